What follows belongs to an exercise in optimizing a design on an open flow for small area, a short achievable clock period and few clock cycles per item; a production flow would make more cautious choices.
At most, simulation tests tie the RTL to the original design; equivalence was not proved.
Runs are listed by start time; runs that overlapped did not see each other's results, and the first one shown may already differ from the original design.
The series may have gaps, and a smaller design here may also do less where the tests do not look.
The RTL of run 1 was laid out without a check of its function.
Power is estimated from default activity; no workload was simulated.

### design.v
module zw_ixu (
    input  wire        clk,
    input  wire        rst,
    input  wire        in_valid,
    output wire        in_ready,
    input  wire [4:0]  in_op,
    input  wire [31:0] in_a,
    input  wire [31:0] in_b,
    output reg         out_valid,
    output reg  [31:0] out_result,
    output reg  [1:0]  out_flags
);
    localparam OP_ADD    = 5'd0,  OP_SUB    = 5'd1,  OP_AND   = 5'd2,  OP_OR    = 5'd3;
    localparam OP_XOR    = 5'd4,  OP_SLL    = 5'd5,  OP_SRL   = 5'd6,  OP_SRA   = 5'd7;
    localparam OP_MIN    = 5'd8,  OP_MAX    = 5'd9,  OP_MINU  = 5'd10, OP_MAXU  = 5'd11;
    localparam OP_MUL    = 5'd12, OP_MULH   = 5'd13, OP_DIV   = 5'd14, OP_DIVU  = 5'd15;
    localparam OP_ADDS   = 5'd16, OP_SUBS   = 5'd17, OP_NEGS  = 5'd18, OP_ABSS  = 5'd19;
    localparam OP_SLLS   = 5'd20, OP_MULQ31 = 5'd21, OP_MULQ16 = 5'd22;
    localparam OP_DIVQ31 = 5'd23, OP_DIVQ16 = 5'd24;
    localparam [31:0] MAXPOS = 32'h7FFF_FFFF;
    localparam [31:0] MAXNEG = 32'h8000_0000;
    localparam S_IDLE = 2'd0, S_EXEC = 2'd1, S_DIV = 2'd2, S_DONE = 2'd3;
    reg [1:0]  state;
    reg [4:0]  op_q;
    reg [31:0] a_q, b_q;
    assign in_ready = (state == S_IDLE);
    wire signed [31:0] sa = a_q;
    wire signed [31:0] sb = b_q;
    wire [4:0] shamt = b_q[4:0];
    wire signed [32:0] sum33  = {sa[31], sa} + {sb[31], sb};
    wire signed [32:0] diff33 = {sa[31], sa} - {sb[31], sb};
    wire signed [32:0] neg33  = 33'sd0 - {sa[31], sa};
    wire signed [32:0] abs33  = sa[31] ? neg33 : {sa[31], sa};
    wire [63:0] slls_wide = {{32{a_q[31]}}, a_q} << shamt;
    wire        slls_fits = (slls_wide[63:31] == {33{1'b0}}) || (slls_wide[63:31] == {33{1'b1}});
    wire signed [63:0] prod = sa * sb;
    wire signed [63:0] q31_rnd = (prod + 64'sd1073741824) >>> 31;
    wire signed [63:0] q16_rnd = (prod + 64'sd32768) >>> 16;
    function [33:0] sat32;   
        input [63:0] v;
        begin
            if (v[63:31] == {33{1'b0}} || v[63:31] == {33{1'b1}})
                sat32 = {1'b0, 1'b0, v[31:0]};
            else if (v[63])
                sat32 = {1'b0, 1'b1, MAXNEG};
            else
                sat32 = {1'b0, 1'b1, MAXPOS};
        end
    endfunction
    function [33:0] sat33;   
        input [32:0] v;
        begin
            if (v[32] == v[31])
                sat33 = {1'b0, 1'b0, v[31:0]};
            else if (v[32])
                sat33 = {1'b0, 1'b1, MAXNEG};
            else
                sat33 = {1'b0, 1'b1, MAXPOS};
        end
    endfunction
    reg [31:0] exec_res;
    reg        exec_sat;
    reg [33:0] tmp;
    always @(*) begin
        exec_res = 32'd0;
        exec_sat = 1'b0;
        tmp      = 34'd0;
        case (op_q)
            OP_ADD:  exec_res = a_q + b_q;
            OP_SUB:  exec_res = a_q - b_q;
            OP_AND:  exec_res = a_q & b_q;
            OP_OR:   exec_res = a_q | b_q;
            OP_XOR:  exec_res = a_q ^ b_q;
            OP_SLL:  exec_res = a_q << shamt;
            OP_SRL:  exec_res = a_q >> shamt;
            OP_SRA:  exec_res = sa >>> shamt;
            OP_MIN:  exec_res = (sa < sb) ? a_q : b_q;
            OP_MAX:  exec_res = (sa < sb) ? b_q : a_q;
            OP_MINU: exec_res = (a_q < b_q) ? a_q : b_q;
            OP_MAXU: exec_res = (a_q < b_q) ? b_q : a_q;
            OP_MUL:  exec_res = prod[31:0];
            OP_MULH: exec_res = prod[63:32];
            OP_ADDS: begin tmp = sat33(sum33);  exec_res = tmp[31:0]; exec_sat = tmp[32]; end
            OP_SUBS: begin tmp = sat33(diff33); exec_res = tmp[31:0]; exec_sat = tmp[32]; end
            OP_NEGS: begin tmp = sat33(neg33);  exec_res = tmp[31:0]; exec_sat = tmp[32]; end
            OP_ABSS: begin tmp = sat33(abs33);  exec_res = tmp[31:0]; exec_sat = tmp[32]; end
            OP_SLLS: begin
                if (slls_fits)
                    exec_res = slls_wide[31:0];
                else begin
                    exec_res = a_q[31] ? MAXNEG : MAXPOS;
                    exec_sat = 1'b1;
                end
            end
            OP_MULQ31: begin tmp = sat32(q31_rnd); exec_res = tmp[31:0]; exec_sat = tmp[32]; end
            OP_MULQ16: begin tmp = sat32(q16_rnd); exec_res = tmp[31:0]; exec_sat = tmp[32]; end
            default: ;
        endcase
    end
    wire is_div_in = (in_op == OP_DIV) || (in_op == OP_DIVU) ||
                     (in_op == OP_DIVQ31) || (in_op == OP_DIVQ16);
    wire        div_signed = (op_q != OP_DIVU);
    wire        a_neg      = div_signed & a_q[31];
    wire        b_neg      = div_signed & b_q[31];
    wire [31:0] a_mag      = a_neg ? (32'd0 - a_q) : a_q;
    wire [31:0] b_mag      = b_neg ? (32'd0 - b_q) : b_q;
    wire [63:0] numer      = (op_q == OP_DIVQ31) ? ({32'd0, a_mag} << 31) :
                             (op_q == OP_DIVQ16) ? ({32'd0, a_mag} << 16) :
                                                   {32'd0, a_mag};
    reg [31:0] prem;       
    reg [32:0] num_lo;    
    reg [32:0] quo;       
    reg [31:0] dvs;       
    reg        q_neg;     
    reg        q_ovf;     
    reg [5:0]  count;
    wire [32:0] trial    = {prem, num_lo[32]};
    wire        trial_ge = (trial >= {1'b0, dvs});
    wire [32:0] trial_rm = trial - {1'b0, dvs};
    wire [32:0] quo_neg = 33'd0 - quo;
    reg  [31:0] div_res;
    reg  [1:0]  div_flags;
    always @(*) begin
        div_res   = 32'd0;
        div_flags = 2'b00;
        if (b_q == 32'd0) begin
            div_flags = 2'b10;
            if (op_q == OP_DIVU)
                div_res = (a_q != 32'd0) ? 32'hFFFF_FFFF : 32'd0;
            else if (a_q[31])
                div_res = MAXNEG;
            else if (a_q != 32'd0)
                div_res = MAXPOS;
            else
                div_res = 32'd0;
        end else if (op_q == OP_DIVU) begin
            div_res = quo[31:0];
        end else if (op_q == OP_DIV) begin
            div_res = q_neg ? quo_neg[31:0] : quo[31:0];
        end else begin
            if (q_neg) begin
                if (q_ovf || quo > 33'h0_8000_0000) begin
                    div_res   = MAXNEG;
                    div_flags = 2'b01;
                end else
                    div_res = quo_neg[31:0];
            end else begin
                if (q_ovf || quo > 33'h0_7FFF_FFFF) begin
                    div_res   = MAXPOS;
                    div_flags = 2'b01;
                end else
                    div_res = quo[31:0];
            end
        end
    end
    always @(posedge clk) begin
        if (rst) begin
            state     <= S_IDLE;
            out_valid <= 1'b0;
        end else begin
            out_valid <= 1'b0;
            case (state)
                S_IDLE: begin
                    if (in_valid) begin
                        op_q  <= in_op;
                        a_q   <= in_a;
                        b_q   <= in_b;
                        state <= is_div_in ? S_DIV : S_EXEC;
                        count <= 6'd0;
                    end
                end
                S_EXEC: begin
                    out_result <= exec_res;
                    out_flags  <= {1'b0, exec_sat};
                    out_valid  <= 1'b1;
                    state      <= S_IDLE;
                end
                S_DIV: begin
                    if (count == 6'd0) begin
                        prem    <= numer[63:33] ;
                        num_lo <= numer[32:0];
                        dvs    <= b_mag;
                        quo    <= 33'd0;
                        q_neg  <= a_neg ^ b_neg;
                        q_ovf  <= ({1'b0, numer[63:33]} >= b_mag);
                        count  <= 6'd1;
                    end else begin
                        prem    <= trial_ge ? trial_rm[31:0] : trial[31:0];
                        num_lo <= {num_lo[31:0], 1'b0};
                        quo    <= {quo[31:0], trial_ge};
                        count  <= count + 6'd1;
                        if (count == 6'd33)
                            state <= S_DONE;
                    end
                end
                S_DONE: begin
                    out_result <= div_res;
                    out_flags  <= div_flags;
                    out_valid  <= 1'b1;
                    state      <= S_IDLE;
                end
            endcase
        end
    end
endmodule
### run.sh
#!/bin/bash
# synth_recipe.tcl (not shown) runs the flow's synth.tcl, then flattens the netlist and writes it again
# the make line also repeats each setting of config.mk as NAME=value (left out here)
make -C /OpenROAD-flow-scripts/flow DESIGN_CONFIG=/design/flow/config.mk WORK_HOME=/design/flow/orfs CLKGATE_MAP_FILE= SYNTH_SCRIPT=/design/flow/synth_recipe.tcl finish
### config.mk
export PLATFORM = sky130hd
export DESIGN_NAME = zw_ixu
export DESIGN_NICKNAME = zw_ixu
export VERILOG_FILES = /design/flow/design.v
export SDC_FILE = /design/flow/constraint.sdc
export NUM_CORES = 4
export LEC_CHECK = 0
export CAP_MARGIN = 30
export CORE_MARGIN = 2
export CORE_UTILIZATION = 40
export SLEW_MARGIN = 20
### constraint.sdc
create_clock -name core_clock -period 14.0 [get_ports {clk}]
set_input_delay 2.8000 -clock core_clock [delete_from_list [all_inputs] [get_ports {clk}]]
set_output_delay 2.8000 -clock core_clock [all_outputs]
set_load 0.01 [all_outputs]
==> results of run 1 <==
path summary, 6_finish.rpt:
kind / to / from / slack (ns) / cells after the start
max reg2reg: out_result[24] / a_q[27] / 1.0 / 32
max: out_result[24] / a_q[27] / 1.0 / 32
min reg2reg: num_lo[3] / num_lo[2] / 0.53 / 2
min: num_lo[3] / num_lo[2] / 0.53 / 2
registers in the layout, summed over array words and instances, names as in the netlist:
signal and flops:
state 2, op_q 5, q_neg 1, q_ovf 1, dvs 32, out_result 32, a_q 32, prem 32
out_valid 1, b_q 32, quo 33, out_flags 2, num_lo 33, count 6
metrics by stage:
stage	hold WS (ns)	worst slack, ns	area, um2	utilization [%]	cells
floorplan	0.4963	1.404	65570	-	7850
global placement	0.5006	1.007	69830	42.90	9926
detailed placement	0.5171	1.404	70120	43.08	9944
CTS	0.5291	1.372	71320	43.82	10008
global route	0.5447	0.6169	71450	43.89	10019
finish	0.5278	0.9979	71490	43.92	10036
tightest hold or removal path, cell delays in order (launching register included):
cell and delay [ns]:
edfxtp_1 0.32, nand2_1 0.04, o21ai_0 0.06
synth_stat cells, types with 33 or more instances:
master,n
o31ai_1,35
a21o_1,67
and2_1,69
nor3_1,133
o211ai_1,64
a31oi_1,47
xor2_1,66
o22ai_1,45
a211oi_1,53
nand2_1,851
xnor2_1,265
o21ai_0,313
nand3_1,113
nand2b_1,43
or3_1,62
edfxtp_1,241
fa_1,1085
a21oi_1,441
nor4_1,40
mux2i_1,96
ha_1,357
nor2_1,995
a221oi_1,44
buf_1,115
inv_1,1106
nand4_1,66
clkbuf_1,365
and3_1,33
cell families (layout without fill, tap and decap cells):
logic type,Yosys count,in the layout,synth area share (%)
compound gates,1493,1493,14.86
xor+xnor,332,332,4.446
fa+ha+maj,1442,1442,39.94
buf+inv,1649,1643,9.528
flops,244,244,11.13
mux,156,156,3.063
other cells,0,17,0
simple gates,2534,2534,17.04
cell type report:
cell class                 instances  area, um2
inverter                        1138       4272
tap                             2175       2721
sequential                       244       7297
clock inverter                    23      247.7
timing repair buffer             441       3819
antenna                           17      42.54
clock buffer                      41      949.7
multi-input combinational       5957      52140
fill                           16268      91280
layer usage:
layer  global-route usage [%]  vias up
met5                        0        -
met3                    12.52     1082
li1                         -    25760
met4                    26.38       16
met1                    53.56    32011
met2                    61.06     4246
==> impl_results.md, run 1 <==
- Outcome: no timing/DRC/antenna violations
- Port-buffer cells: between 100 and 150
- RSZ-0062 raised after global routing: false
- Critical path class: flop to flop
- Total Neg Setup Slack: 0 ns
- Top routing layer in use: met5
- Hold_buf cts: 0
- Ys flop type: edfxtp_1
- Async SR Flop Fraction: 0%
- First-pass GRT wire length: 491700 um
- Clock tree buffer depth: 3
- Initial DRC Count: ~8500
- Commonest cells after routing, fill and taps aside: inv_1, fa_1, nor2_1
- FP Rows: 148
- Clock sinks: 244
- Die Y: 408.9 um
- Core Area: 0.1628 mm2
- Skew final: about 0.11 ns
- DR DRC count: 0
- Worst-path fanout max: 23
- TritonRoute pass-1 iters: 6
- Crit-path max cell delay: 0.78 ns
- Die W: roughly 410 um
- H-tree level count: 2
- Final hold violations: 0
- Layout area overhead: 9.030%
- Total vias in the final route: 63115
- Share of layout cells above drive strength 1: between 7 and 8%
- Register area share after synthesis: 11.13%
- Resized Gates After CTS: 0
- CTS tree: done
- Clock latency (worst-skew pair): approximately 0.7 ns
- Worst setup SP type: flop
- Vias in the first global route: 63459
- Top cell by count, worst path: fa_1
- Total Wirelength: 350800 um
- Antenna violations before repair: 37
- Setup bufs post-CTS: 0
- Cell family with most CP delay: adder cells
- GP Congestion: 1.125
- Detailed Place HPWL: approximately 280000 um
- Syn Nets: between 9000 and 10000
- #FFs+latches synth: 244
- Number of nets still failing antenna checks after routing: 0
- Met3 wire length: roughly 41000 um
- Largest net degree at the start of global routing: 106
- Die ar.: 0.1672 mm2
- CP required: 14.38 ns
- Min-delay worst type: flop to flop
- Metal-1 WL: 135200 um
- CTS root buf: clkbuf_16
- CP max stage cell: clkinv_1
- Top cell type by total area after synthesis: fa_1
- Period minus WS final: 13.00 ns
- Vias per cell: 6.289
- Synth area leaders: fa_1, edfxtp_1, ha_1, inv_1, nor2_1
- Syn avg cell area: 8.353 um2
- Initial Util: 40.28%
- All-Layer GR Usage: 41.68%
- Warnings, synthesis: 1
- Clk slew on worst S/H paths: 0.06 ns
- Cell count after synthesis: 7850
- Ports: between 100 and 150
- Met2 WL: roughly 150000 um
- Worst-margin pin slew: 1.189 ns
- Max-slew headroom: between 20% and 30%
- Crit path buf inv count: 7
- Fmax: between 70 and 80 MHz
- Final nets: 9332
- Arr. time, crit path: 13.38 ns
- Synthesized area: 0.06557 mm2
- GRT Residual Overflow: 0
- Final setup viols: 0
- Number of enable flip-flop cells after synthesis: 241
- Fin crit share: between 90% and 100%
- Routed wire length per instance: ~35 um
- Commonest non-fill, non-tap cell in the layout: inv_1
- Synth top area share: 33.13%
- Endpoint class of the critical path: flop
- Max Cap Violations: 0
- Num CTS Buffers: 36
- Slew Viols, Final: 0
- Synth cell types: about 110
Power of run 1 is not shown: default switching activity piles up to over one toggle a cycle in this logic, so the estimate is an artifact.
==> inputs of run 2 (changes only) <==
==> design.v (replaced) <==
module zw_ixu (
    input  wire        clk,
    input  wire        rst,
    input  wire        in_valid,
    output wire        in_ready,
    input  wire [4:0]  in_op,
    input  wire [31:0] in_a,
    input  wire [31:0] in_b,
    output reg         out_valid,
    output reg  [31:0] out_result,
    output reg  [1:0]  out_flags
);
    localparam OP_ADD    = 5'd0,  OP_SUB    = 5'd1,  OP_AND   = 5'd2,  OP_OR    = 5'd3;
    localparam OP_XOR    = 5'd4,  OP_SLL    = 5'd5,  OP_SRL   = 5'd6,  OP_SRA   = 5'd7;
    localparam OP_MIN    = 5'd8,  OP_MAX    = 5'd9,  OP_MINU  = 5'd10, OP_MAXU  = 5'd11;
    localparam OP_MUL    = 5'd12, OP_MULH   = 5'd13, OP_DIV   = 5'd14, OP_DIVU  = 5'd15;
    localparam OP_ADDS   = 5'd16, OP_SUBS   = 5'd17, OP_NEGS  = 5'd18, OP_ABSS  = 5'd19;
    localparam OP_SLLS   = 5'd20, OP_MULQ31 = 5'd21, OP_MULQ16 = 5'd22;
    localparam OP_DIVQ31 = 5'd23, OP_DIVQ16 = 5'd24;
    localparam [31:0] MAXPOS = 32'h7FFF_FFFF;
    localparam [31:0] MAXNEG = 32'h8000_0000;
    wire i_add   = (in_op == OP_ADD)  || (in_op == OP_SUB);
    wire i_and   = (in_op == OP_AND);
    wire i_or    = (in_op == OP_OR);
    wire i_log   = (in_op == OP_AND)  || (in_op == OP_OR) || (in_op == OP_XOR);
    wire i_shl   = (in_op == OP_SLL);
    wire i_shr   = (in_op == OP_SRL)  || (in_op == OP_SRA);
    wire i_sra   = (in_op == OP_SRA);
    wire i_mm    = (in_op == OP_MIN)  || (in_op == OP_MAX) || (in_op == OP_MINU) || (in_op == OP_MAXU);
    wire i_mmmax = (in_op == OP_MAX)  || (in_op == OP_MAXU);
    wire i_mmsgn = (in_op == OP_MIN)  || (in_op == OP_MAX);
    wire i_sat   = (in_op == OP_ADDS) || (in_op == OP_SUBS) || (in_op == OP_NEGS) || (in_op == OP_ABSS);
    wire i_slls  = (in_op == OP_SLLS);
    wire i_sub   = (in_op == OP_SUB)  || (in_op == OP_SUBS);
    wire i_nega  = (in_op == OP_NEGS) || ((in_op == OP_ABSS) && in_a[31]);
    wire i_abspos = (in_op == OP_ABSS) && !in_a[31];
    wire i_mul   = (in_op == OP_MUL)  || (in_op == OP_MULH) || (in_op == OP_MULQ31) || (in_op == OP_MULQ16);
    wire i_div   = (in_op == OP_DIV)  || (in_op == OP_DIVU) || (in_op == OP_DIVQ31) || (in_op == OP_DIVQ16);
    reg        rdy_q;        
    reg        v1;           
    reg        st_mul;       
    reg        st_d2;        
    reg        st_dit;       
    reg        st_fin;       
    reg [4:0]  op_q;
    reg        c_add, c_and, c_or, c_log, c_shl, c_shr, c_sra, c_mm, c_mmmax, c_mmsgn;
    reg        c_sat, c_slls, c_sub, c_nega, c_abspos, c_mul, c_div;
    reg [31:0] a_q, b_q;     
    reg [33:0] b3_q;         
    reg [33:0] p_q;          
    reg [31:0] d_q;          
    reg [1:0]  cy_q;         
    reg [5:0]  la_q, lb_q;   
    reg [4:0]  cnt;          
    reg        qneg_q;       
    reg        azero_q, bzero_q, asign_q;
    assign in_ready = rdy_q;
    wire [31:0] a = a_q;
    wire [31:0] b = b_q;
    wire [4:0]  n = b[4:0];
    wire [31:0] add_x  = c_nega ? 32'd0 : a;
    wire [31:0] add_y  = c_sub ? ~b : c_nega ? ~a : c_abspos ? 32'd0 : b;
    wire        add_ci = c_sub | c_nega;
    wire [31:0] add_s  = add_x + add_y + {31'd0, add_ci};
    wire        add_ovf = (add_x[31] == add_y[31]) && (add_s[31] != add_x[31]);
    wire        add_sat = c_sat & add_ovf;
    wire [31:0] arith_res = add_sat ? (add_x[31] ? MAXNEG : MAXPOS) : add_s;
    wire        lt_u   = a < b;
    wire        lt     = (c_mmsgn && (a[31] ^ b[31])) ? a[31] : lt_u;
    wire [31:0] mm_res = (lt ^ c_mmmax) ? a : b;
    function [31:0] rev32;
        input [31:0] x;
        integer i;
        begin
            for (i = 0; i < 32; i = i + 1)
                rev32[i] = x[31 - i];
        end
    endfunction
    wire        sh_fill = c_sra & a[31];
    wire [31:0] sh_x0 = c_shr ? rev32(a) : a;
    wire [31:0] sh_x1 = n[0] ? {sh_x0[30:0], sh_fill}      : sh_x0;
    wire [31:0] sh_x2 = n[1] ? {sh_x1[29:0], {2{sh_fill}}}  : sh_x1;
    wire [31:0] sh_x3 = n[2] ? {sh_x2[27:0], {4{sh_fill}}}  : sh_x2;
    wire [31:0] sh_x4 = n[3] ? {sh_x3[23:0], {8{sh_fill}}}  : sh_x3;
    wire [31:0] sh_x5 = n[4] ? {sh_x4[15:0], {16{sh_fill}}} : sh_x4;
    wire [31:0] sh_res = c_shr ? rev32(sh_x5) : sh_x5;
    wire [31:0] slls_mask = ~(32'h7FFF_FFFF >> n);
    wire        slls_fit  = ((a ^ {32{a[31]}}) & slls_mask) == 32'd0;
    wire [31:0] slls_res  = slls_fit ? sh_res : (a[31] ? MAXNEG : MAXPOS);
    wire [31:0] log_res = c_and ? (a & b) : c_or ? (a | b) : (a ^ b);
    wire        first = !st_mul;           
    wire [1:0]  mgrp  = first ? 2'd0 : cnt[1:0];
    wire [32:0] b_ext = {b, 1'b0};
    reg  [8:0]  mb;
    always @(*) begin
        case (mgrp)
            2'd0: mb = b_ext[8:0];
            2'd1: mb = b_ext[16:8];
            2'd2: mb = b_ext[24:16];
            default: mb = b_ext[32:24];
        endcase
    end
    wire [33:0] a34 = {{2{a[31]}}, a};
    function [33:0] booth_pp;    
        input [2:0]  bits;       
        input [33:0] m;
        reg one, two, neg;
        reg [33:0] r;
        begin
            one = bits[0] ^ bits[1];
            two = (bits[2] & ~bits[1] & ~bits[0]) | (~bits[2] & bits[1] & bits[0]);
            neg = bits[2];
            r   = ((one ? m : 34'd0) | (two ? {m[32:0], 1'b0} : 34'd0)) ^ {34{neg}};
            booth_pp = {~r[33], r[32:0]};
        end
    endfunction
    wire [33:0] pp0 = booth_pp(mb[2:0], a34);
    wire [33:0] pp1 = booth_pp(mb[4:2], a34);
    wire [33:0] pp2 = booth_pp(mb[6:4], a34);
    wire [33:0] pp3 = booth_pp(mb[8:6], a34);
    wire [33:0] rnd_init = (op_q == OP_MULQ31) ? (34'd1 << 30) :
                           (op_q == OP_MULQ16) ? (34'd1 << 15) : 34'd0;
    wire [33:0] acc_s = first ? rnd_init : p_q;
    wire [33:0] acc_c = first ? 34'd0 : b3_q;
    wire [1:0]  acc_y = first ? 2'd0 : cy_q;
    wire [41:0] o0 = {8'd0, acc_s};
    wire [41:0] o1 = {8'd0, acc_c};
    wire [41:0] o2 = {8'd0, pp0};
    wire [41:0] o3 = {6'd0, pp1, 1'b0, mb[2]};
    wire [41:0] o4 = {4'd0, pp2, 1'b0, mb[4], acc_y[1], acc_y[0]};
    wire [41:0] o5 = {2'd0, pp3, 1'b0, mb[6], 4'd0};
    wire [41:0] s1 = o0 ^ o1 ^ o2;
    wire [41:0] k1 = {(o0 & o1 | o0 & o2 | o1 & o2), 1'b0};
    wire [41:0] s2 = o3 ^ o4 ^ o5;
    wire [41:0] k2 = {(o3 & o4 | o3 & o5 | o4 & o5), 1'b0};
    wire [41:0] s3 = s1 ^ k1 ^ s2;
    wire [41:0] k3 = {(s1 & k1 | s1 & s2 | k1 & s2), 1'b0};
    wire [41:0] s4 = s3 ^ k3 ^ k2;
    wire [41:0] k4 = {(s3 & k3 | s3 & k2 | k3 & k2), 1'b0};
    wire [9:0]  mlow = {2'b00, s4[7:0]} + {2'b00, k4[7:0]} + {3'b000, mb[8], 6'd0};
    wire [31:0] mh = p_q[31:0] + b3_q[31:0] + {30'd0, cy_q} + 32'h5555_5556;
    wire        q31_fit = (mh[31] == mh[30]);
    wire        q16_fit = (mh[31:15] == 17'd0) || (mh[31:15] == 17'h1FFFF);
    reg  [31:0] mul_res;
    reg         mul_sat;
    always @(*) begin
        mul_sat = 1'b0;
        case (op_q)
            OP_MUL:  mul_res = d_q;
            OP_MULH: mul_res = mh;
            OP_MULQ31: begin
                mul_res = q31_fit ? {mh[30:0], d_q[31]} : (mh[31] ? MAXNEG : MAXPOS);
                mul_sat = !q31_fit;
            end
            default: begin
                mul_res = q16_fit ? {mh[15:0], d_q[31:16]} : (mh[31] ? MAXNEG : MAXPOS);
                mul_sat = !q16_fit;
            end
        endcase
    end
    function [5:0] lzc32;    
        input [31:0] x;
        integer i;
        reg found;
        begin
            lzc32 = 6'd32;
            found = 1'b0;
            for (i = 31; i >= 0; i = i - 1)
                if (!found && x[i]) begin
                    lzc32 = 6'd31 - i[5:0];
                    found = 1'b1;
                end
        end
    endfunction
    function ones_then_zeros;
        input [31:0] x;
        begin
            ones_then_zeros = x[31] && ((~x[31:1] & x[30:0]) == 31'd0);
        end
    endfunction
    wire        dv_signed = (op_q != OP_DIVU);
    wire        neg_a = dv_signed & a[31];
    wire        neg_b = dv_signed & b[31];
    wire [31:0] xa = a ^ {32{neg_a}};
    wire [31:0] xb = b ^ {32{neg_b}};
    wire [31:0] mag_a = xa + {31'd0, neg_a};
    wire [31:0] mag_b = xb + {31'd0, neg_b};
    wire [33:0] mag_b3 = {2'b00, xb} + {1'b0, xb, 1'b0} + {32'd0, neg_b, neg_b};
    wire [5:0]  lz_a = lzc32(xa) - {5'd0, neg_a & ones_then_zeros(a)};
    wire [5:0]  lz_b = lzc32(xb) - {5'd0, neg_b & ones_then_zeros(b)};
    wire        dq31 = (op_q == OP_DIVQ31);
    wire        dq16 = (op_q == OP_DIVQ16);
    wire        dqop = dq31 | dq16;
    wire [6:0]  dv_s = dq31 ? 7'd31 : dq16 ? 7'd16 : 7'd0;
    wire [6:0]  kk = {1'b0, lb_q} + dv_s + 7'd33 - {1'b0, la_q};
    wire        k_odd  = kk[0];
    wire        k_none = azero_q || (kk <= 7'd32);              
    wire        k_big  = (kk >= 7'd65);                         
    wire [6:0]  k_pairs = (kk - 7'd31) >> 1;                    
    wire [31:0] a_norm = a << la_q[4:0];
    wire [31:0] b_norm = b << lb_q[4:0];
    wire [33:0] b3_norm = b3_q << lb_q[4:0];
    wire [63:0] num0 = k_odd ? {2'b00, a_norm, 30'd0} : {1'b0, a_norm, 31'd0};
    wire        dv_sat_early = dqop & k_big;
    wire [31:0] divz_val = !dv_signed ? (azero_q ? 32'd0 : 32'hFFFF_FFFF) :
                           asign_q ? MAXNEG : azero_q ? 32'd0 : MAXPOS;
    wire [33:0] trial = {p_q[31:0], d_q[31:30]};
    wire [34:0] t1 = {1'b0, trial} - {3'b000, b};
    wire [34:0] t2 = {1'b0, trial} - {2'b00, b, 1'b0};
    wire [34:0] t3 = {1'b0, trial} - {1'b0, b3_q};
    wire [1:0]  qd = !t3[34] ? 2'd3 : !t2[34] ? 2'd2 : !t1[34] ? 2'd1 : 2'd0;
    wire [31:0] rem_n = !t3[34] ? t3[31:0] : !t2[34] ? t2[31:0] : !t1[34] ? t1[31:0] : trial[31:0];
    wire [31:0] dq_neg = 32'd0 - d_q;
    wire        dq_sat = dqop & d_q[31] & (!qneg_q | (d_q[30:0] != 31'd0)) & !bzero_q;
    reg  [31:0] div_res;
    reg  [1:0]  div_fl;
    always @(*) begin
        if (bzero_q) begin
            div_res = d_q;
            div_fl  = 2'b10;
        end else if (dq_sat) begin
            div_res = qneg_q ? MAXNEG : MAXPOS;
            div_fl  = 2'b01;
        end else begin
            div_res = qneg_q ? dq_neg : d_q;
            div_fl  = 2'b00;
        end
    end
    wire        one_simple = v1 & !c_mul & !c_div;
    reg  [31:0] res_n;
    reg  [1:0]  fl_n;
    always @(*) begin
        res_n = ({32{c_add | c_sat}} & arith_res) |
                ({32{c_log}}  & log_res)  |
                ({32{c_shl | c_shr}} & sh_res) |
                ({32{c_slls}} & slls_res) |
                ({32{c_mm}}   & mm_res);
        fl_n  = {1'b0, add_sat | (c_slls & !slls_fit)};
        if (st_fin) begin
            res_n = c_mul ? mul_res : div_res;
            fl_n  = c_mul ? {1'b0, mul_sat} : div_fl;
        end
    end
    wire take = in_valid & rdy_q;
    wire d1   = v1 & c_div;        
    wire m0   = v1 & c_mul;        
    always @(posedge clk) begin
        if (rdy_q) begin
            op_q  <= in_op;
            c_add <= i_add;  c_and <= i_and;  c_or  <= i_or;   c_log <= i_log;
            c_shl <= i_shl;  c_shr <= i_shr;  c_sra <= i_sra;  c_mm  <= i_mm;
            c_mmmax <= i_mmmax;  c_mmsgn <= i_mmsgn;  c_sat <= i_sat;  c_slls <= i_slls;
            c_sub <= i_sub;  c_nega <= i_nega;  c_abspos <= i_abspos;
            c_mul <= i_mul;  c_div <= i_div;
        end
        if (rdy_q)
            a_q <= in_a;
        else if (d1)
            a_q <= mag_a;
        if (rdy_q)
            b_q <= in_b;
        else if (d1)
            b_q <= mag_b;
        else if (st_d2)
            b_q <= b_norm;
        out_result <= res_n;
        out_flags  <= fl_n;
        if (d1) begin
            la_q    <= lz_a;
            lb_q    <= lz_b;
            qneg_q  <= neg_a ^ neg_b;
            azero_q <= (a == 32'd0);
            bzero_q <= (b == 32'd0);
            asign_q <= a[31];
        end
        if (m0 || st_mul) begin
            p_q  <= s4[41:8];
            b3_q <= k4[41:8];
            cy_q <= mlow[9:8];
            d_q  <= {mlow[7:0], d_q[31:8]};
            cnt  <= mgrp + 2'd1;
        end else if (d1) begin
            b3_q <= mag_b3;
        end else if (st_d2) begin
            b3_q <= b3_norm;
            p_q  <= {2'b00, num0[63:32]};
            cnt  <= k_pairs[4:0];
            if (bzero_q)
                d_q <= divz_val;
            else if (k_none || dv_sat_early)
                d_q <= dv_sat_early ? 32'hFFFF_FFFF : 32'd0;
            else
                d_q <= num0[31:0];
        end else if (st_dit) begin
            p_q <= {2'b00, rem_n};
            d_q <= {d_q[29:0], qd};
            cnt <= cnt - 5'd1;
        end
        if (rst) begin
            rdy_q     <= 1'b1;
            v1        <= 1'b0;
            st_mul    <= 1'b0;
            st_d2     <= 1'b0;
            st_dit    <= 1'b0;
            st_fin    <= 1'b0;
            out_valid <= 1'b0;
        end else begin
            v1        <= take;
            out_valid <= (one_simple & !st_fin) | st_fin;
            st_fin    <= 1'b0;
            if (take)
                rdy_q <= !(i_mul | i_div);
            if (m0) begin
                st_mul <= 1'b1;
            end else if (st_mul && cnt[1:0] == 2'd3) begin
                st_mul <= 1'b0;
                st_fin <= 1'b1;
                rdy_q  <= 1'b1;
            end
            if (d1)
                st_d2 <= 1'b1;
            if (st_d2) begin
                st_d2 <= 1'b0;
                if (bzero_q || k_none || dv_sat_early) begin
                    st_fin <= 1'b1;
                    rdy_q  <= 1'b1;
                end else begin
                    st_dit <= 1'b1;
                end
            end
            if (st_dit && cnt == 5'd1) begin
                st_dit <= 1'b0;
                st_fin <= 1'b1;
                rdy_q  <= 1'b1;
            end
        end
    end
endmodule
--- a/config.mk
+++ b/config.mk
@@ -7,2 +7,3 @@
 export LEC_CHECK = 0
+export ABC_AREA = 1
 export CAP_MARGIN = 30
==> impl_results.md, run 2 <==
- Register area share after synthesis: 15.26% (+4.1 points)
- Period minus WS final: 7.015 ns (-5.987 ns)
- Async SR Flop Fraction: 0% (unchanged)
- Top cell type by total area after synthesis: edfxtp_1
- Synthesized area: 0.04612 mm2 (-30%)
- Worst hold stages: 2 (unchanged)
- Worst reg-to-reg path cell count: 24 (-25%)
- Synth top area share: 13.48% (-20 points)
- Min-delay worst type: flop to flop
- #FFs+latches synth: 248 (+1.6%)
- Max Cap Violations: 0 (unchanged)
- Setup bufs post-CTS: 0 (unchanged)
- Beginning of the worst hold path: v1
- Cell with the most instances after synthesis: nand2_1
- Routed wire length per instance: 27.67 um (-21%)
- GP Congestion: 1.040 (-7.6%)
- FP Rows: 124 (-16%)
- Initial DRC Count: 6674 (-21%)
- Ys flop type: edfxtp_1
- Detailed Place HPWL: 179800 um (-35%)
- Resized Gates After CTS: 0 (unchanged)
- Clock sinks: 248 (+1.6%)
- Outcome: no timing/DRC/antenna violations
- Synth cell types: 73 (-34%)
- Final setup viols: 0 (unchanged)
- Endpoint class of the critical path: flop
- Synth area leaders: edfxtp_1, nand2_1, ha_1, o21ai_0, inv_1
- Final nets: 7475 (-20%)
- Commonest non-fill, non-tap cell in the layout: nand2_1
- Initial Util: 40.33% (+0.049 points)
- Total Wirelength: 233000 um (-34%)
- Layout area overhead: 9.002% (about the same)
- Cell count after synthesis: 6958 (-11%)
- Clock tree buffer depth: 3 (unchanged)
- Total Neg Setup Slack: 0 ns (unchanged)
- Warnings, synthesis: 1 (unchanged)
- Number of enable flip-flop cells after synthesis: 207 (-14%)
- GRT Residual Overflow: 0 (unchanged)
- Antenna violations before repair: 6 (-84%)
- TritonRoute pass-1 iters: 8 (+2)
- Maximum VDD drop: around 96 uV
- Fmax: 142.6 MHz (+85%)
- Fin crit share: 50.11% (-43 points)
- H-tree level count: 2 (unchanged)
- Die ar.: 0.1180 mm2 (-29%)
- Die W: 343.5 um (-16%)
- Top reg by flops: b3_q
- Worst-margin pin slew: 1.199 ns (+0.009293 ns)
- Vias per cell: 6.162 (-2.0%)
- Hold_buf cts: 0 (unchanged)
- Ports: 108 (unchanged)
- Commonest cells after routing, fill and taps aside: nand2_1, inv_1, o21ai_0
- Max FFs per register: 34
- R2r setup slk: 6.98 ns (+5.99 ns)
- First-pass GRT wire length: 330400 um (-33%)
- Critical path class: flop to flop
- Slew Viols, Final: 0 (unchanged)
- Port-buffer cells: 107 (unchanged)
- Largest net degree at the start of global routing: 98 (-7.5%)
- Vias in the first global route: 47574 (-25%)
- Final hold violations: 0 (unchanged)
- All-Layer GR Usage: 38.24% (-3.4 points)
- Die Y: 343.5 um (-16%)
- Clk slew on worst S/H paths: 0.06 ns (about the same)
- Number of nets still failing antenna checks after routing: 0 (unchanged)
- Worst-path fanout max: 72 (+210%)
- Syn Nets: 7563 (-19%)
- RSZ-0062 raised after global routing: false
- CP required: 14.36 ns (-0.02 ns)
- Commonest cells post-synth: nand2_1, inv_1, o21ai_0
- Leakage: between 20 and 25 nW
- Total vias in the final route: 51884 (-18%)
- DR DRC count: 0 (unchanged)
- Syn avg cell area: 6.628 um2 (-21%)
- Power per cell area: 154.3 mW/mm2
- Reg2reg end: cy_q[0]
- Clock latency (worst-skew pair): 0.64 ns (-0.08 ns)
- Share of layout cells above drive strength 1: 5.320% (-2.1 points)
- R2R Path Start: st_mul
- Skew final: 0.06147 ns (-0.04496 ns)
- CTS root buf: clkbuf_16
- CTS tree: done
- Hold path endpoint: out_valid
- Max-slew headroom: 19.24% (-0.89 points)
- Worst setup SP type: flop
- Num CTS Buffers: 38 (+5.6%)
- Hold Worst Slack: 0.5335 ns (+0.005772 ns)
- Core Area: 0.1143 mm2 (-30%)
- Arr. time, crit path: 7.37 ns (-6.01 ns)
==> run 2: changes by cell type in the layout (fill, tap and decap cells not counted), moves of 76 or more <==
cell / delta
nor2_1: -452
o21ai_0: +383
a21oi_1: +151
inv_1: -253
xnor2_1: -185
fa_1: -942
o22ai_1: +108
nand2_1: +546
buf_4: -146
xor2_1: +250
nand3_1: +76
==> run 2: worst max path at each step <==
| stage | from | end | cells past startpoint | slack (ns) |
|---|---|---|---|---|
| final | st_mul | cy_q[0] | 24 | 6.98 |
| after global routing | st_mul | cy_q[0] | 24 | 6.66 |
| after CTS | st_mul | cy_q[0] | 24 | 7.16 |
| after detailed placement | st_mul | cy_q[0] | 24 | 7.17 |
| after global placement | st_mul | cy_q[0] | 24 | 6.74 |
| after floorplan | st_mul | cy_q[0] | 22 | 8.16 |
==> run 2: layout make-up <==
cell class,count,area (um2)
Antenna cell,9,22.52
Clock buffer,49,1012
Clock inverter,20,205.2
Fill cell,12053,64080
Inverter,895,3359
Multi-Input combinational cell,5408,34250
Sequential cell,248,7042
Tap cell,1512,1892
Timing Repair Buffer,279,2487
==> run 2: per-layer routing <==
metal	wire (um)	GRT usage, %	share of wire (%)
met5	22	0	0.0094
met4	14550	19.58	6.2
met3	27400	9.394	12
met2	95980	56.25	41
met1	95030	51.71	41
==> run 2: power by group <==
group | switching [mW] | total [mW] | internal [mW]
Sequential | 0.171 | 1.13 | 0.959
Clock | 0.436 | 1.00 | 0.569
Combinational | 3.74 | 5.62 | 1.88
Total | 4.35 | 7.75 | 3.40
==> run 2: metrics by stage <==
step	power [mW]	worst slack (ns)	area, um2	util [%]	cells
after floorplan	4.478	8.157	46120	-	6958
after global placement	6.529	6.741	48810	42.68	8329
after detailed placement	6.535	7.172	49000	42.85	8339
after CTS	7.562	7.155	50220	43.92	8408
after global routing	8.209	6.659	50250	43.94	8411
final	7.755	6.985	50270	43.96	8420
==> run 2: kinds of logic after synthesis <==
family          count (synthesis)  share of synthesized area (%)
fa+ha+maj                     533                          16.79
simple gates                 2392                          21.69
buf+inv                      1302                          10.78
compound gates               1974                          25.14
mux                           100                          2.170
xor+xnor                      409                          8.175
flops                         248                          15.26
==> run 2: critical path, stage by stage (launching register included) <==
cell      delay [ns]
dfxtp_2         0.31
buf_4           0.65
nand2_1         0.24
inv_1           0.19
ha_1            0.17
clkinv_1        0.23
o22ai_1         0.29
o22ai_4         0.09
buf_4           0.32
or2_2           0.38
nand2_1         0.06
nand2_1         0.37
o22ai_1         0.29
xor2_1          0.13
fa_1            0.54
inv_1           0.07
fa_1            0.56
fa_1            0.45
fa_1            0.48
ha_1            0.28
inv_1           0.09
nor2_1          0.06
o21ai_0         0.16
nand2_1         0.08
xor2_1          0.14
Testbench counts for the RTL of run 2, summed over its fixed seeds: cycles 33,657, items 12,000.
==> inputs of run 3 (changes only) <==
==> design.v (replaced) <==
module zw_ixu (
    input  wire        clk,
    input  wire        rst,
    input  wire        in_valid,
    output wire        in_ready,
    input  wire [4:0]  in_op,
    input  wire [31:0] in_a,
    input  wire [31:0] in_b,
    output reg         out_valid,
    output reg  [31:0] out_result,
    output reg  [1:0]  out_flags
);
    localparam OP_ADD    = 5'd0,  OP_SUB    = 5'd1,  OP_AND   = 5'd2,  OP_OR    = 5'd3;
    localparam OP_XOR    = 5'd4,  OP_SLL    = 5'd5,  OP_SRL   = 5'd6,  OP_SRA   = 5'd7;
    localparam OP_MIN    = 5'd8,  OP_MAX    = 5'd9,  OP_MINU  = 5'd10, OP_MAXU  = 5'd11;
    localparam OP_MUL    = 5'd12, OP_MULH   = 5'd13, OP_DIV   = 5'd14, OP_DIVU  = 5'd15;
    localparam OP_ADDS   = 5'd16, OP_SUBS   = 5'd17, OP_NEGS  = 5'd18, OP_ABSS  = 5'd19;
    localparam OP_SLLS   = 5'd20, OP_MULQ31 = 5'd21, OP_MULQ16 = 5'd22;
    localparam OP_DIVQ31 = 5'd23, OP_DIVQ16 = 5'd24;
    localparam [31:0] MAXPOS = 32'h7FFF_FFFF;
    localparam [31:0] MAXNEG = 32'h8000_0000;
    function [35:0] sadd;
        input [35:0] x, y;
        input        c;
        reg   [35:0] g, p, gg, pp, g2, p2;
        integer i, d;
        begin
            g  = x & y;
            p  = x ^ y;
            gg = {g[35:1], g[0] | (p[0] & c)};
            pp = p;
            for (d = 1; d < 36; d = d * 2) begin
                g2 = gg;
                p2 = pp;
                for (i = 0; i < 36; i = i + 1)
                    if ((i & d) != 0) begin
                        g2[i] = gg[i] | (pp[i] & gg[(i & ~(d - 1)) - 1]);
                        p2[i] = pp[i] & pp[(i & ~(d - 1)) - 1];
                    end
                gg = g2;
                pp = p2;
            end
            sadd = p ^ {gg[34:0], c};
        end
    endfunction
    wire i_and   = (in_op == OP_AND);
    wire i_or    = (in_op == OP_OR);
    wire i_log   = (in_op == OP_AND)  || (in_op == OP_OR) || (in_op == OP_XOR);
    wire i_shl   = (in_op == OP_SLL);
    wire i_shr   = (in_op == OP_SRL)  || (in_op == OP_SRA);
    wire i_sra   = (in_op == OP_SRA);
    wire i_mm    = (in_op == OP_MIN)  || (in_op == OP_MAX) || (in_op == OP_MINU) || (in_op == OP_MAXU);
    wire i_mmmax = (in_op == OP_MAX)  || (in_op == OP_MAXU);
    wire i_mmsgn = (in_op == OP_MIN)  || (in_op == OP_MAX);
    wire i_arith = (in_op == OP_ADD)  || (in_op == OP_SUB) || (in_op == OP_ADDS) ||
                   (in_op == OP_SUBS) || (in_op == OP_NEGS) || (in_op == OP_ABSS);
    wire i_sat   = (in_op == OP_ADDS) || (in_op == OP_SUBS) || (in_op == OP_NEGS) || (in_op == OP_ABSS);
    wire i_slls  = (in_op == OP_SLLS);
    wire i_sub   = (in_op == OP_SUB)  || (in_op == OP_SUBS);
    wire i_nega  = (in_op == OP_NEGS) || ((in_op == OP_ABSS) && in_a[31]);
    wire i_abspos = (in_op == OP_ABSS) && !in_a[31];
    wire i_mul   = (in_op == OP_MUL)  || (in_op == OP_MULH) || (in_op == OP_MULQ31) || (in_op == OP_MULQ16);
    wire i_div   = (in_op == OP_DIV)  || (in_op == OP_DIVU) || (in_op == OP_DIVQ31) || (in_op == OP_DIVQ16);
    wire i_dsgn  = (in_op == OP_DIV)  || (in_op == OP_DIVQ31) || (in_op == OP_DIVQ16);
    reg        rdy_q;        
    reg        v1;           
    reg        st_mul;       
    reg        st_d2;        
    reg        st_dit;       
    reg        fin_q;        
    reg        f_mul;        
    reg [4:0]  f_op;         
    reg [4:0]  op_q;
    reg        c_and, c_or, c_log, c_shl, c_shr, c_sra, c_mm, c_mmmax, c_mmsgn;
    reg        c_arith, c_sat, c_slls, c_sub, c_nega, c_abspos, c_mul, c_div;
    reg        c_dsgn, c_dnega, c_dnegb;
    reg [31:0] a_q, b_q;     
    reg [33:0] b3_q;         
    reg [33:0] p_q;          
    reg [31:0] d_q;          
    reg [1:0]  cy_q;         
    reg [11:0] bc_q;         
    reg [4:0]  sh_q;         
    reg [5:0]  la_q, lb_q;   
    reg [4:0]  cnt;          
    reg        qneg_q;       
    reg        azero_q, bzero_q, asign_q;
    reg        m_valid;
    reg [31:0] m_sum;        
    reg [31:0] m_oth;        
    reg        m_use_sum;
    reg        m_sat;        
    reg        m_satneg;     
    reg        m_chk_add;    
    reg        m_x31, m_y31;         
    assign in_ready = rdy_q;
    wire [31:0] a = a_q;
    wire [31:0] b = b_q;
    wire [4:0]  n = sh_q;
    wire [31:0] add_x  = c_nega ? 32'd0 : a;
    wire [31:0] add_y  = c_sub ? ~b : c_nega ? ~a : c_abspos ? 32'd0 : b;
    wire        add_ci = c_sub | c_nega;
    wire [35:0] add_w  = sadd({4'd0, add_x}, {4'd0, add_y}, add_ci);
    wire [31:0] add_s  = add_w[31:0];
    wire        add_ovf = (add_x[31] == add_y[31]) && (add_s[31] != add_x[31]);
    wire [35:0] cmp_w  = sadd({4'd0, a}, {4'hF, ~b}, 1'b1);
    wire        lt_u   = cmp_w[32];
    wire        lt     = (c_mmsgn && (a[31] ^ b[31])) ? a[31] : lt_u;
    wire [31:0] mm_res = (lt ^ c_mmmax) ? a : b;
    function [31:0] rev32;
        input [31:0] x;
        integer i;
        begin
            for (i = 0; i < 32; i = i + 1)
                rev32[i] = x[31 - i];
        end
    endfunction
    wire        sh_fill = c_sra & a[31];
    wire [31:0] sh_x0 = c_shr ? rev32(a) : a;
    wire [31:0] sh_x1 = n[0] ? {sh_x0[30:0], sh_fill}      : sh_x0;
    wire [31:0] sh_x2 = n[1] ? {sh_x1[29:0], {2{sh_fill}}}  : sh_x1;
    wire [31:0] sh_x3 = n[2] ? {sh_x2[27:0], {4{sh_fill}}}  : sh_x2;
    wire [31:0] sh_x4 = n[3] ? {sh_x3[23:0], {8{sh_fill}}}  : sh_x3;
    wire [31:0] sh_x5 = n[4] ? {sh_x4[15:0], {16{sh_fill}}} : sh_x4;
    wire [31:0] sh_res = c_shr ? rev32(sh_x5) : sh_x5;
    wire [31:0] slls_mask = ~(32'h7FFF_FFFF >> n);
    wire        slls_fit  = ((a ^ {32{a[31]}}) & slls_mask) == 32'd0;
    wire [31:0] log_res = c_and ? (a & b) : c_or ? (a | b) : (a ^ b);
    wire [8:0]  mb_next = b[15:7];
    wire [33:0] a34 = {{2{a[31]}}, a};
    function [2:0] booth_dec;    
        input [2:0]  bits;       
        begin
            booth_dec = {bits[2],
                         (bits[2] & ~bits[1] & ~bits[0]) | (~bits[2] & bits[1] & bits[0]),
                         bits[0] ^ bits[1]};
        end
    endfunction
    function [11:0] booth_dec4;
        input [8:0] bits;
        begin
            booth_dec4 = {booth_dec(bits[8:6]), booth_dec(bits[6:4]),
                          booth_dec(bits[4:2]), booth_dec(bits[2:0])};
        end
    endfunction
    function [33:0] booth_pp;    
        input [2:0]  ctl;        
        input [33:0] m;
        reg [33:0] r;
        begin
            r   = ((ctl[0] ? m : 34'd0) | (ctl[1] ? {m[32:0], 1'b0} : 34'd0)) ^ {34{ctl[2]}};
            booth_pp = {~r[33], r[32:0]};
        end
    endfunction
    wire [33:0] pp0 = booth_pp(bc_q[2:0], a34);
    wire [33:0] pp1 = booth_pp(bc_q[5:3], a34);
    wire [33:0] pp2 = booth_pp(bc_q[8:6], a34);
    wire [33:0] pp3 = booth_pp(bc_q[11:9], a34);
    wire [3:0]  mneg = {bc_q[11], bc_q[8], bc_q[5], bc_q[2]};
    wire [33:0] rnd_init = (op_q == OP_MULQ31) ? (34'd1 << 30) :
                           (op_q == OP_MULQ16) ? (34'd1 << 15) : 34'd0;
    wire [33:0] acc_s = st_mul ? p_q : rnd_init;
    wire [33:0] acc_c = st_mul ? b3_q : 34'd0;
    wire [1:0]  acc_y = st_mul ? cy_q : 2'd0;
    wire [41:0] o0 = {8'd0, acc_s};
    wire [41:0] o1 = {8'd0, acc_c};
    wire [41:0] o2 = {8'd0, pp0};
    wire [41:0] o3 = {6'd0, pp1, 1'b0, mneg[0]};
    wire [41:0] o4 = {4'd0, pp2, 1'b0, mneg[1], acc_y[1], acc_y[0]};
    wire [41:0] o5 = {2'd0, pp3, 1'b0, mneg[2], 4'd0};
    wire [41:0] s1 = o0 ^ o1 ^ o2;
    wire [41:0] k1 = {(o0 & o1 | o0 & o2 | o1 & o2), 1'b0};
    wire [41:0] s2 = o3 ^ o4 ^ o5;
    wire [41:0] k2 = {(o3 & o4 | o3 & o5 | o4 & o5), 1'b0};
    wire [41:0] s3 = s1 ^ k1 ^ s2;
    wire [41:0] k3 = {(s1 & k1 | s1 & s2 | k1 & s2), 1'b0};
    wire [41:0] s4 = s3 ^ k3 ^ k2;
    wire [41:0] k4 = {(s3 & k3 | s3 & k2 | k3 & k2), 1'b0};
    wire [9:0]  mlow = {2'b00, s4[7:0]} + {2'b00, k4[7:0]} + {3'b000, mneg[3], 6'd0};
    wire [31:0] mk  = cy_q[1] ? 32'h5555_5558 : 32'h5555_5556;
    wire [31:0] mhs = p_q[31:0] ^ b3_q[31:0] ^ mk;
    wire [31:0] mhc = {(p_q[30:0] & b3_q[30:0]) | (p_q[30:0] & mk[30:0]) | (b3_q[30:0] & mk[30:0]), 1'b0};
    wire [35:0] mh_w = sadd({4'd0, mhs}, {4'd0, mhc}, cy_q[0]);
    wire [31:0] mh  = mh_w[31:0];
    wire        q31_fit = (mh[31] == mh[30]);
    wire        q16_fit = (mh[31:15] == 17'd0) || (mh[31:15] == 17'h1FFFF);
    reg  [31:0] mul_res;
    reg         mul_sat;
    always @(*) begin
        mul_sat = 1'b0;
        case (f_op)
            OP_MUL:  mul_res = d_q;
            OP_MULH: mul_res = mh;
            OP_MULQ31: begin
                mul_res = {mh[30:0], d_q[31]};
                mul_sat = !q31_fit;
            end
            default: begin
                mul_res = {mh[15:0], d_q[31:16]};
                mul_sat = !q16_fit;
            end
        endcase
    end
    function [5:0] lzc32;    
        input [31:0] x;
        integer i;
        reg found;
        begin
            lzc32 = 6'd32;
            found = 1'b0;
            for (i = 31; i >= 0; i = i - 1)
                if (!found && x[i]) begin
                    lzc32 = 6'd31 - i[5:0];
                    found = 1'b1;
                end
        end
    endfunction
    function ones_then_zeros;
        input [31:0] x;
        begin
            ones_then_zeros = x[31] && ((~x[31:1] & x[30:0]) == 31'd0);
        end
    endfunction
    wire [31:0] xa = a ^ {32{c_dnega}};
    wire [31:0] xb = b ^ {32{c_dnegb}};
    wire [35:0] mag_a_w = sadd({4'd0, xa}, 36'd0, c_dnega);
    wire [35:0] mag_b_w = sadd({4'd0, xb}, 36'd0, c_dnegb);
    wire [31:0] mag_a = mag_a_w[31:0];
    wire [31:0] mag_b = mag_b_w[31:0];
    wire [5:0]  lz_a = lzc32(xa) - {5'd0, c_dnega & ones_then_zeros(a)};
    wire [5:0]  lz_b = lzc32(xb) - {5'd0, c_dnegb & ones_then_zeros(b)};
    wire        dq31 = (op_q == OP_DIVQ31);
    wire        dq16 = (op_q == OP_DIVQ16);
    wire        dqop = dq31 | dq16;
    wire [6:0]  dv_s = dq31 ? 7'd31 : dq16 ? 7'd16 : 7'd0;
    wire [6:0]  kk = {1'b0, lb_q} + dv_s + 7'd33 - {1'b0, la_q};
    wire        k_odd  = kk[0];
    wire        k_none = azero_q || (kk <= 7'd32);              
    wire        k_big  = (kk >= 7'd65);                         
    wire [6:0]  k_pairs = (kk - 7'd31) >> 1;                    
    wire [6:0]  dv_t = 7'd31 + {1'b0, la_q} - {1'b0, lb_q} - {6'd0, k_odd};
    wire [63:0] num0 = {32'd0, a} << dv_t[5:0];
    wire [35:0] b3_w = sadd({4'd0, b}, {3'd0, b, 1'b0}, 1'b0);
    wire        dv_sat_early = dqop & k_big;
    wire [31:0] divz_val = !c_dsgn ? (azero_q ? 32'd0 : 32'hFFFF_FFFF) :
                           asign_q ? MAXNEG : azero_q ? 32'd0 : MAXPOS;
    wire [33:0] trial = {p_q[31:0], d_q[31:30]};
    wire [35:0] t1w = sadd({2'b00, trial}, ~{4'b0000, b}, 1'b1);
    wire [35:0] t2w = sadd({2'b00, trial}, ~{3'b000, b, 1'b0}, 1'b1);
    wire [35:0] t3w = sadd({2'b00, trial}, ~{2'b00, b3_q}, 1'b1);
    wire [34:0] t1 = t1w[34:0];
    wire [34:0] t2 = t2w[34:0];
    wire [34:0] t3 = t3w[34:0];
    wire [1:0]  qd = !t3[34] ? 2'd3 : !t2[34] ? 2'd2 : !t1[34] ? 2'd1 : 2'd0;
    wire [31:0] rem_n = !t3[34] ? t3[31:0] : !t2[34] ? t2[31:0] : !t1[34] ? t1[31:0] : trial[31:0];
    wire [35:0] dq_neg_w = sadd({4'd0, ~d_q}, 36'd0, 1'b1);
    wire [31:0] dq_neg = dq_neg_w[31:0];
    wire        f_dqop = (f_op == OP_DIVQ31) || (f_op == OP_DIVQ16);
    wire        dq_sat = f_dqop & d_q[31] & (!qneg_q | (d_q[30:0] != 31'd0)) & !bzero_q;
    wire [31:0] div_res = (qneg_q & !bzero_q) ? dq_neg : d_q;
    wire        fin_sat = f_mul ? mul_sat : dq_sat;
    wire        fin_neg = f_mul ? mh[31] : qneg_q;
    wire [31:0] fin_res = fin_sat ? (fin_neg ? MAXNEG : MAXPOS) : f_mul ? mul_res : div_res;
    wire [1:0]  fin_fl  = {!f_mul & bzero_q, fin_sat};
    wire        one_simple = v1 & !c_mul & !c_div;
    wire [31:0] oth_n = ({32{c_log}} & log_res) |
                        ({32{c_shl | c_shr | c_slls}} & sh_res) |
                        ({32{c_mm}} & mm_res);
    wire        sat_n = c_slls & !slls_fit;
    wire        satneg_n = a[31];
    wire        m_ovf  = (m_x31 == m_y31) && (m_sum[31] != m_x31);
    wire        f_sat  = m_sat | (m_chk_add & m_ovf);
    wire        f_neg  = m_chk_add ? m_x31 : m_satneg;
    wire take = in_valid & rdy_q;
    wire d1   = v1 & c_div;        
    wire m0   = v1 & c_mul;        
    always @(posedge clk) begin
        if (rdy_q) begin
            op_q  <= in_op;
            c_and <= i_and;  c_or  <= i_or;   c_log <= i_log;
            c_shl <= i_shl;  c_shr <= i_shr;  c_sra <= i_sra;  c_mm  <= i_mm;
            c_mmmax <= i_mmmax;  c_mmsgn <= i_mmsgn;  c_arith <= i_arith;
            c_sat <= i_sat;  c_slls <= i_slls;
            c_sub <= i_sub;  c_nega <= i_nega;  c_abspos <= i_abspos;
            c_mul <= i_mul;  c_div <= i_div;
            c_dsgn  <= i_dsgn;
            c_dnega <= i_dsgn & in_a[31];
            c_dnegb <= i_dsgn & in_b[31];
        end
        if (rdy_q)
            a_q <= in_a;
        else if (d1)
            a_q <= mag_a;
        if (rdy_q)
            b_q <= in_b;
        else if (d1)
            b_q <= mag_b;
        else if (m0 || st_mul)
            b_q <= {8'd0, b_q[31:8]};
        if (rdy_q)
            bc_q <= booth_dec4({in_b[7:0], 1'b0});
        else if (m0 || st_mul)
            bc_q <= booth_dec4(mb_next);
        if (rdy_q && (i_shl || i_shr || i_slls))
            sh_q <= in_b[4:0];
        m_sum     <= add_s;
        m_oth     <= oth_n;
        m_use_sum <= c_arith;
        m_sat     <= sat_n;
        m_satneg  <= satneg_n;
        m_chk_add <= c_sat;
        m_x31     <= add_x[31];
        m_y31     <= add_y[31];
        if (fin_q) begin
            out_result <= fin_res;
            out_flags  <= fin_fl;
        end else begin
            out_result <= f_sat ? (f_neg ? MAXNEG : MAXPOS) : m_use_sum ? m_sum : m_oth;
            out_flags  <= {1'b0, f_sat};
        end
        if (m0 || d1) begin
            f_mul <= m0;
            f_op  <= op_q;
        end
        if (d1) begin
            la_q    <= lz_a;
            lb_q    <= lz_b;
            qneg_q  <= c_dnega ^ c_dnegb;
            azero_q <= (a == 32'd0);
            bzero_q <= (b == 32'd0);
            asign_q <= a[31];
        end
        if (m0 || st_mul) begin
            p_q  <= s4[41:8];
            b3_q <= k4[41:8];
            cy_q <= mlow[9:8];
            d_q  <= {mlow[7:0], d_q[31:8]};
            cnt  <= st_mul ? cnt + 5'd1 : 5'd1;
        end else if (st_d2) begin
            b3_q <= b3_w[33:0];
            p_q  <= {2'b00, num0[63:32]};
            cnt  <= k_pairs[4:0];
            if (bzero_q)
                d_q <= divz_val;
            else if (k_none || dv_sat_early)
                d_q <= dv_sat_early ? 32'hFFFF_FFFF : 32'd0;
            else
                d_q <= num0[31:0];
        end else if (st_dit) begin
            p_q <= {2'b00, rem_n};
            d_q <= {d_q[29:0], qd};
            cnt <= cnt - 5'd1;
        end
        if (rst) begin
            rdy_q     <= 1'b1;
            v1        <= 1'b0;
            st_mul    <= 1'b0;
            st_d2     <= 1'b0;
            st_dit    <= 1'b0;
            fin_q     <= 1'b0;
            m_valid   <= 1'b0;
            out_valid <= 1'b0;
        end else begin
            v1        <= take;
            m_valid   <= one_simple;
            out_valid <= m_valid | fin_q;
            fin_q     <= 1'b0;
            if (take)
                rdy_q <= !(i_mul | i_div);
            if (m0) begin
                st_mul <= 1'b1;
            end else if (st_mul && cnt[1:0] == 2'd2) begin
                rdy_q  <= 1'b1;               
            end else if (st_mul && cnt[1:0] == 2'd3) begin
                st_mul <= 1'b0;
                fin_q  <= 1'b1;
            end
            if (d1)
                st_d2 <= 1'b1;
            if (st_d2) begin
                st_d2 <= 1'b0;
                if (bzero_q || k_none || dv_sat_early) begin
                    fin_q  <= 1'b1;
                    rdy_q  <= 1'b1;
                end else begin
                    st_dit <= 1'b1;
                    if (k_pairs == 7'd1)
                        rdy_q <= 1'b1;        
                end
            end
            if (st_dit && cnt == 5'd2)
                rdy_q <= 1'b1;                
            if (st_dit && cnt == 5'd1) begin
                st_dit <= 1'b0;
                fin_q  <= 1'b1;
            end
        end
    end
endmodule
--- a/config.mk
+++ b/config.mk
@@ -10,3 +10,4 @@
 export CORE_MARGIN = 2
-export CORE_UTILIZATION = 40
+export CORE_UTILIZATION = 50
+export PLACE_DENSITY = 0.65
 export SLEW_MARGIN = 20
==> impl_results.md, run 3 <==
- Post-synthesis xor/xnor area fraction: 7.176% (-1.0 points)
- Warnings, synthesis: 1 (unchanged)
- Pre-CTS setup slack: 7.773 ns (+0.6009 ns)
- TritonRoute pass-1 iters: 6 (-2)
- Max FFs per register: 34 (unchanged)
- Reg2reg end: p_q[20]
- Synth cell types: 80 (+9.6%)
- Adder-cell area share of the yosys netlist: 19.00% (+2.2 points)
- Resized Gates After CTS: 0 (unchanged)
- Core Area: 0.08865 mm2 (-22%)
- Register area share after synthesis: 20.58% (+5.3 points)
- Final Worst Setup Slack: 7.607 ns (+0.6216 ns)
- Skew final: 0.03489 ns (-0.02658 ns)
- Slew Viols, Final: 0 (unchanged)
- Critical path, cell by cell: inv_1 -> nand2_1 -> inv_1 -> nand4_1 -> fa_1 -> inv_1 -> ha_1 -> inv_1 -> ha_1 -> ha_1 -> clkinv_1 -> nand2_1 -> o21ai_0 -> nand2_1 -> o21ai_0 -> o21ai_0 -> inv_1 -> nand2_1 -> o21ai_0 -> a221oi_1 -> a21oi_1
- Clock sinks: 345 (+39%)
- Final core occ: 54.96% (+11 points)
- Multiplexer share of the synthesized area: 1.608% (-0.56 points)
- Top cell type by total area after synthesis: edfxtp_1
- Fmax: 156.4 MHz (+9.7%)
- Synthesized area: 0.04490 mm2 (-2.6%)
- Leakage: 22.91 nW (about the same)
- Number of enable flip-flop cells after synthesis: 233 (+13%)
- Cell with the most instances after synthesis: nand2_1
- Total Wirelength: 201900 um (-13%)
- Power per cell area: 149.8 mW/mm2 (-2.9%)
- Largest family of logic cells by synthesized area: simple AND/OR/NAND/NOR gates
- Top cell by count, worst path: inv_1
- Ys flop type: edfxtp_1
- Worst reg-to-reg path cell count: 21 (-13%)
- Share of layout cells above drive strength 1: 5.860% (+0.54 points)
- Cell family with most CP delay: adder cells
- GRT Residual Overflow: 0 (unchanged)
- Crit path buf inv count: 6 (unchanged)
- FP Rows: 109 (-12%)
- Syn avg cell area: 7.105 um2 (+7.2%)
- Final hold violations: 0 (unchanged)
- Final setup viols: 0 (unchanged)
- #FFs+latches synth: 345 (+39%)
- Crit-path max cell delay: 0.94 ns (+0.29 ns)
- Vias in the first global route: 43083 (-9.4%)
- Setup bufs post-CTS: 0 (unchanged)
- Critical path class: flop to flop
- Max-slew headroom: 31.41% (+12 points)
- Initial DRC Count: 5976 (-10%)
- Synth area leaders: edfxtp_1, nand2_1, ha_1, fa_1, inv_1
- Syn Nets: 6972 (-7.8%)
- Top reg by flops: b3_q
- Hold path endpoint: m_use_sum
- Initial Util: 50.65% (+10 points)
- Die Y: 303.7 um (-12%)
- DR DRC count: 0 (unchanged)
- Commonest non-fill, non-tap cell in the layout: nand2_1
- Num CTS Buffers: 46 (+21%)
- Die W: 303.7 um (-12%)
- Arr. time, crit path: 6.77 ns (-0.60 ns)
- R2R Path Start: op_q[3]
- Ports: 108 (unchanged)
- Worst setup SP type: flop
- Outcome: no timing/DRC/antenna violations
- Synth top area share: 15.58% (+2.1 points)
- Clock latency (worst-skew pair): 0.66 ns (+0.02 ns)
- Clk slew on worst S/H paths: 0.06 ns (about the same)
- Layout area overhead: 8.519%
- First-pass GRT wire length: 290500 um (-12%)
- Die ar.: 0.09221 mm2 (-22%)
- Largest net degree at the start of global routing: 94 (-4.1%)
- Min-delay worst type: flop to flop
- Worst-margin pin slew: 1.029 ns (-0.1699 ns)
- Cell count after synthesis: 6319 (-9.2%)
- Number of nets still failing antenna checks after routing: 0 (unchanged)
- Fin crit share: 45.67% (-4.4 points)
- R2r setup slk: 7.61 ns (+0.62 ns)
- CP max stage cell: clkinv_1
- Async SR Flop Fraction: 0% (unchanged)
- Simple-Gate Fraction of Synth Area: 22.00% (+0.32 points)
- Total power: 7.300 mW (-5.9%)
- Port-buffer cells: 107 (unchanged)
- Routed wire length per instance: 27.05 um (-2.2%)
- Commonest cells post-synth: nand2_1, inv_1, o21ai_0
- Maximum VDD drop: 99.05 uV (+3.5%)
- Total Neg Setup Slack: 0 ns (unchanged)
- Antenna violations before repair: 9 (+3)
- Worst-path fanout max: 26 (-64%)
- RSZ-0062 raised after global routing: false
- Endpoint class of the critical path: flop
- CP required: 14.38 ns (+0.02 ns)
- Beginning of the worst hold path: c_arith
- Period minus WS final: 6.393 ns (-0.6216 ns)
- Final nets: 6912 (-7.5%)
- All-Layer GR Usage: 42.46% (+4.2 points)
- Compound-Gate Fraction of Synth Area: 18.91% (-6.2 points)
- CTS tree: done
- Hold_buf cts: 0 (unchanged)
- Detailed Place HPWL: 155300 um (-14%)
- Total vias in the final route: 46439 (-10%)
- Worst hold stages: 0 (-2)
- Commonest cells after routing, fill and taps aside: nand2_1, inv_1, o21ai_0
- GP Congestion: 1.055 (+1.4%)
- CTS root buf: clkbuf_16
- H-tree level count: 2 (unchanged)
- Clock tree buffer depth: 3 (unchanged)
- Max Cap Violations: 0 (unchanged)
- Vias per cell: 6.221 (+0.96%)
==> run 3: cell count changes after synthesis, sizes merged, moves of 26 or more <==
cell | previous run | this run
edfxtp | 207 | 233
a21oi | 592 | 327
o21ai | 701 | 509
nand3 | 192 | 247
mux2i | 100 | 71
xor2 | 330 | 244
xnor2 | 79 | 108
nor2 | 566 | 424
a31oi | 64 | 26
clkbuf | 327 | 281
dfxtp | 41 | 112
a211oi | 53 | 24
==> run 3: per-stage QoR <==
stage,hold WS [ns],area (um2),instances
2_1_floorplan,0.3233,44900,6319
3_3_place_gp,0.3287,47070,7371
3_5_place_dp,0.3285,47110,7373
4_1_cts,0.3430,48640,7459
5_1_grt,0.3601,48720,7462
6_report,0.3445,48720,7465
==> run 3: cells by family after synthesis <==
family                   after synthesis
AO/OA/AOI/OAI                       1403
XOR/XNOR                             352
adder cells (fa/ha/maj)              581
buffers and inverters               1254
flip-flops                           345
multiplexers                          72
AND/OR/NAND/NOR                     2312
==> run 3: final cells by class <==
cell class	instances	area [um2]
Tap cell	1165	1458
Sequential cell	345	9245
Clock inverter	27	245.2
Fill cell	8780	39920
Timing Repair Buffer	250	2217
Multi-Input combinational cell	4720	30900
Antenna cell	3	7.507
Clock buffer	59	1284
Inverter	896	3363
==> run 3: per-layer routing <==
metal  global-route usage [%]  vias to the layer above  wire length (um)
met4                    31.02                       16             18020
li1                         -                    21095                 -
met5                        0                        -               115
met3                    10.26                      731             22760
met2                    62.84                     2953             83390
met1                    53.99                    21644             77640
==> run 3: worst max-delay path by stage <==
stage | endpoint | start | depth (start not counted) | slack [ns]
after floorplan | d_q[31] | op_q[3] | 23 | 9.51
after global placement | p_q[20] | op_q[3] | 21 | 7.89
after detailed placement | p_q[20] | op_q[3] | 21 | 7.77
after CTS | p_q[20] | op_q[3] | 21 | 7.75
after global routing | p_q[20] | op_q[3] | 21 | 7.14
final | p_q[20] | op_q[3] | 21 | 7.61
==> run 3: where the power goes <==
part / switching, mW / internal, mW / leakage (nW)
Combinational: 3.00 / 1.52 / 18.9
Clock: 0.546 / 0.708 / 0.749
Sequential: 0.197 / 1.33 / 3.22
Testbench counts for the RTL of run 3, summed over its fixed seeds: cycles 30,378, items 12,000.
==> inputs of run 4 (changes only) <==
--- a/design.v
+++ b/design.v
@@ -76,2 +76,3 @@
     reg        c_dsgn, c_dnega, c_dnegb;
+    reg        c_q31, c_q16;         
     reg [31:0] a_q, b_q;     
@@ -159,4 +160,3 @@
     wire [3:0]  mneg = {bc_q[11], bc_q[8], bc_q[5], bc_q[2]};
-    wire [33:0] rnd_init = (op_q == OP_MULQ31) ? (34'd1 << 30) :
-                           (op_q == OP_MULQ16) ? (34'd1 << 15) : 34'd0;
+    wire [33:0] rnd_init = {3'd0, c_q31 & c_mul, 14'd0, c_q16 & c_mul, 15'd0};
     wire [33:0] acc_s = st_mul ? p_q : rnd_init;
@@ -231,4 +231,4 @@
     wire [5:0]  lz_b = lzc32(xb) - {5'd0, c_dnegb & ones_then_zeros(b)};
-    wire        dq31 = (op_q == OP_DIVQ31);
-    wire        dq16 = (op_q == OP_DIVQ16);
+    wire        dq31 = c_q31;
+    wire        dq16 = c_q16;
     wire        dqop = dq31 | dq16;
@@ -286,2 +286,4 @@
             c_dsgn  <= i_dsgn;
+            c_q31   <= (in_op == OP_MULQ31) || (in_op == OP_DIVQ31);
+            c_q16   <= (in_op == OP_MULQ16) || (in_op == OP_DIVQ16);
             c_dnega <= i_dsgn & in_a[31];
--- a/config.mk
+++ b/config.mk
@@ -12,2 +12,2 @@
 export PLACE_DENSITY = 0.65
-export SLEW_MARGIN = 20
+export SLEW_MARGIN = 60
==> impl_results.md, run 4 <==
- GP Congestion: 1.016 (-3.7%)
- Antenna violations before repair: 11 (+2)
- First-pass GRT wire length: 286300 um (-1.4%)
- Hold Worst Slack: 0.3487 ns (+0.004179 ns)
- All-Layer GR Usage: 42.64% (+0.18 points)
- Syn Nets: 6863 (-1.6%)
- Outcome: no timing/DRC/antenna violations
- Worst hold stages: 0 (unchanged)
- Synthesized area: 0.04450 mm2 (-0.89%)
- CTS root buf: clkbuf_16
- GRT Residual Overflow: 0 (unchanged)
- Routed wire length per instance: 26.88 um (-0.62%)
- Power per cell area: 149.3 mW/mm2 (-0.35%)
- Slew Viols, Final: 0 (unchanged)
- Worst-margin pin slew: 0.7045 ns (-0.3243 ns)
- Area occupied by multi-input gates: 0.03098 mm2 (+0.26%)
- CP required: 14.51 ns (+0.13 ns)
- Num CTS Buffers: 48 (+4.3%)
- Min-delay worst type: flop to flop
- RSZ-0062 raised after global routing: false
- Final nets: 6801 (-1.6%)
- Clock sinks: 347 (+0.58%)
- Dpl cell area: 0.04703 mm2 (-0.18%)
- Ys flop type: edfxtp_1
- Clock network power share: 19.1% (+1.9 points)
- Max FFs per register: 34 (unchanged)
- Cell with the most instances after synthesis: nand2_1
- Total Wirelength: 197600 um (-2.1%)
- Detailed Place HPWL: 153100 um (-1.4%)
- Seq pwr share: 20.5% (-0.4 points)
- Finished Cell Area: 0.04896 mm2 (+0.48%)
- Initial Util: 50.43% (-0.22 points)
- Die Y: 302.3 um (-0.44%)
- Cell count after synthesis: 6207 (-1.8%)
- Share of layout cells above drive strength 1: 7.728% (+1.9 points)
- Number of enable flip-flop cells after synthesis: 235 (+0.86%)
- NetSw: 3.650 mW (-2.5%)
- Max-slew headroom: 52.86% (+21 points)
- Critical path class: flop to flop
- Max Cap Violations: 0 (unchanged)
- FP Rows: 109 (unchanged)
- Layout area overhead: 10.02%
- Total Neg Setup Slack: 0 ns (unchanged)
- Arr. time, crit path: 6.31 ns (-0.46 ns)
- Clock latency (worst-skew pair): 0.65 ns (about the same)
- Syn avg cell area: 7.169 um2 (+0.90%)
- Initial DRC Count: 5773 (-3.4%)
- Synth top area share: 15.86% (+0.27 points)
- Total vias in the final route: 45560 (-1.9%)
- Skew final: 0.02871 ns (-0.006180 ns)
- Fin crit share: 41.39% (-4.3 points)
- Synth cell types: 78 (-2.5%)
- DR DRC count: 0 (unchanged)
- Synth area leaders: edfxtp_1, ha_1, nand2_1, fa_1, inv_1
- Die ar.: 0.09140 mm2 (-0.87%)
- Period minus WS final: 5.794 ns (-0.5992 ns)
- Logic pwr share: 60.4% (-1.5 points)
- Resized Gates After CTS: 0 (unchanged)
- Die W: 302.3 um (-0.44%)
- Warnings, synthesis: 1 (unchanged)
- Setup bufs post-CTS: 0 (unchanged)
- Core Area: 0.08824 mm2 (-0.46%)
- Final hold violations: 0 (unchanged)
- Vias per cell: 6.197 (-0.38%)
- Final setup viols: 0 (unchanged)
- CTS tree: done
- # fillers: 8644 (-1.5%)
- TritonRoute pass-1 iters: 8 (+2)
- Worst setup SP type: flop
- Fmax: 172.6 MHz (+10%)
- Hold_buf cts: 0 (unchanged)
- Leakage: 22.70 nW (-0.92%)
- Maximum VDD drop: 119.9 uV (+21%)
- Commonest non-fill, non-tap cell in the layout: nand2_1
- Number of nets still failing antenna checks after routing: 0 (unchanged)
- Sequential cell area: 0.009305 mm2 (+0.65%)
- H-tree level count: 2 (unchanged)
- Worst-path fanout max: 22 (-15%)
- Clk slew on worst S/H paths: 0.06 ns (about the same)
- Port-buffer cells: 107 (unchanged)
- Worst reg-to-reg path cell count: 18 (-14%)
- Async SR Flop Fraction: 0% (unchanged)
- Internal power: 3.659 mW (+2.9%)
- Largest net degree at the start of global routing: 96 (+2.1%)
- Ports: 108 (unchanged)
- Commonest cells after routing, fill and taps aside: nand2_1, inv_1, o21ai_0
- #FFs+latches synth: 347 (+0.58%)
- Top reg by flops: b3_q
- Vias in the first global route: 42344 (-1.7%)
- Net Sw Frac: 49.94% (-1.3 points)
- Commonest cells post-synth: nand2_1, inv_1, o21ai_0
- Register area share after synthesis: 20.90% (+0.32 points)
- Endpoint class of the critical path: flop
- Clock tree buffer depth: 3 (unchanged)
- Top cell type by total area after synthesis: edfxtp_1
## run 4: final cells by class
| cell class | count | area share (%) |
|---|---|---|
| diodes | 2 | 0.01022 |
| clock buffers | 59 | 2.814 |
| clock inverters | 31 | 0.7386 |
| inverters | 844 | 6.499 |
| multi-input cells | 4648 | 63.29 |
| flip-flops and latches | 347 | 19.01 |
| well taps | 1165 | 2.977 |
| repair buffers | 256 | 4.669 |
## run 4: final timing paths
kind	slack, ns	startpoint	end
worst min-delay path	0.35	c_arith	m_use_sum
worst max register to register	8.21	c_q31	d_q[24]
worst min register to register	0.35	c_arith	m_use_sum
worst max-delay path	8.21	c_q31	d_q[24]
## run 4: power groups by stage
stage	logic (mW)	clock network, mW	registers, mW
2_1_floorplan	2.75	0	1.47
3_3_place_gp	4.14	0	1.53
3_5_place_dp	4.24	0	1.52
4_1_cts	4.27	1.40	1.50
5_1_grt	4.82	1.44	1.51
6_report	4.42	1.40	1.50
## run 4: logic make-up (layout without fill, tap and decap cells)
| kind of cell | after synthesis | after routing | share of synthesized area (%) |
|---|---|---|---|
| buf+inv | 1212 | 1190 | 10.48 |
| xor+xnor | 367 | 367 | 7.417 |
| flops | 347 | 347 | 20.90 |
| simple gates | 2182 | 2182 | 20.88 |
| other cells | 0 | 2 | 0 |
| mux | 65 | 65 | 1.465 |
| compound gates | 1450 | 1450 | 19.60 |
| fa+ha+maj | 584 | 584 | 19.25 |
## run 4: layer usage
metal	track usage, %	wire length, um	vias to the layer above
met4	31.02	17390	2
met5	0	17	-
li1	-	-	20821
met3	10.26	22080	654
met2	63.66	82760	2764
met1	53.80	75380	21319
## run 4: critical path: stages (launching register included)
cell,delay [ns]
edfxtp_1,0.41
inv_1,0.26
fa_1,0.48
inv_1,0.14
ha_1,0.16
inv_1,0.04
ha_1,0.27
ha_1,0.16
inv_1,0.06
fa_2,0.90
clkinv_1,0.57
buf_4,0.40
o21ai_0,0.52
o21ai_0,0.25
o21ai_1,0.54
nand3_1,0.14
a21oi_1,0.15
o221ai_1,0.12
nand2_1,0.09
## run 4: through the flow
stage	instances	power, mW	setup slack [ns]	util (%)
floorplan	6207	4.214	9.419	-
global placement	7229	5.667	7.633	52.67
detailed placement	7250	5.762	8.274	53.29
CTS	7340	7.166	8.239	55.27
global route	7350	7.765	7.541	55.48
finish	7352	7.309	8.206	55.48
Testbench counts for the RTL of run 4, summed over its fixed seeds: cycles 30,378, items 12,000.
==> inputs of run 5 (changes only) <==
--- a/config.mk
+++ b/config.mk
@@ -12,2 +12,2 @@
 export PLACE_DENSITY = 0.65
-export SLEW_MARGIN = 60
+export SLEW_MARGIN = 65
==> impl_results.md, run 5 <==
- Hold Worst Slack: 0.3416 ns (-0.007014 ns)
- CP max stage cell: edfxtp_1
- TritonRoute pass-1 iters: 6 (-2)
- Final core occ: 55.89% (+0.41 points)
- Syn avg cell area: 7.169 um2 (unchanged)
- DR DRC count: 0 (unchanged)
- H-tree level count: 2 (unchanged)
- Compound-Gate Fraction of Synth Area: 19.60% (unchanged)
- Final setup viols: 0 (unchanged)
- Initial DRC Count: 5939 (+2.9%)
- Min-delay worst type: flop to flop
- Period minus WS final: 5.831 ns (+0.03637 ns)
- Multiplexer share of the synthesized area: 1.465% (unchanged)
- CTS tree: done
- RSZ-0062 raised after global routing: false
- Crit path buf inv count: 3 (-3)
- Arr. time, crit path: 6.33 ns (+0.02 ns)
- Synth area leaders: edfxtp_1, ha_1, nand2_1, fa_1, inv_1
- Die ar.: 0.09140 mm2 (unchanged)
- Ys flop type: edfxtp_1
- Synth cell types: 78 (unchanged)
- Async SR Flop Fraction: 0% (unchanged)
- Cell with the most instances after synthesis: nand2_1
- Setup bufs post-CTS: 0 (unchanged)
- Critical path class: flop to flop
- Initial Util: 50.43% (unchanged)
- Warnings, synthesis: 1 (unchanged)
- CP required: 14.50 ns (about the same)
- Logic pwr share: 61.6% (+1.2 points)
- Clock sinks: 347 (unchanged)
- Adder-cell area share of the yosys netlist: 19.25% (unchanged)
- Max FFs per register: 34 (unchanged)
- Endpoint class of the critical path: flop
- Top cell type by total area after synthesis: edfxtp_1
- Slew Viols, Final: 0 (unchanged)
- Final nets: 6814 (+0.19%)
- Register area share after synthesis: 20.90% (unchanged)
- Critical path depth in cells: 30 (+12)
- Worst reg-to-reg path cell count: 30 (+12)
- Resized Gates After CTS: 0 (unchanged)
- First-pass GRT wire length: 287500 um (+0.40%)
- Worst setup SP type: flop
- #FFs+latches synth: 347 (unchanged)
- GP Congestion: 1.016 (unchanged)
- All-Layer GR Usage: 42.88% (+0.24 points)
- Syn Nets: 6863 (unchanged)
- Worst-path fanout max: 34 (+55%)
- # fillers: 8606 (-0.44%)
- Top cell by count, worst path: nand2_1
- Share of layout cells above drive strength 1: 8.731% (+1.0 points)
- Number of enable flip-flop cells after synthesis: 235 (unchanged)
- Final hold violations: 0 (unchanged)
- Worst-margin pin slew: 0.5887 ns (-0.1158 ns)
- Port-buffer cells: 107 (unchanged)
- NetSw: 3.660 mW (+0.28%)
- Ports: 108 (unchanged)
- Fin crit share: 41.65% (+0.26 points)
- Clk slew on worst S/H paths: 0.07 ns (about the same)
- Power per cell area: 147.6 mW/mm2 (-1.1%)
- Crit-path max cell delay: 0.58 ns (-0.32 ns)
- Largest net degree at the start of global routing: 96 (unchanged)
- Fmax: 171.5 MHz (-0.62%)
- Simple-Gate Fraction of Synth Area: 20.88% (unchanged)
- Worst hold stages: 0 (unchanged)
- FP Rows: 109 (unchanged)
- Total vias in the final route: 45741 (+0.40%)
- Cell family with most CP delay: simple AND/OR/NAND/NOR gates
- Vias in the first global route: 42452 (+0.26%)
- Total Neg Setup Slack: 0 ns (unchanged)
- Total Wirelength: 198200 um (+0.28%)
- Synthesized area: 0.04450 mm2 (unchanged)
- Routed wire length per instance: 26.91 um (+0.10%)
- Clock tree buffer depth: 3 (unchanged)
- Skew final: 0.04199 ns (+0.01327 ns)
- Largest family of logic cells by synthesized area: simple AND/OR/NAND/NOR gates
- Antenna violations before repair: 10 (-1)
- Post-synthesis xor/xnor area fraction: 7.417% (unchanged)
- Hold_buf cts: 0 (unchanged)
- Outcome: no timing/DRC/antenna violations
- Clock latency (worst-skew pair): 0.64 ns (about the same)
- Clock network power share: 18.0% (-1.1 points)
- Maximum VDD drop: 107.9 uV (-10%)
- Layout area overhead: 10.82%
- CTS root buf: clkbuf_16
- Net Sw Frac: 50.27% (+0.33 points)
- Die W: 302.3 um (unchanged)
- Synth top area share: 15.86% (unchanged)
- Leakage: 22.80 nW (+0.45%)
- Number of nets still failing antenna checks after routing: 0 (unchanged)
- Vias per cell: 6.211 (+0.22%)
- Seq pwr share: 20.4% (about the same)
- Max Cap Violations: 0 (unchanged)
- Num CTS Buffers: 46 (-4.2%)
- Commonest cells post-synth: nand2_1, inv_1, o21ai_0
- Commonest cells after routing, fill and taps aside: nand2_1, inv_1, o21ai_0
- Cell count after synthesis: 6207 (unchanged)
- Detailed Place HPWL: 153800 um (+0.48%)
- Total power: 7.282 mW (-0.38%)
- Max-slew headroom: 60.75% (+7.9 points)
- Top reg by flops: b3_q
- Die Y: 302.3 um (unchanged)
- Commonest non-fill, non-tap cell in the layout: nand2_1
- Internal power: 3.621 mW (-1.0%)
- Core Area: 0.08824 mm2 (unchanged)
- GRT Residual Overflow: 0 (unchanged)
-- run 5: cell counts after synthesis --
Identical to the previous run, type by type.
-- run 5: worst paths after layout --
path	startpoint	to	slack, ns
setup / recovery	p_q[0]	out_result[8]	8.17
hold / removal	c_arith	m_use_sum	0.34
hold reg to reg	c_arith	m_use_sum	0.34
setup reg to reg	p_q[0]	out_result[8]	8.17
-- run 5: power groups by stage --
stage          clock (mW)  combinational (mW)  sequential (mW)
2_1_floorplan           0                2.75             1.47
3_3_place_gp            0                4.14             1.53
3_5_place_dp            0                4.30             1.51
4_1_cts              1.32                4.32             1.48
5_1_grt              1.35                4.89             1.50
6_report             1.31                4.49             1.49
-- run 5: final cells by class --
type | instances | area, um2 | area share (%)
multi-input combinational | 4648 | 31260 | 63.38
sequential | 347 | 9305 | 18.87
inverter | 844 | 3202 | 6.492
timing repair buffer | 271 | 2471 | 5.011
tap | 1165 | 1458 | 2.956
clock buffer | 64 | 1384 | 2.806
clock inverter | 22 | 230.2 | 0.4668
antenna | 4 | 10.01 | 0.02030
-- run 5: cells by family (layout without fill, tap and decap cells) --
kind of cell	count (synthesis)	after routing
AND/OR/NAND/NOR	2182	2182
AO/OA/AOI/OAI	1450	1450
buffers and inverters	1212	1201
adder cells (fa/ha/maj)	584	584
XOR/XNOR	367	367
flip-flops	347	347
multiplexers	65	65
other	0	4
-- run 5: worst register-to-register path, delay by kind of cell, from the launching register on --
kind	cells	cell delay (ns)
adders and majority gates	4	1.47
DFF	1	0.58
xor gates and xnor gates	1	0.19
and+or+nand+nor	19	2.32
AOI/OAI and AO/OA	3	0.85
buffers and inverters	3	0.31
-- run 5: stage by stage --
| stage | worst slack [ns] | std cells | cell area (um2) |
|---|---|---|---|
| after floorplan | 9.419 | 6207 | 44500 |
| after global placement | 7.633 | 7229 | 46480 |
| final | 8.169 | 7365 | 49320 |
| after global routing | 7.620 | 7361 | 49310 |
| after detailed placement | 8.242 | 7266 | 47430 |
| after CTS | 8.256 | 7352 | 49040 |
-- run 5: routing by layer --
| metal | GRT usage (%) | vias up | routed length, um |
|---|---|---|---|
| met3 | 9.574 | 601 | 22200 |
| li1 | - | 20873 | - |
| met5 | 0 | - | 13 |
| met1 | 54.66 | 21466 | 75450 |
| met2 | 64.77 | 2799 | 84060 |
| met4 | 29.31 | 2 | 16460 |
==> inputs of run 6 (changes only) <==
--- a/design.v
+++ b/design.v
@@ -85,2 +85,3 @@
     reg [5:0]  la_q, lb_q;   
+    reg        f_pneg;       
     reg [4:0]  cnt;          
@@ -184,4 +185,11 @@
     wire [31:0] mh  = mh_w[31:0];
-    wire        q31_fit = (mh[31] == mh[30]);
-    wire        q16_fit = (mh[31:15] == 17'd0) || (mh[31:15] == 17'h1FFFF);
+    wire [31:0] mhp = mhs ^ mhc;
+    wire [31:0] mhz = {1'b0, (mhs[30:0] | mhc[30:0]) ~^ mhp[31:1]};    
+    wire [31:0] mho = {1'b0, (mhs[30:0] & mhc[30:0]) ^ mhp[31:1]};     
+    wire [35:0] mc15_w = sadd({21'd0, mhs[14:0]}, {21'd0, mhc[14:0]}, cy_q[0]);
+    wire [35:0] mc30_w = sadd({6'd0, mhs[29:0]}, {6'd0, mhc[29:0]}, cy_q[0]);
+    wire        mc15 = mc15_w[15];
+    wire        mc30 = mc30_w[30];
+    wire        q31_fit = ((mc30 == mhp[30]) & mhz[30]) | ((mc30 != mhp[30]) & mho[30]);
+    wire        q16_fit = ((mc15 == mhp[15]) & (&mhz[30:15])) | ((mc15 != mhp[15]) & (&mho[30:15]));
     reg  [31:0] mul_res;
@@ -229,3 +237,3 @@
     wire [31:0] mag_b = mag_b_w[31:0];
-    wire [5:0]  lz_a = lzc32(xa) - {5'd0, c_dnega & ones_then_zeros(a)};
+    wire [5:0]  lz_a = lzc32(xa) + ((c_dnega & ones_then_zeros(a)) ? 6'b111110 : 6'b111111);
     wire [5:0]  lz_b = lzc32(xb) - {5'd0, c_dnegb & ones_then_zeros(b)};
@@ -235,3 +243,3 @@
     wire [6:0]  dv_s = dq31 ? 7'd31 : dq16 ? 7'd16 : 7'd0;
-    wire [6:0]  kk = {1'b0, lb_q} + dv_s + 7'd33 - {1'b0, la_q};
+    wire [6:0]  kk = {1'b0, lb_q} + dv_s + 7'd32 - {la_q[5], la_q};
     wire        k_odd  = kk[0];
@@ -240,3 +248,4 @@
     wire [6:0]  k_pairs = (kk - 7'd31) >> 1;                    
-    wire [6:0]  dv_t = 7'd31 + {1'b0, la_q} - {1'b0, lb_q} - {6'd0, k_odd};
+    wire [35:0] dv_t_w = sadd({30'd0, la_q}, {31'd0, ~lb_q[4:0]}, ~k_odd);
+    wire [6:0]  dv_t = {1'b0, dv_t_w[5:0]};
     wire [63:0] num0 = {32'd0, a} << dv_t[5:0];
@@ -261,3 +270,3 @@
     wire        fin_sat = f_mul ? mul_sat : dq_sat;
-    wire        fin_neg = f_mul ? mh[31] : qneg_q;
+    wire        fin_neg = f_mul ? f_pneg : qneg_q;
     wire [31:0] fin_res = fin_sat ? (fin_neg ? MAXNEG : MAXPOS) : f_mul ? mul_res : div_res;
@@ -323,4 +332,5 @@
         if (m0 || d1) begin
-            f_mul <= m0;
-            f_op  <= op_q;
+            f_mul  <= m0;
+            f_op   <= op_q;
+            f_pneg <= a_q[31] ^ b_q[31];
         end
==> impl_results.md, run 6 <==
- Fin crit share: 39.06% (-2.6 points)
- Commonest non-fill, non-tap cell in the layout: nand2_1
- Total Neg Setup Slack: 0 ns (unchanged)
- Detailed Place HPWL: 155800 um (+1.3%)
- Fmax: 182.8 MHz (+6.6%)
- Power per cell area: 146.7 mW/mm2 (-0.67%)
- Synth cell types: 74 (-5.1%)
- Die ar.: 0.09158 mm2 (+0.20%)
- Commonest cells post-synth: nand2_1, inv_1, o21ai_0
- Syn avg cell area: 7.302 um2 (+1.8%)
- All-Layer GR Usage: 43.16% (+0.28 points)
- Top cell type by total area after synthesis: edfxtp_1
- Cell with the most instances after synthesis: nand2_1
- CP max stage cell: fa_1
- First-pass GRT wire length: 288000 um (+0.18%)
- Worst-path fanout max: 21 (-38%)
- Hold_buf cts: 0 (unchanged)
- CP required: 14.53 ns (+0.03 ns)
- Clock tree buffer depth: 3 (unchanged)
- Top reg by flops: b3_q
- # fillers: 8598 (-0.093%)
- Synth area leaders: edfxtp_1, ha_1, nand2_1, fa_1, inv_1
- Ports: 108 (unchanged)
- FP Rows: 109 (unchanged)
- Antenna violations before repair: 14 (+4)
- Synthesized area: 0.04459 mm2 (+0.20%)
- GP Congestion: 1.065 (+4.8%)
- Worst hold stages: 0 (unchanged)
- Commonest cells after routing, fill and taps aside: nand2_1, inv_1, o21ai_0
- Final setup viols: 0 (unchanged)
- Max FFs per register: 34 (unchanged)
- Ys flop type: edfxtp_1
- CTS root buf: clkbuf_16
- DR DRC count: 0 (unchanged)
- Warnings, synthesis: 1 (unchanged)
- Crit path buf inv count: 6 (+3)
- Setup bufs post-CTS: 0 (unchanged)
- Num CTS Buffers: 46 (unchanged)
- Layout area overhead: 11.07%
- Skew final: 0.05164 ns (+0.009655 ns)
- Total vias in the final route: 45486 (-0.56%)
- Vias per cell: 6.212 (about the same)
- Critical path depth in cells: 28 (-6.7%)
- Share of layout cells above drive strength 1: 8.958% (+0.23 points)
- Register area share after synthesis: 20.92% (+0.025 points)
- Async SR Flop Fraction: 0% (unchanged)
- Outcome: no timing/DRC/antenna violations
- GRT Residual Overflow: 0 (unchanged)
- Leakage: 22.63 nW (-0.78%)
- Total Wirelength: 200800 um (+1.3%)
- Routed wire length per instance: 27.42 um (+1.9%)
- Min-delay worst type: flop to flop
- Initial Util: 50.46% (about the same)
- Cell count after synthesis: 6107 (-1.6%)
- Arr. time, crit path: 6.00 ns (-0.33 ns)
- Period minus WS final: 5.469 ns (-0.3616 ns)
- Number of enable flip-flop cells after synthesis: 236 (+0.43%)
- Crit-path max cell delay: 0.62 ns (+0.04 ns)
- Resized Gates After CTS: 0 (unchanged)
- Critical path class: flop to flop
- Sequential cell area: 0.009335 mm2 (+0.32%)
- #FFs+latches synth: 348 (+0.29%)
- Final hold violations: 0 (unchanged)
- Die Y: 302.6 um (about the same)
- Endpoint class of the critical path: flop
- Clock latency (worst-skew pair): 0.68 ns (+0.04 ns)
- Slew Viols, Final: 0 (unchanged)
- Largest net degree at the start of global routing: 92 (-4.2%)
- Core Area: 0.08837 mm2 (+0.15%)
- CTS tree: done
- Cell family with most CP delay: simple AND/OR/NAND/NOR gates
- Max-slew headroom: 60.89% (+0.14 points)
- Die W: 302.6 um (about the same)
- Hold Worst Slack: 0.3423 ns (+0.0006280 ns)
- H-tree level count: 2 (unchanged)
- Maximum VDD drop: 111.2 uV (+3.0%)
- Area occupied by multi-input gates: 0.03099 mm2 (-0.86%)
- Max Cap Violations: 0 (unchanged)
- Final nets: 6780 (-0.50%)
- Port-buffer cells: 107 (unchanged)
- Initial DRC Count: 5693 (-4.1%)
- Worst-margin pin slew: 0.5860 ns (-0.002717 ns)
- Vias in the first global route: 41965 (-1.1%)
- Clk slew on worst S/H paths: 0.06 ns (about the same)
- Top cell by count, worst path: nand2_1
- Clock sinks: 348 (+0.29%)
- Worst setup SP type: flop
- Worst reg-to-reg path cell count: 28 (-6.7%)
- RSZ-0062 raised after global routing: false
- Synth top area share: 15.89% (+0.035 points)
- Number of nets still failing antenna checks after routing: 0 (unchanged)
- TritonRoute pass-1 iters: 7 (+1)
- Syn Nets: 6773 (-1.3%)
-- run 6: changes by cell type in the layout (fill, tap and decap cells not counted), moves of 27 or more --
cell	change
inv_1	+29
a21oi_2	-35
buf_4	+38
nand4_1	-27
nand3_1	-61
nand2_1	-161
o211ai_1	+50
o21ai_0	+40
-- run 6: final timing paths --
check,startpoint,endpoint,slack (ns)
setup / recovery,p_q[2],out_result[26],8.53
hold reg to reg,c_arith,m_use_sum,0.34
setup reg to reg,p_q[2],out_result[26],8.53
hold / removal,c_arith,m_use_sum,0.34
-- run 6: cells by family (layout without fill, tap and decap cells) --
group,Yosys count,count (layout),synth area share (%)
buffers and inverters,1233,1277,10.61
AO/OA/AOI/OAI,1503,1503,20.23
XOR/XNOR,392,392,7.994
adder cells (fa/ha/maj),594,594,19.65
multiplexers,72,72,1.619
AND/OR/NAND/NOR,1965,1965,18.98
flip-flops,348,348,20.92
other,0,6,0
-- run 6: worst reg2reg max path, delay by kind of cell, from the launching register on --
family	cells	cell delay (ns)
flip-flops	1	0.47
adder cells (fa/ha/maj)	2	0.91
AND/OR/NAND/NOR	16	1.86
AO/OA/AOI/OAI	4	1.19
buffers and inverters	6	0.88
-- run 6: final cells by class --
cell class	count	area share [%]
Tap cell	1165	2.943
Antenna cell	6	0.03032
Clock inverter	29	0.7200
Multi-Input combinational cell	4526	62.57
Sequential cell	348	18.85
Inverter	876	6.707
Timing Repair Buffer	316	5.694
Clock buffer	56	2.483
-- run 6: per-stage QoR --
stage | std cells | utilization (%) | setup slack, ns | instance area [um2] | power, mW
floorplan | 6107 | - | 9.496 | 44590 | 4.155
global placement | 7148 | 52.82 | 8.378 | 46680 | 5.655
detailed placement | 7224 | 53.93 | 8.591 | 47660 | 5.770
CTS | 7309 | 55.72 | 8.554 | 49250 | 7.061
global route | 7316 | 56.02 | 7.927 | 49510 | 7.660
finish | 7322 | 56.04 | 8.531 | 49530 | 7.263
-- run 6: metal layers --
layer / GRT usage, % / wire [um] / vias up
met5: 0 / 31 / -
met4: 26.74 / 15120 / 4
met3: 15.04 / 27950 / 651
met2: 60.62 / 79580 / 2886
met1: 56.52 / 78080 / 21349
li1: - / - / 20596
-- run 6: where the power goes --
part	switching (mW)	internal, mW	leakage, nW	total (mW)
clock	0.552	0.728	0.767	1.28
combinational	2.96	1.54	18.6	4.50
sequential	0.145	1.34	3.26	1.49
Testbench counts for the RTL of run 6, summed over its fixed seeds: cycles 30,378, items 12,000.
==> inputs of run 7 (changes only) <==
--- a/config.mk
+++ b/config.mk
@@ -10,4 +10,4 @@
 export CORE_MARGIN = 2
-export CORE_UTILIZATION = 50
-export PLACE_DENSITY = 0.65
-export SLEW_MARGIN = 65
+export CORE_UTILIZATION = 45
+export PLACE_DENSITY = 0.6
+export SLEW_MARGIN = 70
==> impl_results.md, run 7 <==
- CTS root buf: clkbuf_16
- Maximum VDD drop: 118.4 uV (+6.6%)
- Number of enable flip-flop cells after synthesis: 236 (unchanged)
- Clock latency (worst-skew pair): 0.68 ns (about the same)
- Fin crit share: 37.11% (-2.0 points)
- Total Wirelength: 205900 um (+2.6%)
- Core Area: 0.09828 mm2 (+11%)
- Critical path class: flop to flop
- CTS tree: done
- Cell count after synthesis: 6107 (unchanged)
- Syn avg cell area: 7.302 um2 (unchanged)
- Top reg by flops: b3_q
- All-Layer GR Usage: 39.42% (-3.7 points)
- DR DRC count: 0 (unchanged)
- Commonest cells after routing, fill and taps aside: nand2_1, inv_1, o21ai_0
- Worst-path fanout max: 27 (+29%)
- Clock network power share: 18.2% (+0.6 points)
- Arr. time, crit path: 5.77 ns (-0.23 ns)
- Port-buffer cells: 107 (unchanged)
- Net Sw Frac: 50.02% (-0.26 points)
- Ports: 108 (unchanged)
- Dpl cell area: 0.04819 mm2 (+1.1%)
- Async SR Flop Fraction: 0% (unchanged)
- Worst setup SP type: flop
- Top cell type by total area after synthesis: edfxtp_1
- Number of nets still failing antenna checks after routing: 0 (unchanged)
- Finished Cell Area: 0.05027 mm2 (+1.5%)
- Max-slew headroom: 65.31% (+4.4 points)
- Crit-path max cell delay: 0.49 ns (-0.13 ns)
- Power per cell area: 147.3 mW/mm2 (+0.45%)
- CP max stage cell: fa_1
- Final setup viols: 0 (unchanged)
- Hold Worst Slack: 0.3397 ns (-0.002563 ns)
- Total Neg Setup Slack: 0 ns (unchanged)
- Setup bufs post-CTS: 0 (unchanged)
- Final nets: 6802 (+0.32%)
- Synth top area share: 15.89% (unchanged)
- NetSw: 3.704 mW (+1.4%)
- Syn Nets: 6773 (unchanged)
- Worst-margin pin slew: 0.5198 ns (-0.06627 ns)
- Skew final: 0.04169 ns (-0.009952 ns)
- Cell family with most CP delay: compound AO/OA/AOI/OAI gates
- Layout area overhead: 12.73%
- Fmax: 192.5 MHz (+5.3%)
- Share of layout cells above drive strength 1: 10.19% (+1.2 points)
- Crit path buf inv count: 4 (-2)
- Num CTS Buffers: 46 (unchanged)
- Max Cap Violations: 0 (unchanged)
- Resized Gates After CTS: 0 (unchanged)
- Largest net degree at the start of global routing: 70 (-24%)
- Synth cell types: 74 (unchanged)
- First-pass GRT wire length: 293900 um (+2.1%)
- Vias per cell: 6.087 (-2.0%)
- Endpoint class of the critical path: flop
- Cell with the most instances after synthesis: nand2_1
- Total vias in the final route: 45438 (-0.11%)
- #FFs+latches synth: 348 (unchanged)
- Ys flop type: edfxtp_1
- Clock sinks: 348 (unchanged)
- Hold_buf cts: 0 (unchanged)
- R2r setup slk: 8.80 ns (+0.27 ns)
- Top cell by count, worst path: nand2_1
- Period minus WS final: 5.195 ns (-0.2737 ns)
- Slew Viols, Final: 0 (unchanged)
- GRT Residual Overflow: 0 (unchanged)
- Outcome: no timing/DRC/antenna violations
- Internal power: 3.701 mW (+2.5%)
- CP required: 14.57 ns (+0.04 ns)
- Synthesized area: 0.04459 mm2 (unchanged)
- Detailed Place HPWL: 161000 um (+3.3%)
- Pre-CTS setup slack: 8.764 ns (+0.1736 ns)
- FP Rows: 115 (+5.5%)
- Routed wire length per instance: 27.59 um (+0.61%)
- Commonest cells post-synth: nand2_1, inv_1, o21ai_0
- Logic pwr share: 61.9% (about the same)
- TritonRoute pass-1 iters: 6 (-1)
- Seq pwr share: 19.9% (-0.6 points)
- Initial DRC Count: 5502 (-3.4%)
- Die Y: 318.8 um (+5.3%)
- DP Cell Count: 7360 (+1.9%)
- GP Congestion: 1.032 (-3.2%)
- Final hold violations: 0 (unchanged)
- Commonest non-fill, non-tap cell in the layout: nand2_1
- Antenna violations before repair: 6 (-8)
- Clock tree buffer depth: 3 (unchanged)
- Die ar.: 0.1016 mm2 (+11%)
- Clk slew on worst S/H paths: 0.06 ns (about the same)
- Die W: 318.8 um (+5.3%)
- Synth area leaders: edfxtp_1, ha_1, nand2_1, fa_1, inv_1
- Register area share after synthesis: 20.92% (unchanged)
- Warnings, synthesis: 1 (unchanged)
- # fillers: 9768 (+14%)
- Leakage: 22.85 nW (+0.99%)
- Min-delay worst type: flop to flop
- Initial Util: 45.37% (-5.1 points)
- Non-Filler Instances: 7465 (+2.0%)
- Final Worst Setup Slack: 8.805 ns (+0.2737 ns)
- RSZ-0062 raised after global routing: false
- Vias in the first global route: 42182 (+0.52%)
- H-tree level count: 2 (unchanged)
- Max FFs per register: 34 (unchanged)
-- run 7: area by class of cell --
cell class	count	area [um2]	area share, %
clock inverters	28	384.1	0.7642
inverters	876	3373	6.711
well taps	1287	1610	3.204
multi-input cells	4526	31290	62.25
flip-flops and latches	348	9338	18.58
diodes	4	10.01	0.01991
clock buffers	58	1309	2.604
repair buffers	338	2950	5.869
-- run 7: worst paths after layout --
path	startpoint	endpoint	cells past startpoint
worst min-delay path	c_sat	m_chk_add	0
worst max-delay path	c_nega	m_sum[31]	28
worst min register to register	c_sat	m_chk_add	0
worst max register to register	c_nega	m_sum[31]	28
-- run 7: stage by stage --
stage | utilization [%] | power [mW]
after detailed placement | 49.04 | 5.866
after floorplan | - | 4.155
after global placement | 47.76 | 5.725
after CTS | 50.76 | 7.234
after global routing | 51.14 | 7.831
final | 51.15 | 7.405
-- run 7: power by group through the flow --
stage / clock (mW) / combinational (mW) / sequential, mW
2_1_floorplan: 0 / 2.69 / 1.47
3_3_place_gp: 0 / 4.19 / 1.54
3_5_place_dp: 0 / 4.38 / 1.49
4_1_cts: 1.36 / 4.41 / 1.47
5_1_grt: 1.39 / 4.95 / 1.49
6_report: 1.35 / 4.58 / 1.47
-- run 7: worst register-to-register path, delay by kind of cell (launching register included) --
| kind | cells | cell delay [ns] |
|---|---|---|
| AO/OA/AOI/OAI | 10 | 1.80 |
| flip-flops | 1 | 0.38 |
| adder cells (fa/ha/maj) | 2 | 0.94 |
| buffers and inverters | 4 | 0.71 |
| AND/OR/NAND/NOR | 11 | 1.14 |
| XOR/XNOR | 1 | 0.17 |
-- run 7: routing by layer --
metal,routed length (um),vias up,part of all wire [%],global-route usage (%)
li1,-,20649,-,-
met1,82510,21451,40,52.05
met2,83640,2725,41,56.66
met3,24910,609,12,11.40
met4,14840,4,7.2,24.00
met5,27,-,0.013,0
-- run 7: cell families after synthesis --
| logic type | count (synthesis) | share of synthesized area [%] |
|---|---|---|
| AOI/OAI and AO/OA | 1503 | 20.23 |
| xor gates and xnor gates | 392 | 7.994 |
| adders and majority gates | 594 | 19.65 |
| buffers and inverters | 1233 | 10.61 |
| DFF | 348 | 20.92 |
| muxes | 72 | 1.619 |
| and+or+nand+nor | 1965 | 18.98 |
==> inputs of run 8 (changes only) <==
--- a/design.v
+++ b/design.v
@@ -86,2 +86,3 @@
     reg        f_pneg;       
+    reg        f_q31ovf;     
     reg [4:0]  cnt;          
@@ -189,6 +190,4 @@
     wire [35:0] mc15_w = sadd({21'd0, mhs[14:0]}, {21'd0, mhc[14:0]}, cy_q[0]);
-    wire [35:0] mc30_w = sadd({6'd0, mhs[29:0]}, {6'd0, mhc[29:0]}, cy_q[0]);
     wire        mc15 = mc15_w[15];
-    wire        mc30 = mc30_w[30];
-    wire        q31_fit = ((mc30 == mhp[30]) & mhz[30]) | ((mc30 != mhp[30]) & mho[30]);
+    wire        q31_fit = !f_q31ovf;
     wire        q16_fit = ((mc15 == mhp[15]) & (&mhz[30:15])) | ((mc15 != mhp[15]) & (&mho[30:15]));
@@ -335,2 +334,3 @@
             f_pneg <= a_q[31] ^ b_q[31];
+            f_q31ovf <= (a_q == 32'h8000_0000) && (b_q == 32'h8000_0000);
         end
==> impl_results.md, run 8 <==
- Outcome: no timing/DRC/antenna violations
- Warnings, synthesis: 1 (unchanged)
- Max Cap Violations: 0 (unchanged)
- Final nets: 7051 (+3.7%)
- Largest net degree at the start of global routing: 65 (-7.1%)
- Top cell type by total area after synthesis: edfxtp_1
- Maximum VDD drop: 116.5 uV (-1.7%)
- Final hold violations: 0 (unchanged)
- Clock latency (worst-skew pair): 0.68 ns (about the same)
- Resized Gates After CTS: 0 (unchanged)
- Total Wirelength: 216200 um (+5.0%)
- Hold_buf cts: 0 (unchanged)
- H-tree level count: 2 (unchanged)
- Die W: 319.8 um (+0.32%)
- Number of enable flip-flop cells after synthesis: 237 (+0.42%)
- DP Cell Count: 7608 (+3.4%)
- Die Y: 319.8 um (+0.32%)
- Total power: 7.404 mW (about the same)
- Syn avg cell area: 7.083 um2 (-3.0%)
- GRT Residual Overflow: 0 (unchanged)
- Min-delay worst type: flop to flop
- Core Area: 0.09856 mm2 (+0.29%)
- Routed wire length per instance: 28.03 um (+1.6%)
- Power per cell area: 144.8 mW/mm2 (-1.7%)
- Clock sinks: 349 (+0.29%)
- Register area share after synthesis: 20.85% (-0.068 points)
- Fmax: 183.1 MHz (-4.9%)
- Non-Filler Instances: 7714 (+3.3%)
- Initial DRC Count: 5808 (+5.6%)
- CP max stage cell: edfxtp_1
- Share of layout cells above drive strength 1: 9.935% (-0.25 points)
- Clock tree buffer depth: 3 (unchanged)
- Commonest cells post-synth: nand2_1, inv_1, o21ai_0
- Top reg by flops: b3_q
- Layout area overhead: 13.95%
- GP Congestion: 1.082 (+4.9%)
- Critical path class: flop to flop
- Cell with the most instances after synthesis: nand2_1
- Slew Viols, Final: 0 (unchanged)
- Die ar.: 0.1023 mm2 (+0.64%)
- Antenna violations before repair: 2 (-4)
- Synth cell types: 75 (+1.4%)
- Total vias in the final route: 46756 (+2.9%)
- Top cell by count, worst path: nand2_1
- Synth area leaders: edfxtp_1, ha_1, nand2_1, fa_1, inv_1
- Skew final: 0.05207 ns (+0.01039 ns)
- All-Layer GR Usage: 41.40% (+2.0 points)
- Total Neg Setup Slack: 0 ns (unchanged)
- Vias per cell: 6.061 (-0.42%)
- Ys flop type: edfxtp_1
- Vias in the first global route: 43826 (+3.9%)
- Cell count after synthesis: 6336 (+3.7%)
- Syn Nets: 7004 (+3.4%)
- First-pass GRT wire length: 307900 um (+4.8%)
- # fillers: 9808 (+0.41%)
- Ports: 108 (unchanged)
- Commonest cells after routing, fill and taps aside: nand2_1, inv_1, o21ai_0
- Final core occ: 51.89% (+0.74 points)
- Setup bufs post-CTS: 0 (unchanged)
- FP Rows: 115 (unchanged)
- Arr. time, crit path: 6.02 ns (+0.25 ns)
- CTS tree: done
- Num CTS Buffers: 49 (+6.5%)
- Initial Util: 45.53% (+0.16 points)
- Worst-path fanout max: 26 (-3.7%)
- RSZ-0062 raised after global routing: false
- DR DRC count: 0 (unchanged)
- Clk slew on worst S/H paths: 0.06 ns (about the same)
- CTS root buf: clkbuf_16
- Worst setup SP type: flop
- Async SR Flop Fraction: 0% (unchanged)
- Number of nets still failing antenna checks after routing: 0 (unchanged)
- Hold Worst Slack: 0.3413 ns (+0.001637 ns)
- Worst-margin pin slew: 0.5200 ns (+0.0002497 ns)
- TritonRoute pass-1 iters: 8 (+2)
- Max FFs per register: 34 (unchanged)
- Crit-path max cell delay: 0.51 ns (+0.02 ns)
- Leakage: 23.56 nW (+3.1%)
- Detailed Place HPWL: 169900 um (+5.5%)
- Synthesized area: 0.04488 mm2 (+0.65%)
- CP required: 14.56 ns (about the same)
- Fin crit share: 39.02% (+1.9 points)
- Commonest non-fill, non-tap cell in the layout: nand2_1
- Synth top area share: 15.86% (-0.036 points)
- Period minus WS final: 5.463 ns (+0.2675 ns)
- Port-buffer cells: 107 (unchanged)
- Endpoint class of the critical path: flop
- Max-slew headroom: 65.10% (-0.21 points)
- #FFs+latches synth: 349 (+0.29%)
- Final setup viols: 0 (unchanged)
[run 8: changes by cell type after synthesis, moves of 24 or more]
cell     change
nand2_1    +195
a21oi_1     +24
nor2_1      +33
mux2i_1     -30
inv_1       +28
nand3_1     +77
[run 8: per-stage QoR]
stage               setup slack [ns]  cell area (um2)
finish                         8.537            51140
global route                   8.062            51130
CTS                            8.622            50750
detailed placement             8.626            49090
global placement               8.483            47460
floorplan                      9.543            44880
[run 8: critical path: cells and delay by family, from the launching register on]
kind	cells	cell delay, ns
flip-flops	1	0.51
adder cells (fa/ha/maj)	2	0.94
buffers and inverters	3	0.62
AO/OA/AOI/OAI	10	1.83
AND/OR/NAND/NOR	12	1.45
[run 8: final timing paths]
kind          endpoint  startpoint  slack (ns)  cells after the start
max reg2reg  m_sum[30]      c_nega        8.54                     27
min          m_use_sum     c_arith        0.34                      0
max          m_sum[30]      c_nega        8.54                     27
min reg2reg  m_use_sum     c_arith        0.34                      0
[run 8: cell type report]
type | count | area, um2 | area share (%)
inverters | 902 | 3428 | 6.704
repair buffers | 353 | 3227 | 6.310
multi-input cells | 4728 | 31840 | 62.26
flip-flops and latches | 349 | 9365 | 18.31
clock inverters | 30 | 380.4 | 0.7438
clock buffers | 60 | 1277 | 2.498
well taps | 1287 | 1610 | 3.149
diodes | 5 | 12.51 | 0.02447
[run 8: metal layers]
metal	GRT usage [%]	routed length (um)
met1	53.77	86020
met2	61.60	90430
met3	8.834	22280
met4	28.16	17500
met5	0	0
[run 8: cells by family after synthesis]
family | Yosys count | share of synthesized area [%]
buf+inv | 1259 | 10.74
compound gates | 1454 | 19.06
mux | 42 | 0.9395
fa+ha+maj | 596 | 19.58
xor+xnor | 373 | 7.396
flops | 349 | 20.85
simple gates | 2263 | 21.44
[run 8: report_power, final]
| group | total (mW) | internal (mW) | switching [mW] |
|---|---|---|---|
| registers | 1.48 | 1.34 | 0.139 |
| logic | 4.59 | 1.56 | 3.03 |
| clock network | 1.33 | 0.767 | 0.565 |
| total | 7.40 | 3.67 | 3.73 |
Testbench counts for the RTL of run 8, summed over its fixed seeds: cycles 30,378, items 12,000.

==> re-timing with driven ports <==
No port has a modelled driver above. Below, the same layouts with a new extraction and two added sets of constraints.
Step 1 sets driving cells, clkbuf_16 on the clock port and buf_2 on the other inputs (assumed; they add their load-dependent delay and slew).
Step 2 moves the port delays by t, midway between the first and last clock arrival at a register: inputs arrive t later, outputs are due t later. That takes back most of the time a late clock gives input paths.
a / b / c = ideal ports / drivers / drivers and shift; a / b = the first two.
| run | t, ns | slack for setup (ns) | slew at the worst register clock pin (ns) |
|---|---|---|---|
| run 1 | 0.760 | 0.998 / 0.998 / 0.998 | 0.08 / 0.08 |
| run 2 | 0.682 | 6.985 / 6.985 / 6.985 | 0.07 / 0.07 |
| run 3 | 0.721 | 7.607 / 7.607 / 7.607 | 0.07 / 0.07 |
| run 4 | 0.708 | 8.206 / 8.206 / 8.206 | 0.08 / 0.08 |
| run 5 | 0.699 | 8.169 / 8.169 / 8.169 | 0.07 / 0.07 |
| run 6 | 0.714 | 8.531 / 8.531 / 8.531 | 0.07 / 0.07 |
| run 7 | 0.733 | 8.805 / 8.805 / 8.805 | 0.07 / 0.07 |
| run 8 | 0.732 | 8.537 / 8.537 / 8.537 | 0.07 / 0.07 |
After both steps setup and hold are still met in every run listed.
